What follows belongs to an exercise in optimizing a design on an open flow for small area, a short achievable clock period and few clock cycles per item; a production flow would make more cautious choices.
The RTL was checked by simulation tests, not by an equivalence proof against the original design.
Runs are listed by start time; runs that overlapped did not see each other's results, and the first one shown may already differ from the original design.
Not every run is shown, and edits may drop behaviour that the tests do not exercise.

## run.sh

```bash
#!/bin/bash
# synth_recipe.tcl (not shown) runs the flow's synth.tcl, then flattens the netlist and writes it again
# the make line also repeats each setting of config.mk as NAME=value (left out here)
make -C /OpenROAD-flow-scripts/flow DESIGN_CONFIG=/design/flow/config.mk WORK_HOME=/design/flow/orfs CLKGATE_MAP_FILE= SYNTH_SCRIPT=/design/flow/synth_recipe.tcl finish
```

## config.mk

```make
export PLATFORM = sky130hd
export DESIGN_NAME = rs80_dec
export DESIGN_NICKNAME = rs80_dec
export VERILOG_FILES = /design/flow/design.v
export SDC_FILE = /design/flow/constraint.sdc
export NUM_CORES = 4
export LEC_CHECK = 0
export CAP_MARGIN = 20
export CORE_MARGIN = 2
export CORE_UTILIZATION = 35
export PLACE_DENSITY = 0.5
export SLEW_MARGIN = 20
```

## constraint.sdc

```tcl
create_clock -name core_clock -period 25.0 [get_ports {clk}]
set_input_delay 5.0000 -clock core_clock [delete_from_list [all_inputs] [get_ports {clk}]]
set_output_delay 5.0000 -clock core_clock [all_outputs]
set_load 0.01 [all_outputs]
```

## design.v

```verilog
module rs80_dec (
    input  wire         clk,
    input  wire         rst,
    input  wire         in_valid,
    output wire         in_ready,
    input  wire [639:0] in_word,
    input  wire         in_mark_v,
    input  wire [3:0]   in_mark_dev,
    output wire         out_valid,
    output wire [1:0]   out_status,
    output wire [511:0] out_data,
    output wire [9:0]   out_devmask,
    output wire [4:0]   out_nerr
);
    localparam [1:0] ST_CLEAN = 2'd0, ST_CORRECTED = 2'd1,
                     ST_POISONED = 2'd2, ST_UNCORR = 2'd3;
    localparam [127:0] POISON_SYN = 128'hdf767ddb152a48eb33778c8824087a00;
    function automatic [7:0] gmul(input [7:0] a, input [7:0] b);
        reg [7:0] p, x;
        integer i;
        begin
            p = 8'h00;
            x = a;
            for (i = 0; i < 8; i = i + 1) begin
                if (b[i]) p = p ^ x;
                x = {x[6:0], 1'b0} ^ (x[7] ? 8'h1d : 8'h00);
            end
            gmul = p;
        end
    endfunction
    function automatic [7:0] gpow(input integer e);
        reg [7:0] x;
        integer i;
        begin
            x = 8'h01;
            for (i = 0; i < (e % 255); i = i + 1)
                x = {x[6:0], 1'b0} ^ (x[7] ? 8'h1d : 8'h00);
            gpow = x;
        end
    endfunction
    function automatic [7:0] ginv(input [7:0] a);
        reg [7:0] r, t;
        integer i;
        begin
            r = 8'h01;
            t = a;
            for (i = 0; i < 7; i = i + 1) begin
                t = gmul(t, t);
                r = gmul(r, t);
            end
            ginv = r;
        end
    endfunction
    localparam [3:0] S_IDLE = 4'd0, S_SYN = 4'd1, S_CHK = 4'd2, S_ERAS = 4'd3,
                     S_PCHK = 4'd4, S_BM = 4'd5, S_BMCHK = 4'd6, S_POLY = 4'd7,
                     S_CINIT = 4'd8, S_CHIEN = 4'd9, S_FIN = 4'd10,
                     S_DONE = 4'd11;
    reg  [3:0]   state;
    reg  [6:0]   cnt;
    reg  [639:0] w;             
    reg          mark_v;
    reg  [3:0]   mark_dev;
    reg  [7:0]   syn  [0:15];   
    reg  [7:0]   psyn [0:15];   
    reg  [7:0]   gam  [0:8];    
    reg  [7:0]   xloc;          
    reg  [7:0]   lam  [0:8];    
    reg  [7:0]   bpol [0:8];    
    reg  [7:0]   tw   [0:8];    
    reg  [7:0]   gmma;          
    reg  [4:0]   lreg;          
    reg  [7:0]   omg  [0:15];   
    reg  [7:0]   psi  [0:16];   
    reg  [4:0]   rootcnt;
    reg  [4:0]   psideg;
    reg  [4:0]   nerr;
    reg  [9:0]   devmask;
    reg  [1:0]   status;
    reg          data_ok;
    wire [4:0] nf    = mark_v ? 5'd8 : 5'd0;    
    wire [4:0] nbm   = 5'd16 - nf;              
    integer i;
    wire [7:0] top = w[639:632];
    reg  [7:0] syn_next [0:15];
    always @(*) begin
        for (i = 0; i < 16; i = i + 1)
            syn_next[i] = gmul(syn[i], gpow(i)) ^ top;
    end
    reg syn_zero, syn_poison, psyn_hi_zero;
    always @(*) begin
        syn_zero = 1'b1;
        syn_poison = 1'b1;
        psyn_hi_zero = 1'b1;
        for (i = 0; i < 16; i = i + 1) begin
            if (syn[i] != 8'h00) syn_zero = 1'b0;
            if (syn[i] != POISON_SYN[8*i +: 8]) syn_poison = 1'b0;
            if (i >= 8 && psyn[i] != 8'h00) psyn_hi_zero = 1'b0;
        end
    end
    reg [7:0] xloc_init;
    always @(*) begin
        case (mark_dev)
            4'd0: xloc_init = gpow(16);
            4'd1: xloc_init = gpow(24);
            4'd2: xloc_init = gpow(32);
            4'd3: xloc_init = gpow(40);
            4'd4: xloc_init = gpow(48);
            4'd5: xloc_init = gpow(56);
            4'd6: xloc_init = gpow(64);
            4'd7: xloc_init = gpow(72);
            4'd8: xloc_init = gpow(0);
            default: xloc_init = gpow(8);
        endcase
    end
    reg [7:0] delta;
    always @(*) begin
        delta = 8'h00;
        for (i = 0; i < 9; i = i + 1)
            delta = delta ^ gmul(lam[i], tw[i]);
    end
    wire [4:0] tnext_idx = cnt[4:0] + 5'd1 + nf;
    wire [7:0] tnext = (tnext_idx < 5'd16) ? syn[tnext_idx[3:0]] : 8'h00;
    wire bm_swap = (delta != 8'h00) && ({lreg, 1'b0} <= {1'b0, cnt[4:0]});
    reg [4:0] lamdeg;
    always @(*) begin
        lamdeg = 5'd0;
        for (i = 1; i < 9; i = i + 1)
            if (lam[i] != 8'h00) lamdeg = i[4:0];
    end
    reg [7:0] psi_sum, psi_odd, omg_sum;
    always @(*) begin
        psi_sum = 8'h00;
        psi_odd = 8'h00;
        omg_sum = 8'h00;
        for (i = 0; i < 17; i = i + 1) begin
            psi_sum = psi_sum ^ psi[i];
            if (i % 2 == 1) psi_odd = psi_odd ^ psi[i];
        end
        for (i = 0; i < 16; i = i + 1)
            omg_sum = omg_sum ^ omg[i];
    end
    wire       is_root = (psi_sum == 8'h00);
    wire [7:0] errval  = is_root ? gmul(omg_sum, ginv(psi_odd)) : 8'h00;
    wire [6:0] pos     = 7'd79 - cnt;
    wire [6:0] pos_d   = (pos - 7'd16) >> 3;
    wire [3:0] pos_dev = (pos < 7'd8)  ? 4'd8 :
                         (pos < 7'd16) ? 4'd9 : pos_d[3:0];
    always @(posedge clk) begin
        if (rst) begin
            state <= S_IDLE;
            cnt   <= 7'd0;
        end else begin
            case (state)
                S_IDLE: begin
                    if (in_valid) begin
                        w        <= in_word;
                        mark_v   <= in_mark_v;
                        mark_dev <= in_mark_dev;
                        for (i = 0; i < 16; i = i + 1) syn[i] <= 8'h00;
                        cnt      <= 7'd0;
                        state    <= S_SYN;
                    end
                end
                S_SYN: begin
                    for (i = 0; i < 16; i = i + 1) syn[i] <= syn_next[i];
                    w   <= {w[631:0], top};
                    cnt <= cnt + 7'd1;
                    if (cnt == 7'd79) state <= S_CHK;
                end
                S_CHK: begin
                    for (i = 0; i < 16; i = i + 1)
                        psyn[i] <= syn[i] ^ POISON_SYN[8*i +: 8];
                    gam[0] <= 8'h01;
                    for (i = 1; i < 9; i = i + 1) gam[i] <= 8'h00;
                    xloc <= xloc_init;
                    cnt  <= 7'd0;
                    nerr    <= 5'd0;
                    devmask <= 10'd0;
                    if (!mark_v && syn_zero) begin
                        status  <= ST_CLEAN;
                        data_ok <= 1'b1;
                        state   <= S_DONE;
                    end else if (!mark_v && syn_poison) begin
                        status  <= ST_POISONED;
                        data_ok <= 1'b0;
                        state   <= S_DONE;
                    end else if (mark_v) begin
                        state <= S_ERAS;
                    end else begin
                        state <= S_PCHK;
                    end
                end
                S_ERAS: begin
                    for (i = 1; i < 16; i = i + 1) begin
                        syn[i]  <= syn[i]  ^ gmul(xloc, syn[i-1]);
                        psyn[i] <= psyn[i] ^ gmul(xloc, psyn[i-1]);
                    end
                    for (i = 1; i < 9; i = i + 1)
                        gam[i] <= gam[i] ^ gmul(xloc, gam[i-1]);
                    xloc <= gmul(xloc, 8'h02);
                    cnt  <= cnt + 7'd1;
                    if (cnt == 7'd7) state <= S_PCHK;
                end
                S_PCHK: begin
                    lam[0]  <= 8'h01;
                    bpol[0] <= 8'h01;
                    tw[0]   <= syn[nf[3:0]];
                    for (i = 1; i < 9; i = i + 1) begin
                        lam[i]  <= 8'h00;
                        bpol[i] <= 8'h00;
                        tw[i]   <= 8'h00;
                    end
                    gmma <= 8'h01;
                    lreg <= 5'd0;
                    cnt  <= 7'd0;
                    if (mark_v && psyn_hi_zero) begin
                        status  <= ST_POISONED;
                        data_ok <= 1'b0;
                        state   <= S_DONE;
                    end else begin
                        state <= S_BM;
                    end
                end
                S_BM: begin
                    lam[0] <= gmul(gmma, lam[0]);
                    for (i = 1; i < 9; i = i + 1)
                        lam[i] <= gmul(gmma, lam[i]) ^ gmul(delta, bpol[i-1]);
                    if (bm_swap) begin
                        for (i = 0; i < 9; i = i + 1) bpol[i] <= lam[i];
                        lreg <= {cnt[4:0]} + 5'd1 - lreg;
                        gmma <= delta;
                    end else begin
                        bpol[0] <= 8'h00;
                        for (i = 1; i < 9; i = i + 1) bpol[i] <= bpol[i-1];
                    end
                    tw[0] <= tnext;
                    for (i = 1; i < 9; i = i + 1) tw[i] <= tw[i-1];
                    cnt <= cnt + 7'd1;
                    if (cnt[4:0] == nbm - 5'd1) state <= S_BMCHK;
                end
                S_BMCHK: begin
                    for (i = 0; i < 16; i = i + 1) omg[i] <= 8'h00;
                    for (i = 0; i < 17; i = i + 1) psi[i] <= 8'h00;
                    psideg <= lamdeg + nf;
                    cnt    <= 7'd0;
                    if ({lreg, 1'b0} + nf > 6'd16) begin
                        status  <= ST_UNCORR;
                        data_ok <= 1'b0;
                        state   <= S_DONE;
                    end else begin
                        state <= S_POLY;
                    end
                end
                S_POLY: begin
                    omg[0] <= gmul(lam[4'd8 - cnt[3:0]], syn[0]);
                    for (i = 1; i < 16; i = i + 1)
                        omg[i] <= omg[i-1] ^ gmul(lam[4'd8 - cnt[3:0]], syn[i]);
                    psi[0] <= gmul(lam[4'd8 - cnt[3:0]], gam[0]);
                    for (i = 1; i < 9; i = i + 1)
                        psi[i] <= psi[i-1] ^ gmul(lam[4'd8 - cnt[3:0]], gam[i]);
                    for (i = 9; i < 17; i = i + 1)
                        psi[i] <= psi[i-1];
                    cnt <= cnt + 7'd1;
                    if (cnt == 7'd8) state <= S_CINIT;
                end
                S_CINIT: begin
                    for (i = 0; i < 16; i = i + 1)
                        omg[i] <= gmul(omg[i], gpow(176 * i));
                    for (i = 0; i < 17; i = i + 1)
                        psi[i] <= gmul(psi[i], gpow(176 * i));
                    rootcnt <= 5'd0;
                    cnt     <= 7'd0;
                    state   <= S_CHIEN;
                end
                S_CHIEN: begin
                    for (i = 0; i < 16; i = i + 1)
                        omg[i] <= gmul(omg[i], gpow(i));
                    for (i = 0; i < 17; i = i + 1)
                        psi[i] <= gmul(psi[i], gpow(i));
                    w <= {w[631:0], top ^ errval};
                    if (is_root) rootcnt <= rootcnt + 5'd1;
                    if (errval != 8'h00) begin
                        nerr <= nerr + 5'd1;
                        devmask[pos_dev] <= 1'b1;
                    end
                    cnt <= cnt + 7'd1;
                    if (cnt == 7'd79) state <= S_FIN;
                end
                S_FIN: begin
                    if (rootcnt != psideg) begin
                        status  <= ST_UNCORR;
                        data_ok <= 1'b0;
                        nerr    <= 5'd0;
                        devmask <= 10'd0;
                    end else begin
                        status  <= (nerr == 5'd0) ? ST_CLEAN : ST_CORRECTED;
                        data_ok <= 1'b1;
                    end
                    state <= S_DONE;
                end
                S_DONE: begin
                    state <= S_IDLE;
                end
                default: state <= S_IDLE;
            endcase
        end
    end
    assign in_ready    = (state == S_IDLE);
    assign out_valid   = (state == S_DONE);
    assign out_status  = status;
    assign out_data    = data_ok ? w[639:128] : 512'd0;
    assign out_devmask = devmask;
    assign out_nerr    = nerr;
endmodule
```

==> impl_results.html, run 1 <==
<table>
<tr><th>Metric</th><th>Value</th></tr>
<tr><th colspan="2">Routing</th></tr>
<tr><td>Detailed-route wire length per cell</td><td>30.2 um</td></tr>
<tr><td>Vias per std cell</td><td>5.53</td></tr>
<tr><td>Number of iterations in the first detailed-routing pass</td><td>7</td></tr>
<tr><td>Via count</td><td>166000</td></tr>
<tr><td>Drt total wl</td><td>905000 um</td></tr>
<tr><td>Remaining DRCs</td><td>0</td></tr>
<tr><td>Initial DRC Count</td><td>21200</td></tr>
<tr><td>Final antenna-violating net count</td><td>0</td></tr>
<tr><th colspan="2">Synth</th></tr>
<tr><td>Area of the mapped netlist</td><td>178000 sq um</td></tr>
<tr><td>Top flip-flop cell by instance count after synthesis</td><td>sky130_fd_sc_hd__edfxtp_1</td></tr>
<tr><td>Number of synthesized flops with an enable pin</td><td>1486</td></tr>
<tr><td>Synth warn</td><td>10</td></tr>
<tr><td>Mean instance size in the synthesized netlist</td><td>7.63 sq um</td></tr>
<tr><td>Async set or reset register ratio after synthesis</td><td>0</td></tr>
<tr><td>Number of nets in the synthesized netlist</td><td>24000</td></tr>
<tr><td>Register area share after synthesis</td><td>0.253</td></tr>
<tr><td>FF+latch count, synth</td><td>1505</td></tr>
<tr><td>Number of library cell types mapped by synthesis</td><td>117</td></tr>
<tr><td>Post-synthesis cell count</td><td>23300</td></tr>
<tr><th colspan="2">GRT</th></tr>
<tr><td>Global-route wire length before repair</td><td>1250000 um</td></tr>
<tr><td>Overall Global Routing Usage</td><td>0.337</td></tr>
<tr><td>Antenna violations before repair</td><td>151</td></tr>
<tr><td>Pin count of the biggest net entering global routing</td><td>176</td></tr>
<tr><td>Overflow after GRT</td><td>0</td></tr>
<tr><td>Number of global-route vias before repair</td><td>154000</td></tr>
<tr><th colspan="2">Layout</th></tr>
<tr><td>Highest-count cells in the layout ignoring fill and taps</td><td>7285 x sky130_fd_sc_hd__nand2_1, 5532 x sky130_fd_sc_hd__xnor2_1, 1585 x sky130_fd_sc_hd__xor2_1</td></tr>
<tr><td>Fraction of layout cells with a size suffix above 1</td><td>0.0579</td></tr>
<tr><td>Most common cell after layout, fill and taps aside</td><td>sky130_fd_sc_hd__nand2_1</td></tr>
<tr><td>Area overhead of the layout relative to synthesis</td><td>14.0%</td></tr>
<tr><td>Cell area after layout</td><td>203000 sq um</td></tr>
<tr><td>Finished Core Util</td><td>0.401</td></tr>
<tr><td>Post-layout nets</td><td>23800</td></tr>
<tr><th colspan="2">Die</th></tr>
<tr><td>Horizontal die dimension</td><td>716 um</td></tr>
<tr><td>Floorplan core area</td><td>505000 sq um</td></tr>
<tr><td>Number of standard-cell rows in the floorplan</td><td>261</td></tr>
<tr><td>Total I/O pin count</td><td>1179</td></tr>
<tr><td>Die area</td><td>513000 sq um</td></tr>
<tr><td>Starting Density</td><td>0.352</td></tr>
<tr><td>Die outline height</td><td>716 um</td></tr>
<tr><th colspan="2">STA</th></tr>
<tr><td>Final number of hold-violating endpoints</td><td>0</td></tr>
<tr><td>Total setup violations reported at the end of the flow</td><td>0</td></tr>
<tr><td>Worst Max-Slew Pin Slew</td><td>1.29 ns</td></tr>
<tr><td>Final setup TNS</td><td>0 ns</td></tr>
<tr><td>Tightest slew margin relative to the limit</td><td>0.130</td></tr>
<tr><td>Skew final</td><td>0.0950 ns</td></tr>
<tr><td>Maximum operating frequency</td><td>47.3 MHz</td></tr>
<tr><td>Period utilisation layout</td><td>0.846</td></tr>
<tr><td>RSZ-0062 raised after global routing</td><td>no</td></tr>
<tr><td>Final Max Tran Viols</td><td>0</td></tr>
<tr><td>Min Clock Period, post-route</td><td>21.15 ns</td></tr>
<tr><td>Post-route setup slack</td><td>3.85 ns</td></tr>
<tr><th colspan="2">Clock network</th></tr>
<tr><td>Root buffer cell</td><td>sky130_fd_sc_hd__clkbuf_16</td></tr>
<tr><td>Source-to-sink clock delay at the later pin of the worst-skew pair</td><td>1.01 ns</td></tr>
<tr><td>Deepest clock path buffer count</td><td>4</td></tr>
<tr><td>H-Tree Level Count</td><td>4</td></tr>
<tr><td>Post-CTS Setup Bufs</td><td>0</td></tr>
<tr><td>Number of hold buffers added after cts</td><td>0</td></tr>
<tr><td>Count of instances resized after the clock tree is built</td><td>0</td></tr>
<tr><td>Clock sink count</td><td>1505</td></tr>
<tr><td>Number of buffers created by CTS</td><td>217</td></tr>
<tr><td>Clock tree from TritonCTS</td><td>built</td></tr>
<tr><td>Clock-pin slew of the registers on the worst-case setup and hold paths</td><td>0.06 ns</td></tr>
<tr><th colspan="2">Run</th></tr>
<tr><td>Max_cap viols</td><td>0</td></tr>
<tr><th colspan="2">Place</th></tr>
<tr><td>Worst-case setup slack after placement</td><td>3.69 ns</td></tr>
<tr><td>Placed Area</td><td>195000 sq um</td></tr>
<tr><td>Estimated wirelength of the detail-placed design</td><td>614000 um</td></tr>
<tr><td>Count of input and output buffers</td><td>1178</td></tr>
<tr><td>GPL Wtd Cong</td><td>0.980</td></tr>
<tr><th colspan="2">Hold path</th></tr>
<tr><td>Worst hold path class</td><td>reg -&gt; reg</td></tr>
<tr><th colspan="2">Critical path</th></tr>
<tr><td>Setup crit start kind</td><td>flip-flop</td></tr>
<tr><td>Crit Path Class</td><td>reg -&gt; reg</td></tr>
<tr><td>Slowest cell delay on critical path</td><td>0.77 ns</td></tr>
<tr><td>Crit path DAT</td><td>21.79 ns</td></tr>
<tr><td>Required time of the worst setup path</td><td>25.64 ns</td></tr>
<tr><td>Worst path most repeated cell</td><td>sky130_fd_sc_hd__xnor3_1</td></tr>
<tr><td>Critical Path End Type</td><td>flip-flop</td></tr>
<tr><td>Cell with the largest stage delay on the worst path</td><td>sky130_fd_sc_hd__xor2_2</td></tr>
<tr><td>Crit-path max FO</td><td>38</td></tr>
<tr><th colspan="2">Run status</th></tr>
<tr><td>Status</td><td>finished clean</td></tr>
</table>
==> critical path, delay by kind of cell, from the launching register on <==
| kind | cells | cell delay, ns |
|---|---|---|
| fa+ha+maj | 3 | 1.35 |
| flops | 1 | 0.53 |
| simple gates | 9 | 2.01 |
| xor+xnor | 27 | 10.50 |
| compound gates | 11 | 3.41 |
| buf+inv | 9 | 2.43 |
| mux | 2 | 0.46 |
==> per-layer routing <==
layer  global-route usage  wire length, um
met5              0.00500              963
met4                0.153            47900
met3               0.0922            98100
met2                0.502           387000
met1                0.451           372000
==> Yosys cell counts (all sizes together), types with 104 or more instances <==
master	instances	area share
inv	111	0.0024
edfxtp	1486	0.25
clkbuf	1766	0.037
xnor2	5624	0.28
o22ai	229	0.0082
a21oi	313	0.0088
buf	496	0.012
a22oi	531	0.022
mux2i	153	0.0086
nand2	7303	0.15
xor2	1630	0.081
and2	623	0.022
nand3	104	0.0029
o21ai	882	0.025
nor2	835	0.018
==> kinds of logic (layout without fill, tap and decap cells) <==
logic type | count (synthesis) | count (layout) | share of synthesized area
buffers and inverters | 2380 | 2341 | 0.0519
multiplexers | 249 | 249 | 0.0147
adder cells (fa/ha/maj) | 55 | 55 | 0.00392
other | 0 | 77 | 0
flip-flops | 1505 | 1505 | 0.253
AO/OA/AOI/OAI | 2414 | 2414 | 0.0871
XOR/XNOR | 7373 | 7373 | 0.377
AND/OR/NAND/NOR | 9307 | 9307 | 0.212
==> layout make-up <==
cell class	instances	area, sq um
sequential	1505	45000
inverter	117	455
multi-input combinational	19400	125000
timing repair buffer	1827	16900
antenna	77	193
fill	51400	303000
clock inverter	135	1290
clock buffer	262	5770
tap	6706	8390
==> final timing paths <==
path	startpoint	end	slack, ns	cells past startpoint
max	psi[5][5]	nerr[4]	3.85	61
min	xloc_init[6]	xloc[6]	0.50	2
max reg2reg	psi[5][5]	nerr[4]	3.85	61
min reg2reg	xloc_init[6]	xloc[6]	0.50	2
==> sequential cells by signal, indices dropped and copies added, names as in the netlist, 4 cells and up <==
name and flops:
psi 136, xloc 8, rootcnt 5, lreg 5, lam 72, bpol 64, omg 128, mark_dev 4
psyn 128, devmask 10, syn 128, nerr 5, tw 72, gam 64, w 640, gmma 8
xloc_init 8, state 4, psideg 5, cnt 7
==> through the flow <==
step,std cells,hold WS (ns)
3_3_place_gp,29600,0.485
3_5_place_dp,29600,0.484
6_report,30000,0.500
5_1_grt,30000,0.513
2_1_floorplan,23300,0.424
4_1_cts,29900,0.498
Testbench counts, summed over its fixed seeds: cycles 423,672, words 3,200.
Power of run 1 is left out: the tool's default activity adds up to more than one toggle a clock period on the data nets, which glitch-free logic cannot reach.
==> inputs of run 2 (changes only) <==
removed: run.sh
==> design.v (replaced) <==
module rs80_dec (
    input  wire         clk,
    input  wire         rst,
    input  wire         in_valid,
    output wire         in_ready,
    input  wire [639:0] in_word,
    input  wire         in_mark_v,
    input  wire [3:0]   in_mark_dev,
    output wire         out_valid,
    output wire [1:0]   out_status,
    output wire [511:0] out_data,
    output wire [9:0]   out_devmask,
    output wire [4:0]   out_nerr
);
    localparam [1:0] ST_CLEAN = 2'd0, ST_CORRECTED = 2'd1,
                     ST_POISONED = 2'd2, ST_UNCORR = 2'd3;
    localparam integer K    = 16;         
    localparam integer NBLK = 80 / K;
    localparam integer M    = 4;         
    localparam integer NCB  = 80 / M;
    localparam [127:0] POISON_SYN = 128'hdf767ddb152a48eb33778c8824087a00;
    function automatic [7:0] gmul(input [7:0] a, input [7:0] b);
        reg [7:0] p, x;
        integer i;
        begin
            p = 8'h00;
            x = a;
            for (i = 0; i < 8; i = i + 1) begin
                if (b[i]) p = p ^ x;
                x = {x[6:0], 1'b0} ^ (x[7] ? 8'h1d : 8'h00);
            end
            gmul = p;
        end
    endfunction
    function automatic [7:0] gpow(input integer e);
        reg [7:0] x;
        integer i;
        begin
            x = 8'h01;
            for (i = 0; i < (e % 255); i = i + 1)
                x = {x[6:0], 1'b0} ^ (x[7] ? 8'h1d : 8'h00);
            gpow = x;
        end
    endfunction
    function automatic [7:0] lmap(input [7:0] a, input [63:0] cols);
        integer i;
        begin
            lmap = 8'h00;
            for (i = 0; i < 8; i = i + 1)
                if (a[i]) lmap = lmap ^ cols[8*i +: 8];
        end
    endfunction
    function automatic [3:0] m16(input [3:0] a, input [3:0] b);
        reg [3:0] p, x;
        integer i;
        begin
            p = 4'h0;
            x = a;
            for (i = 0; i < 4; i = i + 1) begin
                if (b[i]) p = p ^ x;
                x = {x[2:0], 1'b0} ^ (x[3] ? 4'h3 : 4'h0);
            end
            m16 = p;
        end
    endfunction
    function automatic [3:0] i16(input [3:0] a);
        case (a)
            4'h0: i16 = 4'h0;  4'h1: i16 = 4'h1;  4'h2: i16 = 4'h9;  4'h3: i16 = 4'he;
            4'h4: i16 = 4'hd;  4'h5: i16 = 4'hb;  4'h6: i16 = 4'h7;  4'h7: i16 = 4'h6;
            4'h8: i16 = 4'hf;  4'h9: i16 = 4'h2;  4'ha: i16 = 4'hc;  4'hb: i16 = 4'h5;
            4'hc: i16 = 4'ha;  4'hd: i16 = 4'h4;  4'he: i16 = 4'h3;  default: i16 = 4'h8;
        endcase
    endfunction
    function automatic [7:0] ginv(input [7:0] a);
        reg [7:0] c;
        reg [3:0] d, di;
        begin
            c  = lmap(a, 64'h134fc83d2b472101);
            d  = m16(m16(c[7:4], c[7:4]), 4'h8) ^ m16(c[7:4], c[3:0]) ^ m16(c[3:0], c[3:0]);
            di = i16(d);
            ginv = lmap({m16(c[7:4], di), m16(c[7:4] ^ c[3:0], di)}, 64'hb6d203cf44994e01);
        end
    endfunction
    localparam [3:0] S_IDLE = 4'd0, S_SYN = 4'd1, S_ERAS = 4'd2, S_BM = 4'd3,
                     S_PINIT = 4'd4, S_POLY = 4'd5, S_CHIEN = 4'd6,
                     S_DRAIN = 4'd7, S_BM01 = 4'd8, S_ONE = 4'd9, S_CLR = 4'd10;
    reg  [3:0]   state;
    reg          rdy;           
    reg          bm_mode;       
    reg  [NBLK-1:0] bsel;       
    reg  [6:0]   cnt;
    reg  [639:0] w;             
    reg          mark_v;
    reg  [3:0]   mark_dev;
    reg  [7:0]   syn  [0:15];   
    reg  [7:0]   xa;            
    reg  [7:0]   lam  [0:8];    
    reg  [7:0]   bpol [0:8];    
    reg  [7:0]   tw   [0:8];    
    reg  [7:0]   gmma;          
    reg  [4:0]   lreg;          
    reg  [7:0]   omg  [0:15];   
    reg  [7:0]   psi  [0:16];   
    reg  [4:0]   rem;           
    reg  [4:0]   nerr;
    reg  [9:0]   devmask;
    reg  [1:0]   status;
    reg          ovalid;
    reg          c2_v;
    reg  [5:0]   c2_blk;
    reg  [M-1:0] c2_root;
    reg  [M-1:0] c2_nz;         
    reg  [7:0]   c2_om [0:M-1];
    reg  [7:0]   c2_po [0:M-1];
    wire [4:0] nf  = mark_v ? 5'd8 : 5'd0;    
    wire [4:0] nbm = 5'd16 - nf;              
    integer i, j, b;
    reg [7:0]  x0_dev;
    reg [71:0] gam_dev;
    reg [63:0] pg_dev;
    always @(*) begin
        case (mark_dev)
            4'd0: begin x0_dev = 8'h4c; gam_dev = 72'he428b66a6902264101; pg_dev = 64'hd40e03bc292e7f98; end
            4'd1: begin x0_dev = 8'h8f; gam_dev = 72'hacbd15fddf03c00e01; pg_dev = 64'h8ba96a61d33985cb; end
            4'd2: begin x0_dev = 8'h9d; gam_dev = 72'h3091573bec8c23a601; pg_dev = 64'hce2bd2959b768970; end
            4'd3: begin x0_dev = 8'h6a; gam_dev = 72'hb6458be639caa1ef01; pg_dev = 64'h55bc1ee71655fa87; end
            4'd4: begin x0_dev = 8'h46; gam_dev = 72'hd5ea601c6eaff00901; pg_dev = 64'hb6f5568d6404024d; end
            4'd5: begin x0_dev = 8'h5d; gam_dev = 72'h4578782c2b76e2f501; pg_dev = 64'h3b237213cbf166f4; end
            4'd6: begin x0_dev = 8'h5f; gam_dev = 72'h60da66036c4dce1601; pg_dev = 64'h53a90aba44bb4cb5; end
            4'd7: begin x0_dev = 8'h65; gam_dev = 72'h71aef1be0ce5cc8301; pg_dev = 64'h896f8d0f739fc655; end
            4'd8: begin x0_dev = 8'h01; gam_dev = 72'h18c8adef36510bff01; pg_dev = 64'hf889a9bf617d6466; end
            default: begin x0_dev = 8'h1d; gam_dev = 72'h5badc10106f78ec401; pg_dev = 64'hae139e777535c94d; end
        endcase
        if (!mark_v) gam_dev = 72'h01;
    end
    reg [8*K-1:0] blkw;
    always @(*) begin
        blkw = {8*K{1'b0}};
        for (b = 0; b < NBLK; b = b + 1)
            blkw = blkw | (w[8*(80-K*(b+1)) +: 8*K] & {8*K{bsel[b]}});
    end
    reg [7:0] syn_next [0:15];
    always @(*) begin
        for (i = 0; i < 16; i = i + 1) begin
            syn_next[i] = gmul(syn[i], gpow(i*K));
            for (j = 0; j < K; j = j + 1)
                syn_next[i] = syn_next[i] ^ gmul(blkw[8*j +: 8], gpow(i*j));
        end
    end
    reg syn_zero, syn_poison;
    always @(*) begin
        syn_zero = 1'b1;
        syn_poison = 1'b1;
        for (i = 0; i < 16; i = i + 1) begin
            if (syn_next[i] != 8'h00) syn_zero = 1'b0;
            if (syn_next[i] != POISON_SYN[8*i +: 8]) syn_poison = 1'b0;
        end
    end
    reg  [7:0] ma [0:25];
    reg  [7:0] mb [0:25];
    reg  [7:0] mo [0:25];
    reg  [7:0] delta;
    always @(*) begin
        for (i = 0; i < 9; i = i + 1) begin
            ma[i] = bm_mode ? lam[i] : xa;
            mb[i] = bm_mode ? tw[i]  : syn[i];
        end
        delta = 8'h00;
        for (i = 0; i < 9; i = i + 1) begin
            mo[i] = gmul(ma[i], mb[i]);
            delta = delta ^ mo[i];
        end
        for (i = 9; i < 16; i = i + 1) begin
            ma[i] = bm_mode ? gmma       : xa;
            mb[i] = bm_mode ? lam[i-9]   : syn[i];
        end
        ma[16] = bm_mode ? gmma   : xa;
        mb[16] = bm_mode ? lam[7] : gam_dev[7:0];
        ma[17] = bm_mode ? gmma   : xa;
        mb[17] = bm_mode ? lam[8] : gam_dev[15:8];
        for (i = 18; i < 26; i = i + 1) begin
            ma[i] = bm_mode ? delta       : xa;
            mb[i] = bm_mode ? bpol[i-18]  : ((i < 25) ? gam_dev[8*(i-16) +: 8] : 8'h00);
        end
        for (i = 9; i < 26; i = i + 1)
            mo[i] = gmul(ma[i], mb[i]);
    end
    wire [7:0] x_one = gmul(syn[1], ginv(syn[0]));
    reg one_ok;
    always @(*) begin
        one_ok = (syn[0] != 8'h00) && (syn[1] != 8'h00);
        for (i = 1; i < 15; i = i + 1)
            if (mo[i] != syn[i+1]) one_ok = 1'b0;
    end
    reg [6:0] plog;
    reg       plog_ok;
    always @(*) begin
        plog_ok = 1'b1;
        case (xa)
            8'h01: plog = 7'd0;
            8'h02: plog = 7'd1;
            8'h04: plog = 7'd2;
            8'h08: plog = 7'd3;
            8'h10: plog = 7'd4;
            8'h20: plog = 7'd5;
            8'h40: plog = 7'd6;
            8'h80: plog = 7'd7;
            8'h1d: plog = 7'd8;
            8'h3a: plog = 7'd9;
            8'h74: plog = 7'd10;
            8'he8: plog = 7'd11;
            8'hcd: plog = 7'd12;
            8'h87: plog = 7'd13;
            8'h13: plog = 7'd14;
            8'h26: plog = 7'd15;
            8'h4c: plog = 7'd16;
            8'h98: plog = 7'd17;
            8'h2d: plog = 7'd18;
            8'h5a: plog = 7'd19;
            8'hb4: plog = 7'd20;
            8'h75: plog = 7'd21;
            8'hea: plog = 7'd22;
            8'hc9: plog = 7'd23;
            8'h8f: plog = 7'd24;
            8'h03: plog = 7'd25;
            8'h06: plog = 7'd26;
            8'h0c: plog = 7'd27;
            8'h18: plog = 7'd28;
            8'h30: plog = 7'd29;
            8'h60: plog = 7'd30;
            8'hc0: plog = 7'd31;
            8'h9d: plog = 7'd32;
            8'h27: plog = 7'd33;
            8'h4e: plog = 7'd34;
            8'h9c: plog = 7'd35;
            8'h25: plog = 7'd36;
            8'h4a: plog = 7'd37;
            8'h94: plog = 7'd38;
            8'h35: plog = 7'd39;
            8'h6a: plog = 7'd40;
            8'hd4: plog = 7'd41;
            8'hb5: plog = 7'd42;
            8'h77: plog = 7'd43;
            8'hee: plog = 7'd44;
            8'hc1: plog = 7'd45;
            8'h9f: plog = 7'd46;
            8'h23: plog = 7'd47;
            8'h46: plog = 7'd48;
            8'h8c: plog = 7'd49;
            8'h05: plog = 7'd50;
            8'h0a: plog = 7'd51;
            8'h14: plog = 7'd52;
            8'h28: plog = 7'd53;
            8'h50: plog = 7'd54;
            8'ha0: plog = 7'd55;
            8'h5d: plog = 7'd56;
            8'hba: plog = 7'd57;
            8'h69: plog = 7'd58;
            8'hd2: plog = 7'd59;
            8'hb9: plog = 7'd60;
            8'h6f: plog = 7'd61;
            8'hde: plog = 7'd62;
            8'ha1: plog = 7'd63;
            8'h5f: plog = 7'd64;
            8'hbe: plog = 7'd65;
            8'h61: plog = 7'd66;
            8'hc2: plog = 7'd67;
            8'h99: plog = 7'd68;
            8'h2f: plog = 7'd69;
            8'h5e: plog = 7'd70;
            8'hbc: plog = 7'd71;
            8'h65: plog = 7'd72;
            8'hca: plog = 7'd73;
            8'h89: plog = 7'd74;
            8'h0f: plog = 7'd75;
            8'h1e: plog = 7'd76;
            8'h3c: plog = 7'd77;
            8'h78: plog = 7'd78;
            8'hf0: plog = 7'd79;
            default: begin plog = 7'd0; plog_ok = 1'b0; end
        endcase
    end
    wire [4:0] tnext_idx = cnt[4:0] + 5'd1 + nf;
    reg  [7:0] tnext;
    always @(*) begin
        tnext = 8'h00;
        for (i = 1; i < 16; i = i + 1)
            if (tnext_idx == i) tnext = syn[i];
    end
    wire [7:0] tw0 = mark_v ? syn[8]  : syn[0];
    wire [7:0] tw1 = mark_v ? syn[9]  : syn[1];
    wire [7:0] tw2 = mark_v ? syn[10] : syn[2];
    wire bm_swap = (delta != 8'h00) && ({lreg, 1'b0} <= {1'b0, cnt[4:0]});
    reg [4:0] lamdeg;
    always @(*) begin
        lamdeg = 5'd0;
        for (i = 1; i < 9; i = i + 1)
            if (lam[i] != 8'h00) lamdeg = i[4:0];
    end
    reg [7:0] lam_sel;        
    reg [7:0] lam_top;        
    always @(*) begin
        lam_sel = 8'h00;
        lam_top = 8'h00;
        for (i = 0; i < 9; i = i + 1) begin
            if (cnt[3:0] == i + 1) lam_sel = lam[i];
            if (lreg == i) lam_top = lam[i];
        end
    end
    reg [7:0] ch_pe [0:M-1];
    reg [7:0] ch_po [0:M-1];
    reg [7:0] ch_oe [0:M-1];
    reg [M-1:0] ch_root;
    reg [4:0] ch_nroot;
    always @(*) begin
        ch_nroot = 5'd0;
        for (j = 0; j < M; j = j + 1) begin
            ch_pe[j] = 8'h00;
            ch_po[j] = 8'h00;
            ch_oe[j] = 8'h00;
            for (i = 0; i < 17; i = i + 1) begin
                ch_pe[j] = ch_pe[j] ^ gmul(psi[i], gpow((255 - j) * i));
                if (i % 2 == 1) ch_po[j] = ch_po[j] ^ gmul(psi[i], gpow((255 - j) * i));
            end
            for (i = 0; i < 16; i = i + 1)
                ch_oe[j] = ch_oe[j] ^ gmul(omg[i], gpow((255 - j) * i));
            ch_root[j] = (ch_pe[j] == 8'h00);
            ch_nroot = ch_nroot + {4'd0, ch_root[j]};
        end
    end
    reg [M-1:0] ch_nz;
    always @(*)
        for (j = 0; j < M; j = j + 1)
            ch_nz[j] = ch_root[j] && (ch_oe[j] != 8'h00) && (ch_po[j] != 8'h00);
    reg [7:0] c2_ev [0:M-1];
    reg [4:0] c2_nerr;
    reg       c2_any;
    always @(*) begin
        c2_nerr = 5'd0;
        c2_any  = 1'b0;
        for (j = 0; j < M; j = j + 1) begin
            c2_ev[j] = c2_root[j] ? gmul(c2_om[j], ginv(c2_po[j])) : 8'h00;
            if (c2_v && c2_nz[j]) begin
                c2_nerr = c2_nerr + 5'd1;
                c2_any  = 1'b1;
            end
        end
    end
    wire [4:0] nerr_next = nerr + c2_nerr;
    wire [6:0] c2_pos = c2_blk * M;
    wire [3:0] c2_dev = (c2_pos < 7'd8)  ? 4'd8 :
                        (c2_pos < 7'd16) ? 4'd9 : ((c2_pos - 7'd16) >> 3);
    reg [511:0] wcorr;
    always @(*) begin
        wcorr = 512'd0;
        for (b = 2 * 8 / M; b < NCB; b = b + 1)
            for (j = 0; j < M; j = j + 1)
                wcorr[8*(M*b+j-16) +: 8] = c2_ev[j] & {8{c2_blk == b}};
    end
    always @(posedge clk) begin
        if (rst) begin
            state  <= S_IDLE;
            rdy    <= 1'b1;
            bm_mode <= 1'b0;
            cnt    <= 7'd0;
            ovalid <= 1'b0;
            c2_v   <= 1'b0;
        end else begin
            ovalid <= 1'b0;
            if (c2_v) w[639:128] <= w[639:128] ^ wcorr;
            case (state)
                S_IDLE: begin
                    w        <= in_word;
                    mark_v   <= in_mark_v;
                    mark_dev <= in_mark_dev;
                    for (i = 0; i < 16; i = i + 1) syn[i] <= 8'h00;
                    cnt      <= 7'd0;
                    bsel     <= {{(NBLK-1){1'b0}}, 1'b1};
                    if (in_valid) begin
                        state <= S_SYN;
                        rdy   <= 1'b0;
                    end
                end
                S_SYN: begin
                    for (i = 0; i < 16; i = i + 1) syn[i] <= syn_next[i];
                    xa  <= x0_dev;
                    cnt <= cnt + 7'd1;
                    lam[0]  <= 8'h01;
                    bpol[0] <= 8'h01;
                    tw[0]   <= syn_next[0];
                    for (i = 1; i < 9; i = i + 1) begin
                        lam[i]  <= 8'h00;
                        bpol[i] <= 8'h00;
                        tw[i]   <= 8'h00;
                    end
                    gmma <= 8'h01;
                    lreg <= 5'd0;
                    nerr    <= 5'd0;
                    devmask <= 10'd0;
                    bsel <= bsel << 1;
                    if (bsel[NBLK-1]) begin
                        cnt <= 7'd0;
                        if (!mark_v && syn_zero) begin
                            status  <= ST_CLEAN;
                            ovalid  <= 1'b1;
                            state   <= S_IDLE;
                            rdy     <= 1'b1;
                        end else if (!mark_v && syn_poison) begin
                            status  <= ST_POISONED;
                            state   <= S_CLR;
                        end else if (mark_v) begin
                            state <= S_ERAS;
                        end else begin
                            state <= S_BM01;
                        end
                    end
                end
                S_ERAS: begin
                    for (i = 1; i < 16; i = i + 1)
                        syn[i] <= syn[i] ^ mo[i-1];
                    xa  <= {xa[6:0], 1'b0} ^ (xa[7] ? 8'h1d : 8'h00);
                    cnt <= cnt + 7'd1;
                    tw[0] <= syn[8] ^ mo[7];
                    if (cnt == 7'd7) begin
                        cnt <= 7'd0;
                        if ({syn[15] ^ mo[14], syn[14] ^ mo[13], syn[13] ^ mo[12],
                             syn[12] ^ mo[11], syn[11] ^ mo[10], syn[10] ^ mo[9],
                             syn[9] ^ mo[8], syn[8] ^ mo[7]} == pg_dev) begin
                            status  <= ST_POISONED;
                            state   <= S_CLR;
                        end else begin
                            state <= S_BM01;
                        end
                    end
                end
                S_BM01: begin
                    xa <= x_one;
                    if (tw0 != 8'h00) begin
                        lam[0] <= tw0;
                        lam[1] <= tw1;
                        bpol[0] <= 8'h00;
                        bpol[1] <= 8'h01;
                        lreg <= 5'd1;
                        gmma <= tw0;
                    end else begin
                        lam[0] <= 8'h01;
                        lam[2] <= tw1;
                        if (tw1 != 8'h00) begin
                            bpol[0] <= 8'h01;
                            lreg <= 5'd2;
                            gmma <= tw1;
                        end else begin
                            bpol[0] <= 8'h00;
                            bpol[2] <= 8'h01;
                        end
                    end
                    tw[0] <= tw2;
                    tw[1] <= tw1;
                    tw[2] <= tw0;
                    cnt   <= 7'd2;
                    state <= mark_v ? S_BM : S_ONE;
                    bm_mode <= mark_v;
                end
                S_ONE: begin
                    if (one_ok) begin
                        rem     <= {4'd0, !plog_ok};
                        state   <= S_DRAIN;
                    end else begin
                        state   <= S_BM;
                        bm_mode <= 1'b1;
                    end
                end
                S_BM: begin
                    lam[0] <= mo[9];
                    for (i = 1; i < 9; i = i + 1)
                        lam[i] <= mo[9+i] ^ mo[17+i];
                    if (bm_swap) begin
                        for (i = 0; i < 9; i = i + 1) bpol[i] <= lam[i];
                        lreg <= {cnt[4:0]} + 5'd1 - lreg;
                        gmma <= delta;
                    end else begin
                        bpol[0] <= 8'h00;
                        for (i = 1; i < 9; i = i + 1) bpol[i] <= bpol[i-1];
                    end
                    tw[0] <= tnext;
                    for (i = 1; i < 9; i = i + 1) tw[i] <= tw[i-1];
                    cnt <= cnt + 7'd1;
                    if (cnt[4:0] == nbm - 5'd1) begin
                        state   <= S_PINIT;
                        bm_mode <= 1'b0;
                    end
                end
                S_PINIT: begin
                    for (i = 0; i < 16; i = i + 1) omg[i] <= 8'h00;
                    for (i = 0; i < 17; i = i + 1) psi[i] <= 8'h00;
                    rem    <= lamdeg + nf;
                    xa     <= lam_top;
                    cnt    <= {2'b00, lreg};
                    if ({lreg, 1'b0} + nf > 6'd16) begin
                        status  <= ST_UNCORR;
                        state   <= S_CLR;
                    end else if (lamdeg + nf == 5'd0) begin
                        status  <= ST_CLEAN;
                        ovalid  <= 1'b1;
                        state   <= S_IDLE;
                        rdy     <= 1'b1;
                    end else begin
                        state <= S_POLY;
                    end
                end
                S_POLY: begin
                    omg[0] <= mo[0];
                    for (i = 1; i < 16; i = i + 1)
                        omg[i] <= omg[i-1] ^ mo[i];
                    psi[0] <= mo[16];
                    psi[1] <= psi[0] ^ mo[17];
                    for (i = 2; i < 9; i = i + 1)
                        psi[i] <= psi[i-1] ^ mo[16+i];
                    for (i = 9; i < 17; i = i + 1)
                        psi[i] <= psi[i-1];
                    xa      <= lam_sel;
                    cnt     <= cnt - 7'd1;
                    if (cnt == 7'd0) begin
                        cnt   <= 7'd0;
                        state <= S_CHIEN;
                    end
                end
                S_CHIEN: begin
                    for (i = 0; i < 16; i = i + 1)
                        omg[i] <= gmul(omg[i], gpow((255 - M) * i));
                    for (i = 0; i < 17; i = i + 1)
                        psi[i] <= gmul(psi[i], gpow((255 - M) * i));
                    rem     <= rem - ch_nroot;
                    cnt     <= cnt + 7'd1;
                    if ({2'b00, ch_nroot} == rem || cnt == NCB - 1)
                        state <= S_DRAIN;
                end
                S_DRAIN: begin
                    if (rem != 5'd0) begin
                        status  <= ST_UNCORR;
                        w[639:128] <= 512'd0;
                    end else begin
                        status  <= (nerr_next == 5'd0) ? ST_CLEAN : ST_CORRECTED;
                    end
                    ovalid <= 1'b1;
                    state  <= S_IDLE;
                    rdy    <= 1'b1;
                end
                S_CLR: begin
                    w[639:128] <= 512'd0;
                    ovalid <= 1'b1;
                    state  <= S_IDLE;
                    rdy    <= 1'b1;
                end
                default: begin
                    state   <= S_IDLE;
                    rdy     <= 1'b1;
                    bm_mode <= 1'b0;
                end
            endcase
            if (state == S_ONE) begin
                c2_v    <= one_ok && plog_ok;
                c2_blk  <= plog / M;
                for (j = 0; j < M; j = j + 1) begin
                    c2_root[j] <= (plog % M == j);
                    c2_nz[j]   <= (plog % M == j);
                    c2_om[j]   <= syn[0];
                    c2_po[j]   <= 8'h01;
                end
            end else begin
                c2_v    <= (state == S_CHIEN);
                c2_blk  <= cnt[5:0];
                c2_root <= ch_root;
                c2_nz   <= ch_nz;
                for (j = 0; j < M; j = j + 1) begin
                    c2_om[j] <= ch_oe[j];
                    c2_po[j] <= ch_po[j];
                end
            end
            if (c2_v) begin
                nerr <= nerr_next;
                if (c2_any) devmask[c2_dev] <= 1'b1;
            end
            if (state == S_DRAIN && rem != 5'd0) begin
                nerr    <= 5'd0;
                devmask <= 10'd0;
            end
        end
    end
    assign in_ready    = rdy;
    assign out_valid   = ovalid;
    assign out_status  = status;
    assign out_data    = w[639:128];
    assign out_devmask = devmask;
    assign out_nerr    = nerr;
endmodule
==> flow/run.sh (new file) <==
#!/bin/bash
# Standard ORFS layout (standard.sh, unchanged synthesis, floorplan,
# power grid and routing) with timing repair asked to leave 17 ns of setup
# slack at the design's 25 ns clock, so that it keeps shortening the worst
# paths. The SDC and clock are the standard flow's own.
set -euo pipefail
bash standard.sh SETUP_SLACK_MARGIN=17 finish > standard.log 2>&1
==> standard.sh (new file) <==
#!/bin/bash
# synth_recipe.tcl (not shown) runs the flow's synth.tcl, then flattens the netlist and writes it again
# the make line also repeats each setting of config.mk as NAME=value (left out here)
make -C /OpenROAD-flow-scripts/flow DESIGN_CONFIG=/design/flow/config.mk WORK_HOME=/design/flow/orfs CLKGATE_MAP_FILE= SYNTH_SCRIPT=/design/flow/synth_recipe.tcl "${@:-finish}"
--- a/config.mk
+++ b/config.mk
@@ -8,5 +8,6 @@
 export CAP_MARGIN = 20
 export CORE_MARGIN = 2
-export CORE_UTILIZATION = 35
-export PLACE_DENSITY = 0.5
+export CORE_UTILIZATION = 25
+export PLACE_DENSITY = 0.45
 export SLEW_MARGIN = 20
+export TNS_END_PERCENT = 5
==> run 2 against run 1 <==
  * Worst hold slack gained 0.056 ns
  * First-iteration DRC count rose by 36%
  * Synthesized cell count fell by 9.4%
  * Sequential share of layout area shrank 3.6 points
  * Register-to-register slack improved by 13 ns
  * Still clean on timing, DRC and antenna
  * Design area increased by 17%
  * Critical path depth fell by 43
  * Clock skew grew 0.052 ns
  * Largest cell class unchanged
  * Routed wire length up 100%
==> impl_results.html, run 2 <==
<table>
<tr><th>Metric</th><th>Value</th></tr>
<tr><th colspan="2">Critical path</th></tr>
<tr><td>Setup crit start kind</td><td>flip-flop</td></tr>
<tr><td>Flop-to-flop setup slack</td><td>16.48 ns (+12.63 ns)</td></tr>
<tr><td>Series of cell instances along the critical path</td><td>buf_6, a22oi_1, nand2_4, xor2_2, buf_4, xor2_2, xnor2_1, xnor2_1, xnor2_1, xnor2_1, xnor2_1, xnor2_1, nor4_1, nand4_1, nor4_1, buf_4, nand3b_1, a21oi_2</td></tr>
<tr><td>Crit Path Class</td><td>reg -&gt; reg</td></tr>
<tr><td>Cell with the largest stage delay on the worst path</td><td>sky130_fd_sc_hd__xor2_2</td></tr>
<tr><td>Capture instance of the worst register-to-register path</td><td>status[1]</td></tr>
<tr><td>Crit-path max FO</td><td>26 (-32%)</td></tr>
<tr><td>Required time of the worst setup path</td><td>25.70 ns (+0.06 ns)</td></tr>
<tr><td>Critical Path End Type</td><td>flip-flop</td></tr>
<tr><td>Depth of the most critical reg-to-reg path</td><td>18 (-70%)</td></tr>
<tr><td>Slowest cell delay on critical path</td><td>1.07 ns (+0.30 ns)</td></tr>
<tr><td>RR Startpoint</td><td>bsel[2]</td></tr>
<tr><td>Crit path DAT</td><td>9.22 ns (-12.57 ns)</td></tr>
<tr><td>Worst path most repeated cell</td><td>sky130_fd_sc_hd__xnor2_1</td></tr>
<tr><td>Worst Setup SP</td><td>bsel[2]</td></tr>
<tr><th colspan="2">Routing</th></tr>
<tr><td>Number of iterations in the first detailed-routing pass</td><td>13 (+6)</td></tr>
<tr><td>Detailed-route wire length per cell</td><td>55.6 um (+84%)</td></tr>
<tr><td>Remaining DRCs</td><td>0 (unchanged)</td></tr>
<tr><td>Via count</td><td>184000 (+11%)</td></tr>
<tr><td>Vias per std cell</td><td>5.65 (+2.1%)</td></tr>
<tr><td>Initial DRC Count</td><td>28900 (+36%)</td></tr>
<tr><td>Final antenna-violating net count</td><td>0 (unchanged)</td></tr>
<tr><td>Drt total wl</td><td>1820000 um (+100%)</td></tr>
<tr><th colspan="2">Clock network</th></tr>
<tr><td>Number of hold buffers added after cts</td><td>0 (unchanged)</td></tr>
<tr><td>Source-to-sink clock delay at the later pin of the worst-skew pair</td><td>1.11 ns (+0.10 ns)</td></tr>
<tr><td>Clock tree from TritonCTS</td><td>built</td></tr>
<tr><td>Deepest clock path buffer count</td><td>4 (unchanged)</td></tr>
<tr><td>Clock sink count</td><td>1520 (+1.0%)</td></tr>
<tr><td>H-Tree Level Count</td><td>4 (unchanged)</td></tr>
<tr><td>Clock-pin slew of the registers on the worst-case setup and hold paths</td><td>0.06 ns (about the same)</td></tr>
<tr><td>Number of buffers created by CTS</td><td>214 (-1.4%)</td></tr>
<tr><td>Root buffer cell</td><td>sky130_fd_sc_hd__clkbuf_16</td></tr>
<tr><th colspan="2">STA</th></tr>
<tr><td>Total setup violations reported at the end of the flow</td><td>0 (unchanged)</td></tr>
<tr><td>Final setup TNS</td><td>0 ns (unchanged)</td></tr>
<tr><td>Worst Max-Slew Pin Slew</td><td>1.38 ns (+0.0876 ns)</td></tr>
<tr><td>Tightest slew margin relative to the limit</td><td>0.0777 (-0.0526)</td></tr>
<tr><td>Min Clock Period, post-route</td><td>8.52 ns (-12.63 ns)</td></tr>
<tr><td>Final number of hold-violating endpoints</td><td>0 (unchanged)</td></tr>
<tr><td>Period utilisation layout</td><td>0.341 (-0.505)</td></tr>
<tr><td>Skew final</td><td>0.147 ns (+0.0518 ns)</td></tr>
<tr><td>Post-route setup slack</td><td>16.48 ns (+12.63 ns)</td></tr>
<tr><td>RSZ-0062 raised after global routing</td><td>yes</td></tr>
<tr><td>Final Max Tran Viols</td><td>0 (unchanged)</td></tr>
<tr><td>Maximum operating frequency</td><td>117 MHz (+150%)</td></tr>
<tr><th colspan="2">GRT</th></tr>
<tr><td>Number of global-route vias before repair</td><td>170000 (+10%)</td></tr>
<tr><td>Pin count of the biggest net entering global routing</td><td>179 (+1.7%)</td></tr>
<tr><td>Overall Global Routing Usage</td><td>0.475 (+0.138)</td></tr>
<tr><td>Global-route wire length before repair</td><td>2210000 um (+77%)</td></tr>
<tr><td>Antenna violations before repair</td><td>365 (+140%)</td></tr>
<tr><td>Overflow after GRT</td><td>0 (unchanged)</td></tr>
<tr><th colspan="2">Synth</th></tr>
<tr><td>Most used standard cell by instance count after synthesis</td><td>sky130_fd_sc_hd__xnor2_1</td></tr>
<tr><td>FF+latch count, synth</td><td>1520 (+1.0%)</td></tr>
<tr><td>Top cells by count, synth</td><td>6840 x sky130_fd_sc_hd__xnor2_1, 2488 x sky130_fd_sc_hd__xor2_1, 2149 x sky130_fd_sc_hd__nor2_1, 1789 x sky130_fd_sc_hd__nand2_1, 1371 x sky130_fd_sc_hd__edfxtp_1</td></tr>
<tr><td>Number of library cell types mapped by synthesis</td><td>106 (-9.4%)</td></tr>
<tr><td>Post-synthesis cell count</td><td>21100 (-9.4%)</td></tr>
<tr><td>Number of synthesized flops with an enable pin</td><td>1371 (-7.7%)</td></tr>
<tr><td>Top flip-flop cell by instance count after synthesis</td><td>sky130_fd_sc_hd__edfxtp_1</td></tr>
<tr><td>Fraction of synthesized area in multiplexers</td><td>0.0278 (+0.0131)</td></tr>
<tr><td>Synth area leader</td><td>sky130_fd_sc_hd__xnor2_1</td></tr>
<tr><td>Share of the synthesized netlist area taken by xor and xnor gates</td><td>0.466 (+0.0899)</td></tr>
<tr><td>Share of the synthesized area in compound gates (AO/OA/AOI/OAI)</td><td>0.0927 (+0.00558)</td></tr>
<tr><td>Synthesized-area fraction occupied by and/or/nand/nor cells</td><td>0.110 (-0.103)</td></tr>
<tr><td>Dominant combinational cell family by area after synthesis</td><td>XOR/XNOR gates</td></tr>
<tr><td>Fraction of synthesized cell area taken by the top area cell type</td><td>0.329 (+0.0538)</td></tr>
<tr><td>Register area share after synthesis</td><td>0.242 (-0.0111)</td></tr>
<tr><td>Synth warn</td><td>17 (+7)</td></tr>
<tr><td>Async set or reset register ratio after synthesis</td><td>0 (unchanged)</td></tr>
<tr><td>Adder-cell share of the synthesized area</td><td>0.00851 (+0.00460)</td></tr>
<tr><td>Synth area leaders</td><td>sky130_fd_sc_hd__xnor2_1 33%, sky130_fd_sc_hd__edfxtp_1 23%, sky130_fd_sc_hd__xor2_1 12%</td></tr>
<tr><td>Number of nets in the synthesized netlist</td><td>21800 (-8.9%)</td></tr>
<tr><td>Area of the mapped netlist</td><td>182000 sq um (+2.6%)</td></tr>
<tr><td>Mean instance size in the synthesized netlist</td><td>8.64 sq um (+13%)</td></tr>
<tr><th colspan="2">Place</th></tr>
<tr><td>Worst-case setup slack after placement</td><td>12.97 ns (+9.28 ns)</td></tr>
<tr><td>GPL Wtd Cong</td><td>1.13 (+15%)</td></tr>
<tr><td>Estimated wirelength of the detail-placed design</td><td>1510000 um (+150%)</td></tr>
<tr><td>Count of input and output buffers</td><td>1178 (unchanged)</td></tr>
<tr><th colspan="2">Run</th></tr>
<tr><td>Max_cap viols</td><td>0 (unchanged)</td></tr>
<tr><th colspan="2">Hold path</th></tr>
<tr><td>Worst hold path endpoint</td><td>tw[8][6]</td></tr>
<tr><td>Critical hold path startpoint</td><td>tw[7][6]</td></tr>
<tr><td>Worst hold path stage count</td><td>1 (-1)</td></tr>
<tr><td>Worst hold path class</td><td>reg -&gt; reg</td></tr>
<tr><th colspan="2">Layout</th></tr>
<tr><td>Max FFs per register</td><td>640 (unchanged)</td></tr>
<tr><td>Post-layout nets</td><td>23500 (-1.1%)</td></tr>
<tr><td>Area overhead of the layout relative to synthesis</td><td>30.0%</td></tr>
<tr><td>Fraction of layout cells with a size suffix above 1</td><td>0.181 (+0.123)</td></tr>
<tr><td>Largest Register</td><td>w</td></tr>
<tr><td>Registers with the most flip-flops</td><td>w: 640 flops, psi: 136 flops</td></tr>
<tr><td>Most common cell after layout, fill and taps aside</td><td>sky130_fd_sc_hd__xnor2_1</td></tr>
<tr><td>Highest-count cells in the layout ignoring fill and taps</td><td>6132 x sky130_fd_sc_hd__xnor2_1, 2108 x sky130_fd_sc_hd__nor2_1, 2024 x sky130_fd_sc_hd__xor2_1</td></tr>
<tr><th colspan="2">Die</th></tr>
<tr><td>Total I/O pin count</td><td>1179 (unchanged)</td></tr>
<tr><td>Horizontal die dimension</td><td>858 um (+20%)</td></tr>
<tr><td>Number of standard-cell rows in the floorplan</td><td>313 (+20%)</td></tr>
<tr><td>Starting Density</td><td>0.251 (-0.101)</td></tr>
<tr><td>Die area</td><td>736000 sq um (+43%)</td></tr>
<tr><td>Floorplan core area</td><td>726000 sq um (+44%)</td></tr>
<tr><td>Die outline height</td><td>858 um (+20%)</td></tr>
<tr><th colspan="2">Run status</th></tr>
<tr><td>Status</td><td>finished clean</td></tr>
</table>
-- run 2: repair_timing --
action / CTS / global route
cloned: 7 / 3
setup buffers: 262 / 85
gates resized for setup: 1078 / 155
pin swaps: 145 / 55
setup endpoints to repair: 810 / 699
-- run 2: cells by family (layout without fill, tap and decap cells) --
| logic type | count (synthesis) | in the layout |
|---|---|---|
| XOR/XNOR | 9476 | 9481 |
| flip-flops | 1520 | 1520 |
| adder cells (fa/ha/maj) | 123 | 123 |
| other | 1 | 151 |
| multiplexers | 469 | 469 |
| buffers and inverters | 2004 | 3827 |
| AO/OA/AOI/OAI | 2680 | 2681 |
| AND/OR/NAND/NOR | 4811 | 4812 |
-- run 2: how the worst max path moves through the flow --
stage / endpoint / slack, ns
CTS: w[636] / 16.82
detailed placement: rdy / 12.97
global placement: plog[6] / 12.55
finish: status[1] / 16.48
global route: psi[5][2] / 16.73
floorplan: pg_dev[60] / 15.84
-- run 2: area by class of cell --
type	count	area (sq um)
diodes	150	375
clock buffers	277	5880
clock inverters	121	1070
fillers	75900	490000
inverters	187	759
multi-input cells	17600	143000
flip-flops and latches	1520	44200
well taps	9607	12000
repair buffers	3242	29300
-- run 2: critical path, delay by kind of cell, from the launching register on --
kind | cells | cell delay (ns)
xor+xnor | 8 | 3.72
simple gates | 5 | 2.04
compound gates | 2 | 1.08
buf+inv | 3 | 0.80
flops | 1 | 0.49
-- run 2: routing by layer --
layer  GRT usage  vias up  wire, um
li1            -    72400         -
met1       0.557    94700    680000
met2       0.682    13500    745000
met3       0.168     3881    195000
met4       0.415      102    196000
met5     0.00155        -       658
-- run 2: stage by stage --
| step | cell area [sq um] | hold WS (ns) | utilization | instances |
|---|---|---|---|---|
| global placement | 215000 | 0.534 | 0.296 | 31700 |
| finish | 237000 | 0.556 | 0.326 | 32700 |
| floorplan | 183000 | 0.456 | - | 21100 |
| detailed placement | 217000 | 0.542 | 0.299 | 31800 |
| CTS | 234000 | 0.558 | 0.323 | 32400 |
| global route | 237000 | 0.570 | 0.326 | 32600 |
Testbench counts for the RTL of run 2, summed over its fixed seeds: cycles 64,385, words 3,200.
Power of run 2 is left out for the same reason.
==> inputs of run 3 (changes only) <==
==> run.sh (new file) <==
#!/bin/bash
# synth_recipe.tcl (not shown) runs the flow's synth.tcl, then flattens the netlist and writes it again
# the make line also repeats each setting of config.mk as NAME=value (left out here)
make -C /OpenROAD-flow-scripts/flow DESIGN_CONFIG=/design/flow/config.mk WORK_HOME=/design/flow/orfs CLKGATE_MAP_FILE= SYNTH_SCRIPT=/design/flow/synth_recipe.tcl finish
--- a/config.mk
+++ b/config.mk
@@ -11,3 +11,2 @@
 export PLACE_DENSITY = 0.45
 export SLEW_MARGIN = 20
-export TNS_END_PERCENT = 5
removed: flow/run.sh
removed: standard.sh
==> run 3 against run 2 <==
  * Via count decreased by 2.0%
  * Synthesized area unchanged
  * Routed wire length decreased by 6.5%
  * Setup slack got worse by 3.8 ns
  * Utilization decreased by 2.0 points
  * Clock skew increased by 0.021 ns
  * Worst hold slack got worse by 0.027 ns
  * Final cell count decreased by 1.7%
  * Sequential share of layout area increased by 1.2 points
  * Count of clock-buffer cells in the layout decreased by 13
  * Register-to-register slack got worse by 3.8 ns
  * Synthesized cell count unchanged
  * Critical path type unchanged
  * Largest cell class unchanged
==> impl_results.html, run 3 <==
<table>
<tr><th>Metric</th><th>Value</th></tr>
<tr><th colspan="2">Run status</th></tr>
<tr><td>Status</td><td>finished clean</td></tr>
<tr><th colspan="2">Layout</th></tr>
<tr><td>Largest Register</td><td>w</td></tr>
<tr><td>Flip-flop and latch area</td><td>44200 sq um (unchanged)</td></tr>
<tr><td>Post-layout nets</td><td>22900 (-2.3%)</td></tr>
<tr><td>Highest-count cells in the layout ignoring fill and taps</td><td>6546 x sky130_fd_sc_hd__xnor2_1, 2233 x sky130_fd_sc_hd__xor2_1, 2123 x sky130_fd_sc_hd__nor2_1</td></tr>
<tr><td>Layout filler cell count</td><td>76800 (+1.1%)</td></tr>
<tr><td>Footprint of the multi-input gates</td><td>134000 sq um (-6.2%)</td></tr>
<tr><td>Registers with the most flip-flops</td><td>w: 640 flops, psi: 136 flops</td></tr>
<tr><td>Most common cell after layout, fill and taps aside</td><td>sky130_fd_sc_hd__xnor2_1</td></tr>
<tr><td>Area overhead of the layout relative to synthesis</td><td>22.1%</td></tr>
<tr><td>Fraction of layout cells with a size suffix above 1</td><td>0.121 (-0.0602)</td></tr>
<tr><td>Max FFs per register</td><td>640 (unchanged)</td></tr>
<tr><th colspan="2">STA</th></tr>
<tr><td>RSZ-0062 raised after global routing</td><td>no</td></tr>
<tr><td>Total setup violations reported at the end of the flow</td><td>0 (unchanged)</td></tr>
<tr><td>Maximum operating frequency</td><td>81.3 MHz (-31%)</td></tr>
<tr><td>Period utilisation layout</td><td>0.492 (+0.151)</td></tr>
<tr><td>Final number of hold-violating endpoints</td><td>0 (unchanged)</td></tr>
<tr><td>Final Max Tran Viols</td><td>0 (unchanged)</td></tr>
<tr><td>Min Clock Period, post-route</td><td>12.30 ns (+3.78 ns)</td></tr>
<tr><td>Tightest slew margin relative to the limit</td><td>0.0482 (-0.0295)</td></tr>
<tr><td>Final setup TNS</td><td>0 ns (unchanged)</td></tr>
<tr><td>Worst Max-Slew Pin Slew</td><td>1.42 ns (+0.0353 ns)</td></tr>
<tr><td>Skew final</td><td>0.167 ns (+0.0207 ns)</td></tr>
<tr><th colspan="2">Clock network</th></tr>
<tr><td>Clock-pin slew of the registers on the worst-case setup and hold paths</td><td>0.06 ns (about the same)</td></tr>
<tr><td>Clock sink count</td><td>1520 (unchanged)</td></tr>
<tr><td>Number of buffers created by CTS</td><td>213 (-0.47%)</td></tr>
<tr><td>Source-to-sink clock delay at the later pin of the worst-skew pair</td><td>1.18 ns (+0.07 ns)</td></tr>
<tr><td>Post-CTS Setup Bufs</td><td>0 (-100%)</td></tr>
<tr><td>Deepest clock path buffer count</td><td>4 (unchanged)</td></tr>
<tr><td>Clock tree from TritonCTS</td><td>built</td></tr>
<tr><td>H-Tree Level Count</td><td>4 (unchanged)</td></tr>
<tr><td>Root buffer cell</td><td>sky130_fd_sc_hd__clkbuf_16</td></tr>
<tr><td>Count of instances resized after the clock tree is built</td><td>0 (-100%)</td></tr>
<tr><td>Number of hold buffers added after cts</td><td>0 (unchanged)</td></tr>
<tr><th colspan="2">Critical path</th></tr>
<tr><td>Crit path DAT</td><td>13.30 ns (+4.08 ns)</td></tr>
<tr><td>Capture instance of the worst register-to-register path</td><td>rdy</td></tr>
<tr><td>Crit Path Class</td><td>reg -&gt; reg</td></tr>
<tr><td>Flop-to-flop setup slack</td><td>12.70 ns (-3.78 ns)</td></tr>
<tr><td>Crit-path max FO</td><td>36 (+38%)</td></tr>
<tr><td>Depth of the most critical reg-to-reg path</td><td>24 (+6)</td></tr>
<tr><td>Required time of the worst setup path</td><td>25.99 ns (+0.29 ns)</td></tr>
<tr><td>Setup crit start kind</td><td>flip-flop</td></tr>
<tr><td>Critical Path End Type</td><td>flip-flop</td></tr>
<tr><td>RR Startpoint</td><td>bsel[4]</td></tr>
<tr><th colspan="2">GRT</th></tr>
<tr><td>Pin count of the biggest net entering global routing</td><td>185 (+3.4%)</td></tr>
<tr><td>Number of global-route vias before repair</td><td>165000 (-2.9%)</td></tr>
<tr><td>Layer carrying the most global-route usage</td><td>met2</td></tr>
<tr><td>Fraction of met2 tracks used by global routing</td><td>0.635 (-0.0474)</td></tr>
<tr><td>Met3 Track Usage GR</td><td>0.164 (-0.00498)</td></tr>
<tr><td>Global-route met1 utilization</td><td>0.528 (-0.0291)</td></tr>
<tr><td>Antenna violations before repair</td><td>358 (-1.9%)</td></tr>
<tr><td>Global-route wire length before repair</td><td>2080000 um (-6.0%)</td></tr>
<tr><td>Overflow after GRT</td><td>0 (unchanged)</td></tr>
<tr><td>Overall Global Routing Usage</td><td>0.442 (-0.0325)</td></tr>
<tr><th colspan="2">Hold path</th></tr>
<tr><td>Worst hold path endpoint</td><td>c2_blk[4]</td></tr>
<tr><td>Worst hold path stage count</td><td>2 (+1)</td></tr>
<tr><td>Worst hold path class</td><td>reg -&gt; reg</td></tr>
<tr><td>Critical hold path startpoint</td><td>plog[6]</td></tr>
<tr><th colspan="2">Die</th></tr>
<tr><td>Die outline height</td><td>858 um (unchanged)</td></tr>
<tr><td>Number of standard-cell rows in the floorplan</td><td>313 (unchanged)</td></tr>
<tr><td>Horizontal die dimension</td><td>858 um (unchanged)</td></tr>
<tr><td>Starting Density</td><td>0.251 (unchanged)</td></tr>
<tr><td>Total I/O pin count</td><td>1179 (unchanged)</td></tr>
<tr><td>Die area</td><td>736000 sq um (unchanged)</td></tr>
<tr><td>Floorplan core area</td><td>726000 sq um (unchanged)</td></tr>
<tr><th colspan="2">Synth</th></tr>
<tr><td>Fraction of synthesized cell area taken by the top area cell type</td><td>0.329 (unchanged)</td></tr>
<tr><td>Top cells by count, synth</td><td>6840 x sky130_fd_sc_hd__xnor2_1, 2488 x sky130_fd_sc_hd__xor2_1, 2149 x sky130_fd_sc_hd__nor2_1, 1789 x sky130_fd_sc_hd__nand2_1, 1371 x sky130_fd_sc_hd__edfxtp_1</td></tr>
<tr><td>FF+latch count, synth</td><td>1520 (unchanged)</td></tr>
<tr><td>Number of nets in the synthesized netlist</td><td>21800 (unchanged)</td></tr>
<tr><td>Async set or reset register ratio after synthesis</td><td>0 (unchanged)</td></tr>
<tr><td>Number of library cell types mapped by synthesis</td><td>106 (unchanged)</td></tr>
<tr><td>Synth warn</td><td>17 (unchanged)</td></tr>
<tr><td>Area of the mapped netlist</td><td>182000 sq um (unchanged)</td></tr>
<tr><td>Number of synthesized flops with an enable pin</td><td>1371 (unchanged)</td></tr>
<tr><td>Synth area leaders</td><td>sky130_fd_sc_hd__xnor2_1 33%, sky130_fd_sc_hd__edfxtp_1 23%, sky130_fd_sc_hd__xor2_1 12%</td></tr>
<tr><td>Register area share after synthesis</td><td>0.242 (unchanged)</td></tr>
<tr><td>Post-synthesis cell count</td><td>21100 (unchanged)</td></tr>
<tr><td>Top flip-flop cell by instance count after synthesis</td><td>sky130_fd_sc_hd__edfxtp_1</td></tr>
<tr><td>Most used standard cell by instance count after synthesis</td><td>sky130_fd_sc_hd__xnor2_1</td></tr>
<tr><td>Synth area leader</td><td>sky130_fd_sc_hd__xnor2_1</td></tr>
<tr><td>Mean instance size in the synthesized netlist</td><td>8.64 sq um (unchanged)</td></tr>
<tr><th colspan="2">Routing</th></tr>
<tr><td>Via count</td><td>181000 (-2.0%)</td></tr>
<tr><td>Vias per std cell</td><td>5.63 (-0.27%)</td></tr>
<tr><td>Number of iterations in the first detailed-routing pass</td><td>13 (unchanged)</td></tr>
<tr><td>Final antenna-violating net count</td><td>0 (unchanged)</td></tr>
<tr><td>Detailed-route wire length per cell</td><td>52.9 um (-4.9%)</td></tr>
<tr><td>Initial DRC Count</td><td>29100 (+1.0%)</td></tr>
<tr><td>Remaining DRCs</td><td>0 (unchanged)</td></tr>
<tr><td>Drt total wl</td><td>1700000 um (-6.5%)</td></tr>
<tr><th colspan="2">Place</th></tr>
<tr><td>Count of input and output buffers</td><td>1178 (unchanged)</td></tr>
<tr><td>GPL Wtd Cong</td><td>1.13 (about the same)</td></tr>
<tr><td>Estimated wirelength of the detail-placed design</td><td>1400000 um (-7.0%)</td></tr>
<tr><th colspan="2">Run</th></tr>
<tr><td>Max_cap viols</td><td>0 (unchanged)</td></tr>
</table>
## run 3: through the flow
step	cell area, sq um	util	hold slack [ns]	instances	worst slack [ns]
floorplan	182000	-	0.456	21100	1.47
global placement	213000	0.293	0.534	31500	13.00
detailed placement	214000	0.295	0.520	31500	13.86
CTS	221000	0.304	0.546	31900	13.83
global route	222000	0.306	0.565	32000	13.03
finish	222000	0.306	0.529	32100	12.70
## run 3: logic make-up (layout without fill, tap and decap cells)
logic type	Yosys count	count (layout)	synth area share
adder cells (fa/ha/maj)	123	123	0.00851
AO/OA/AOI/OAI	2680	2680	0.0927
other	1	155	0.0000206
flip-flops	1520	1520	0.242
XOR/XNOR	9476	9476	0.466
AND/OR/NAND/NOR	4811	4811	0.110
multiplexers	469	469	0.0278
buffers and inverters	2004	3266	0.0527
## run 3: layout make-up
| type | instances | area share |
|---|---|---|
| clock buffer | 264 | 0.0256 |
| tap | 9607 | 0.0540 |
| sequential | 1520 | 0.198 |
| timing repair buffer | 2698 | 0.107 |
| inverter | 187 | 0.00322 |
| antenna | 154 | 0.00173 |
| multi-input combinational | 17600 | 0.604 |
| clock inverter | 117 | 0.00573 |
## run 3: worst max-delay path by stage
stage	startpoint	to	slack [ns]	depth (start not counted)
4_1_cts	syn[0][4]	plog_ok	13.83	29
3_3_place_gp	bsel[4]	rdy	13.00	23
6_report	bsel[4]	rdy	12.70	24
5_1_grt	syn[0][6]	plog_ok	13.03	30
2_1_floorplan	rst	plog_ok	1.47	10
3_5_place_dp	bsel[4]	rdy	13.86	24
## run 3: per-layer routing
layer | vias up | share of wire
li1 | 71300 | -
met3 | 3575 | 0.11
met5 | - | 0.00094
met1 | 92800 | 0.39
met4 | 170 | 0.098
met2 | 13000 | 0.41
## run 3: worst max-delay path, cell delays in order, from the launching register on
cell and delay [ns]:
sky130_fd_sc_hd__edfxtp_1 0.32, sky130_fd_sc_hd__buf_4 0.45, sky130_fd_sc_hd__buf_4 0.66, sky130_fd_sc_hd__buf_4 0.54, sky130_fd_sc_hd__a222oi_1 0.29, sky130_fd_sc_hd__buf_4 0.28, sky130_fd_sc_hd__nand2_2 0.42, sky130_fd_sc_hd__buf_4 0.40
sky130_fd_sc_hd__xor2_1 0.18, sky130_fd_sc_hd__buf_4 0.36, sky130_fd_sc_hd__xor2_2 0.80, sky130_fd_sc_hd__xnor2_1 0.53, sky130_fd_sc_hd__xnor2_1 0.86, sky130_fd_sc_hd__xnor2_1 0.16, sky130_fd_sc_hd__xnor2_1 0.62, sky130_fd_sc_hd__xnor2_1 0.43
sky130_fd_sc_hd__nor4_1 0.79, sky130_fd_sc_hd__nand4_1 0.38, sky130_fd_sc_hd__nor4_1 0.87, sky130_fd_sc_hd__nand4_1 1.10, sky130_fd_sc_hd__nor2_1 0.71, sky130_fd_sc_hd__nor2_1 0.13, sky130_fd_sc_hd__a211oi_1 0.32, sky130_fd_sc_hd__mux2i_1 0.27
sky130_fd_sc_hd__nand2_1 0.09
Power of run 3 is left out for the same reason.
==> inputs of run 4 (changes only) <==
--- a/design.v
+++ b/design.v
@@ -20,4 +20,5 @@
     localparam integer NCB  = 80 / M;
     localparam [127:0] POISON_SYN = 128'hdf767ddb152a48eb33778c8824087a00;
+    localparam [8*80-1:0] APOW = 640'hf0783c1e0f89ca65bc5e2f99c261be5fa1de6fb9d269ba5da05028140a058c46239fc1ee77b5d46a35944a259c4e279dc06030180c06038fc9ea75b45a2d984c261387cde8743a1d8040201008040201;
     function automatic [7:0] gmul(input [7:0] a, input [7:0] b);
         reg [7:0] p, x;
@@ -196,88 +197,11 @@
     reg       plog_ok;
     always @(*) begin
-        plog_ok = 1'b1;
-        case (xa)
-            8'h01: plog = 7'd0;
-            8'h02: plog = 7'd1;
-            8'h04: plog = 7'd2;
-            8'h08: plog = 7'd3;
-            8'h10: plog = 7'd4;
-            8'h20: plog = 7'd5;
-            8'h40: plog = 7'd6;
-            8'h80: plog = 7'd7;
-            8'h1d: plog = 7'd8;
-            8'h3a: plog = 7'd9;
-            8'h74: plog = 7'd10;
-            8'he8: plog = 7'd11;
-            8'hcd: plog = 7'd12;
-            8'h87: plog = 7'd13;
-            8'h13: plog = 7'd14;
-            8'h26: plog = 7'd15;
-            8'h4c: plog = 7'd16;
-            8'h98: plog = 7'd17;
-            8'h2d: plog = 7'd18;
-            8'h5a: plog = 7'd19;
-            8'hb4: plog = 7'd20;
-            8'h75: plog = 7'd21;
-            8'hea: plog = 7'd22;
-            8'hc9: plog = 7'd23;
-            8'h8f: plog = 7'd24;
-            8'h03: plog = 7'd25;
-            8'h06: plog = 7'd26;
-            8'h0c: plog = 7'd27;
-            8'h18: plog = 7'd28;
-            8'h30: plog = 7'd29;
-            8'h60: plog = 7'd30;
-            8'hc0: plog = 7'd31;
-            8'h9d: plog = 7'd32;
-            8'h27: plog = 7'd33;
-            8'h4e: plog = 7'd34;
-            8'h9c: plog = 7'd35;
-            8'h25: plog = 7'd36;
-            8'h4a: plog = 7'd37;
-            8'h94: plog = 7'd38;
-            8'h35: plog = 7'd39;
-            8'h6a: plog = 7'd40;
-            8'hd4: plog = 7'd41;
-            8'hb5: plog = 7'd42;
-            8'h77: plog = 7'd43;
-            8'hee: plog = 7'd44;
-            8'hc1: plog = 7'd45;
-            8'h9f: plog = 7'd46;
-            8'h23: plog = 7'd47;
-            8'h46: plog = 7'd48;
-            8'h8c: plog = 7'd49;
-            8'h05: plog = 7'd50;
-            8'h0a: plog = 7'd51;
-            8'h14: plog = 7'd52;
-            8'h28: plog = 7'd53;
-            8'h50: plog = 7'd54;
-            8'ha0: plog = 7'd55;
-            8'h5d: plog = 7'd56;
-            8'hba: plog = 7'd57;
-            8'h69: plog = 7'd58;
-            8'hd2: plog = 7'd59;
-            8'hb9: plog = 7'd60;
-            8'h6f: plog = 7'd61;
-            8'hde: plog = 7'd62;
-            8'ha1: plog = 7'd63;
-            8'h5f: plog = 7'd64;
-            8'hbe: plog = 7'd65;
-            8'h61: plog = 7'd66;
-            8'hc2: plog = 7'd67;
-            8'h99: plog = 7'd68;
-            8'h2f: plog = 7'd69;
-            8'h5e: plog = 7'd70;
-            8'hbc: plog = 7'd71;
-            8'h65: plog = 7'd72;
-            8'hca: plog = 7'd73;
-            8'h89: plog = 7'd74;
-            8'h0f: plog = 7'd75;
-            8'h1e: plog = 7'd76;
-            8'h3c: plog = 7'd77;
-            8'h78: plog = 7'd78;
-            8'hf0: plog = 7'd79;
-            default: begin plog = 7'd0; plog_ok = 1'b0; end
-        endcase
+        plog    = 7'd0;
+        plog_ok = 1'b0;
+        for (i = 0; i < 80; i = i + 1)
+            if (xa == APOW[8*i +: 8]) begin
+                plog    = plog | i[6:0];
+                plog_ok = 1'b1;
+            end
     end
     wire [4:0] tnext_idx = cnt[4:0] + 5'd1 + nf;
==> flow/run.sh (new file) <==
#!/bin/bash
# Standard ORFS layout (standard.sh, unchanged synthesis, floorplan,
# power grid and routing) with timing repair asked to leave 18 ns of setup
# slack at the design's 25 ns clock, so that it keeps shortening the worst
# paths. The SDC and clock are the standard flow's own.
set -euo pipefail
bash standard.sh SETUP_SLACK_MARGIN=18 finish > standard.log 2>&1
==> standard.sh (new file) <==
#!/bin/bash
# synth_recipe.tcl (not shown) runs the flow's synth.tcl, then flattens the netlist and writes it again
# the make line also repeats each setting of config.mk as NAME=value (left out here)
make -C /OpenROAD-flow-scripts/flow DESIGN_CONFIG=/design/flow/config.mk WORK_HOME=/design/flow/orfs CLKGATE_MAP_FILE= SYNTH_SCRIPT=/design/flow/synth_recipe.tcl "${@:-finish}"
--- a/config.mk
+++ b/config.mk
@@ -11,2 +11,3 @@
 export PLACE_DENSITY = 0.45
 export SLEW_MARGIN = 20
+export TNS_END_PERCENT = 5
removed: run.sh
==> run 4 against run 3 <==
  * Critical endpoint unchanged
  * Routed wire length increased by 6.5%
  * Design area increased by 16%
  * Utilization increased by 2.6 points
  * Setup slack improved by 4.6 ns
  * Synthesized cell count increased by 4.8%
==> impl_results.html, run 4 <==
<table>
<tr><th>Metric</th><th>Value</th></tr>
<tr><th colspan="2">Synth</th></tr>
<tr><td>Number of library cell types mapped by synthesis</td><td>132 (+25%)</td></tr>
<tr><td>Number of nets in the synthesized netlist</td><td>22900 (+4.6%)</td></tr>
<tr><td>Synth area leader</td><td>sky130_fd_sc_hd__xnor2_1</td></tr>
<tr><td>Async set or reset register ratio after synthesis</td><td>0 (unchanged)</td></tr>
<tr><td>FF+latch count, synth</td><td>1512 (-0.53%)</td></tr>
<tr><td>Area of the mapped netlist</td><td>195000 sq um (+7.0%)</td></tr>
<tr><td>Top flip-flop cell by instance count after synthesis</td><td>sky130_fd_sc_hd__edfxtp_1</td></tr>
<tr><td>Register area share after synthesis</td><td>0.226 (-0.0167)</td></tr>
<tr><td>Synth area leaders</td><td>sky130_fd_sc_hd__xnor2_1 29%, sky130_fd_sc_hd__edfxtp_1 21%, sky130_fd_sc_hd__xor2_1 10%</td></tr>
<tr><td>Post-synthesis cell count</td><td>22100 (+4.8%)</td></tr>
<tr><td>Top cells by count, synth</td><td>6414 x sky130_fd_sc_hd__xnor2_1, 2240 x sky130_fd_sc_hd__xor2_1, 2215 x sky130_fd_sc_hd__nor2_1, 1637 x sky130_fd_sc_hd__nand2_1, 1371 x sky130_fd_sc_hd__edfxtp_1</td></tr>
<tr><td>Number of synthesized flops with an enable pin</td><td>1371 (unchanged)</td></tr>
<tr><td>Most used standard cell by instance count after synthesis</td><td>sky130_fd_sc_hd__xnor2_1</td></tr>
<tr><td>Mean instance size in the synthesized netlist</td><td>8.83 sq um (+2.1%)</td></tr>
<tr><td>Synth warn</td><td>17 (unchanged)</td></tr>
<tr><td>Fraction of synthesized cell area taken by the top area cell type</td><td>0.288 (-0.0407)</td></tr>
<tr><th colspan="2">Routing</th></tr>
<tr><td>Drt total wl</td><td>1810000 um (+6.5%)</td></tr>
<tr><td>Remaining DRCs</td><td>0 (unchanged)</td></tr>
<tr><td>Vias per std cell</td><td>5.87 (+4.3%)</td></tr>
<tr><td>Detailed-route wire length per cell</td><td>52.2 um (-1.4%)</td></tr>
<tr><td>Via count</td><td>204000 (+13%)</td></tr>
<tr><td>Number of iterations in the first detailed-routing pass</td><td>10 (-3)</td></tr>
<tr><td>Initial DRC Count</td><td>36600 (+26%)</td></tr>
<tr><td>Final antenna-violating net count</td><td>0 (unchanged)</td></tr>
<tr><th colspan="2">Critical path</th></tr>
<tr><td>Crit path DAT</td><td>8.70 ns (-4.60 ns)</td></tr>
<tr><td>Flop-to-flop setup slack</td><td>17.26 ns (+4.57 ns)</td></tr>
<tr><td>Cell with the largest stage delay on the worst path</td><td>sky130_fd_sc_hd__a222oi_1</td></tr>
<tr><td>Slowest cell delay on critical path</td><td>0.92 ns (-0.18 ns)</td></tr>
<tr><td>Crit-path max FO</td><td>30 (-17%)</td></tr>
<tr><td>Kind of cell adding the most delay to the critical path</td><td>XOR/XNOR gates</td></tr>
<tr><td>Critical Path End Type</td><td>flip-flop</td></tr>
<tr><td>Required time of the worst setup path</td><td>25.96 ns (-0.03 ns)</td></tr>
<tr><td>Series of cell instances along the critical path</td><td>buf_12, buf_12, bufbuf_16, a222oi_1, nand2_4, buf_12, xor2_2, xor2_4, xnor3_2, xnor2_2, xnor2_2, xnor2_1, nand4_1, nor4_1, nand4_1, nor4_4, nand4_1, buf_4, nor2_1, nor2_1, nor4_2, mux2i_1, nand2_1</td></tr>
<tr><td>Setup crit start kind</td><td>flip-flop</td></tr>
<tr><td>Sum of buffers and inverters on the critical path</td><td>5 (-1)</td></tr>
<tr><td>Crit Path Class</td><td>reg -&gt; reg</td></tr>
<tr><th colspan="2">STA</th></tr>
<tr><td>RSZ-0062 raised after global routing</td><td>yes</td></tr>
<tr><td>Skew final</td><td>0.197 ns (+0.0292 ns)</td></tr>
<tr><td>Min Clock Period, post-route</td><td>7.74 ns (-4.57 ns)</td></tr>
<tr><td>Period utilisation layout</td><td>0.310 (-0.183)</td></tr>
<tr><td>Worst Max-Slew Pin Slew</td><td>1.41 ns (-0.00633 ns)</td></tr>
<tr><td>Final setup TNS</td><td>0 ns (unchanged)</td></tr>
<tr><td>Post-route setup slack</td><td>17.26 ns (+4.57 ns)</td></tr>
<tr><td>Total setup violations reported at the end of the flow</td><td>0 (unchanged)</td></tr>
<tr><td>Final number of hold-violating endpoints</td><td>0 (unchanged)</td></tr>
<tr><td>Maximum operating frequency</td><td>129 MHz (+59%)</td></tr>
<tr><td>Final Max Tran Viols</td><td>0 (unchanged)</td></tr>
<tr><td>Tightest slew margin relative to the limit</td><td>0.0525 (+0.00425)</td></tr>
<tr><th colspan="2">Layout</th></tr>
<tr><td>Cell area after layout</td><td>258000 sq um (+16%)</td></tr>
<tr><td>Most common cell after layout, fill and taps aside</td><td>sky130_fd_sc_hd__xnor2_1</td></tr>
<tr><td>Finished Core Util</td><td>0.332 (+0.0258)</td></tr>
<tr><td>Highest-count cells in the layout ignoring fill and taps</td><td>5726 x sky130_fd_sc_hd__xnor2_1, 2133 x sky130_fd_sc_hd__nor2_1, 1918 x sky130_fd_sc_hd__buf_4</td></tr>
<tr><td>Layout filler cell count</td><td>80300 (+4.6%)</td></tr>
<tr><td>Largest Register</td><td>w</td></tr>
<tr><td>Fraction of layout cells with a size suffix above 1</td><td>0.205 (+0.0842)</td></tr>
<tr><td>Area overhead of the layout relative to synthesis</td><td>32.5%</td></tr>
<tr><td>Post-layout nets</td><td>24700 (+7.6%)</td></tr>
<tr><td>Max FFs per register</td><td>640 (unchanged)</td></tr>
<tr><td>Registers with the most flip-flops</td><td>w: 640 flops, psi: 136 flops</td></tr>
<tr><th colspan="2">Place</th></tr>
<tr><td>GPL Wtd Cong</td><td>1.17 (+3.6%)</td></tr>
<tr><td>Worst-case setup slack after placement</td><td>13.71 ns (-0.150 ns)</td></tr>
<tr><td>Count of input and output buffers</td><td>1178 (unchanged)</td></tr>
<tr><td>Placed Area</td><td>227000 sq um (+5.8%)</td></tr>
<tr><td>Estimated wirelength of the detail-placed design</td><td>1440000 um (+2.5%)</td></tr>
<tr><th colspan="2">GRT</th></tr>
<tr><td>Global-route wire length before repair</td><td>2190000 um (+5.6%)</td></tr>
<tr><td>Overall Global Routing Usage</td><td>0.434 (-0.00827)</td></tr>
<tr><td>Antenna violations before repair</td><td>403 (+13%)</td></tr>
<tr><td>Overflow after GRT</td><td>0 (unchanged)</td></tr>
<tr><td>Pin count of the biggest net entering global routing</td><td>175 (-5.4%)</td></tr>
<tr><td>Number of global-route vias before repair</td><td>179000 (+8.5%)</td></tr>
<tr><th colspan="2">Run status</th></tr>
<tr><td>Status</td><td>finished clean</td></tr>
<tr><th colspan="2">Clock network</th></tr>
<tr><td>Source-to-sink clock delay at the later pin of the worst-skew pair</td><td>1.12 ns (-0.06 ns)</td></tr>
<tr><td>Number of hold buffers added after cts</td><td>0 (unchanged)</td></tr>
<tr><td>Clock sink count</td><td>1512 (-0.53%)</td></tr>
<tr><td>H-Tree Level Count</td><td>4 (unchanged)</td></tr>
<tr><td>Deepest clock path buffer count</td><td>4 (unchanged)</td></tr>
<tr><td>Root buffer cell</td><td>sky130_fd_sc_hd__clkbuf_16</td></tr>
<tr><td>Clock tree from TritonCTS</td><td>built</td></tr>
<tr><td>Clock-pin slew of the registers on the worst-case setup and hold paths</td><td>0.07 ns (about the same)</td></tr>
<tr><td>Number of buffers created by CTS</td><td>220 (+3.3%)</td></tr>
<tr><th colspan="2">Die</th></tr>
<tr><td>Die area</td><td>787000 sq um (+7.0%)</td></tr>
<tr><td>Total I/O pin count</td><td>1179 (unchanged)</td></tr>
<tr><td>Number of standard-cell rows in the floorplan</td><td>324 (+3.5%)</td></tr>
<tr><td>Floorplan core area</td><td>778000 sq um (+7.1%)</td></tr>
<tr><td>Horizontal die dimension</td><td>887 um (+3.4%)</td></tr>
<tr><td>Die outline height</td><td>887 um (+3.4%)</td></tr>
<tr><td>Starting Density</td><td>0.251 (about the same)</td></tr>
<tr><th colspan="2">Run</th></tr>
<tr><td>Max_cap viols</td><td>0 (unchanged)</td></tr>
<tr><th colspan="2">Hold path</th></tr>
<tr><td>Worst hold path class</td><td>reg -&gt; reg</td></tr>
</table>
==> run 4: changes by cell type after synthesis, sizes merged, moves of 68 or more <==
cell   delta
nor2     +68
o21ai   -139
buf     +199
nand2   -146
xnor3   +329
xor2    -239
a22oi    +97
a32oi   +211
xnor2   -392
a21oi   +116
nand3   +165
nor3    +118
==> run 4: cell type report <==
cell class	instances	area (sq um)	share of cell area
Timing Repair Buffer	3638	35500	0.138
Tap cell	10300	12800	0.0497
Clock inverter	118	1100	0.00426
Multi-Input combinational cell	18400	158000	0.610
Inverter	165	666	0.00258
Clock buffer	285	5880	0.0228
Antenna cell	305	763	0.00295
Sequential cell	1512	44000	0.170
==> run 4: path summary, 6_finish.rpt <==
kind	startpoint	cells past startpoint	end
max reg2reg	bsel[0]	23	rdy
min reg2reg	x0_dev[6]	1	xa[6]
min	x0_dev[6]	1	xa[6]
max	bsel[0]	23	rdy
==> run 4: per-layer routing <==
layer,routed length [um],GRT usage
met1,716000,0.553
met2,694000,0.583
met3,262000,0.212
met4,135000,0.259
met5,2560,0.00589
==> run 4: kinds of logic after synthesis <==
family / Yosys count / synth area share
XOR/XNOR: 9204 / 0.452
AND/OR/NAND/NOR: 5417 / 0.123
flip-flops: 1512 / 0.226
adder cells (fa/ha/maj): 121 / 0.00789
buffers and inverters: 2220 / 0.0568
other: 1 / 0.0000192
multiplexers: 466 / 0.0254
AO/OA/AOI/OAI: 3150 / 0.110
==> run 4: timing repair <==
action                     in CTS  in global routing
pin swaps                     248                263
gates resized for setup      1624                705
setup endpoints to repair    1879               1616
setup buffers                 505                381
cloned                         32                 48
==> run 4: metrics by stage <==
step | hold WS, ns | instances
floorplan | 0.509 | 22100
global placement | 0.515 | 33000
finish | 0.551 | 34700
CTS | 0.525 | 33900
detailed placement | 0.510 | 33000
global route | 0.556 | 34500
Testbench counts for the RTL of run 4, summed over its fixed seeds: cycles 64,385, words 3,200.
Power of run 4 is left out for the same reason.

==> re-timing with driven ports <==
The results above use ideal ports. As a check the final layouts listed here were re-extracted and re-timed, cells and wires unchanged.
Step 1 assumes that a clkbuf_16 drives the clock port and a buf_2 every other input.
Step 2 moves the port delays by t, midway between the first and last clock arrival at a register: inputs arrive t later, outputs are due t later. That takes back most of the time a late clock gives input paths.
Three values: ideal, step 1, step 2; two values: the first two.
run	t, ns	slack for setup (ns)	hold WS [ns]	worst register clock-pin slew, ns
run 1	1.090	3.851 / 3.851 / 3.851	0.500 / 0.500 / 0.500	0.07 / 0.07
run 2	1.204	16.479 / 16.479 / 15.758	0.556 / 0.556 / 0.556	0.08 / 0.08
run 3	1.224	12.695 / 12.695 / 12.695	0.529 / 0.529 / 0.529	0.09 / 0.09
run 4	1.164	17.262 / 17.152 / 16.398	0.551 / 0.551 / 0.551	0.07 / 0.07
After both steps every run listed still meets setup and hold. The setup slack of run 4, which loses most, moves by -0.110 ns with the drivers and by -0.864 ns with both steps.
